What follows belongs to an exercise in optimizing a design on an open flow for small area, a short achievable clock period and few clock cycles per item; a production flow would make more cautious choices.
The RTL was checked by simulation tests, not by an equivalence proof against the original design.
Runs are listed by start time; runs that overlapped did not see each other's results, and the first one shown may already differ from the original design.
Some runs may be left out. An edit can pass the tests and still lose a function that they never use.

`design.v`:
```
module zlc_blkcomp (
    input  wire         clk,
    input  wire         rst,         
    input  wire         in_valid,
    output wire         in_ready,
    input  wire [255:0] in_x,        
    input  wire [2:0]   in_fmt,      
    input  wire [1:0]   in_rnd,      
    input  wire [63:0]  in_key,      
    input  wire [31:0]  in_tile_id,
    input  wire [31:0]  in_sstep,
    input  wire [31:0]  in_index,    
    output wire         out_valid,
    input  wire         out_ready,
    output wire [7:0]   out_scale,
    output wire [127:0] out_codes,   
    output wire [4:0]   out_nnz
);
    localparam S_IDLE  = 3'd0,
               S_SCALE = 3'd1,
               S_HINIT = 3'd2,
               S_HASH  = 3'd3,
               S_ENC   = 3'd4,
               S_OUT   = 3'd5;
    reg [2:0]   state;
    reg [255:0] x_q;
    reg [2:0]   fmt_q;
    reg [1:0]   rnd_q;
    reg [63:0]  key_q;
    reg [31:0]  tile_q, sstep_q, index_q;
    reg [7:0]   scale_q;
    reg [127:0] codes_q;
    reg [4:0]   nnz_q;
    reg [3:0]   idx;
    reg [1:0]   rcnt;
    wire [7:0]  scale_c;
    wire [7:0]  code_c;
    wire        zero_c;
    wire [31:0] y0;
    wire        is_sr = (rnd_q == 2'd2);
    zc_scale u_scale (
        .x    (x_q),
        .fmt  (fmt_q),
        .code (scale_c)
    );
    zc_mix4 u_mix (
        .clk   (clk),
        .start (state == S_HINIT),
        .step  (state == S_HASH),
        .key   (key_q),
        .w0    (tile_q),
        .w1    (index_q + {28'd0, idx}),
        .w2    (sstep_q),
        .w3    ({29'd0, fmt_q}),
        .y0    (y0)
    );
    zc_encode u_enc (
        .x            (x_q[16*idx +: 16]),
        .c            (scale_q),
        .fmt          (fmt_q),
        .rnd          (rnd_q),
        .u            (y0[15:0]),
        .code         (code_c),
        .is_zero_code (zero_c)
    );
    always @(posedge clk) begin
        if (rst) begin
            state <= S_IDLE;
        end else begin
            case (state)
                S_IDLE: if (in_valid) begin
                    x_q     <= in_x;
                    fmt_q   <= in_fmt;
                    rnd_q   <= in_rnd;
                    key_q   <= in_key;
                    tile_q  <= in_tile_id;
                    sstep_q <= in_sstep;
                    index_q <= in_index;
                    state   <= S_SCALE;
                end
                S_SCALE: begin
                    scale_q <= scale_c;
                    idx     <= 4'd0;
                    nnz_q   <= 5'd0;
                    state   <= is_sr ? S_HINIT : S_ENC;
                end
                S_HINIT: begin
                    rcnt  <= 2'd0;
                    state <= S_HASH;
                end
                S_HASH: begin
                    rcnt <= rcnt + 2'd1;
                    if (rcnt == 2'd3)
                        state <= S_ENC;
                end
                S_ENC: begin
                    codes_q[8*idx +: 8] <= code_c;
                    nnz_q <= nnz_q + {4'd0, ~zero_c};
                    idx   <= idx + 4'd1;
                    if (idx == 4'd15)
                        state <= S_OUT;
                    else
                        state <= is_sr ? S_HINIT : S_ENC;
                end
                S_OUT: if (out_ready)
                    state <= S_IDLE;
                default: state <= S_IDLE;
            endcase
        end
    end
    assign in_ready  = (state == S_IDLE);
    assign out_valid = (state == S_OUT);
    assign out_scale = scale_q;
    assign out_codes = codes_q;
    assign out_nnz   = nnz_q;
endmodule
module zc_scale (
    input  wire [255:0] x,       
    input  wire [2:0]   fmt,     
    output reg  [7:0]   code
);
    integer i;
    reg         nonfinite;
    reg  [14:0] amax;
    reg  [15:0] xi;
    reg  [2:0]  lead;
    reg  [7:0]  nsig;
    reg  signed [9:0] fl2;
    reg  signed [9:0] s;
    reg  [3:0]  emaxf;
    reg  [7:0]  thr;
    always @(*) begin
        nonfinite = 1'b0;
        amax      = 15'd0;
        for (i = 0; i < 16; i = i + 1) begin
            xi = x[16*i +: 16];
            if (xi[14:7] == 8'hFF)
                nonfinite = 1'b1;
            else if (xi[14:0] > amax)
                amax = xi[14:0];
        end
        case (fmt)
            3'd2:    begin emaxf = 4'd15; thr = 8'd224; end    
            3'd3:    begin emaxf = 4'd8;  thr = 8'd224; end    
            3'd4:    begin emaxf = 4'd4;  thr = 8'd224; end    
            3'd5:    begin emaxf = 4'd2;  thr = 8'd192; end    
            3'd6:    begin emaxf = 4'd6;  thr = 8'd254; end    
            default: begin emaxf = 4'd2;  thr = 8'd224; end    
        endcase
        lead = 3'd0;
        for (i = 0; i < 7; i = i + 1)
            if (amax[i]) lead = i[2:0];
        if (amax[14:7] != 8'd0) begin
            fl2  = $signed({2'b00, amax[14:7]}) - 10'sd127;
            nsig = {1'b1, amax[6:0]};
        end else begin
            fl2  = $signed({7'd0, lead}) - 10'sd133;
            nsig = {1'b0, amax[6:0]} << (3'd7 - lead);
        end
        s = fl2 - $signed({6'd0, emaxf});
        if (nsig > thr)
            s = s + 10'sd1;
        if (fmt != 3'd2 && nonfinite)
            code = 8'd255;
        else if (amax == 15'd0)
            code = 8'd127;
        else if (s < -10'sd127)
            code = 8'd0;
        else
            code = s[7:0] + 8'd127;
    end
endmodule
module zc_encode (
    input  wire [15:0] x,        
    input  wire [7:0]  c,        
    input  wire [2:0]  fmt,      
    input  wire [1:0]  rnd,      
    input  wire [15:0] u,        
    output reg  [7:0]  code,
    output reg         is_zero_code   
);
    reg               xs;
    reg  [7:0]        xe;
    reg  [6:0]        xf;
    reg               is_nan, is_inf, is_zero, is_int;
    reg  [7:0]        sig;
    reg  [2:0]        lead;
    reg  signed [11:0] ex, lsb_e, ev, emin, qe, sh;
    reg  [1:0]        fb;
    reg  [5:0]        shc;
    reg  [58:0]       wide;
    reg  [10:0]       k;
    reg  [15:0]       t;
    reg               sticky, up;
    reg  [11:0]       kr;
    reg  signed [11:0] base;
    reg  [11:0]       mag;
    reg  [7:0]        ival;
    integer           i;
    always @(*) begin
        xs = x[15];
        xe = x[14:7];
        xf = x[6:0];
        is_nan  = (xe == 8'hFF) && (xf != 7'd0);
        is_inf  = (xe == 8'hFF) && (xf == 7'd0);
        is_zero = (xe == 8'd0) && (xf == 7'd0);
        is_int  = (fmt == 3'd6) || (fmt == 3'd7);
        case (fmt)
            3'd2:    begin emin = -12'sd14; fb = 2'd2; end    
            3'd3:    begin emin = -12'sd6;  fb = 2'd3; end    
            3'd4:    begin emin = -12'sd2;  fb = 2'd2; end    
            3'd5:    begin emin =  12'sd0;  fb = 2'd1; end    
            default: begin emin =  12'sd0;  fb = 2'd0; end    
        endcase
        sig  = {xe != 8'd0, xf};
        lead = 3'd0;
        for (i = 0; i < 7; i = i + 1)
            if (xf[i]) lead = i[2:0];
        if (xe != 8'd0) begin
            ex = $signed({4'd0, xe}) - 12'sd127;
            ev = 12'sd7;
        end else begin
            ex = -12'sd126;
            ev = $signed({9'd0, lead});
        end
        lsb_e = ex - 12'sd7 - ($signed({4'd0, c}) - 12'sd127);
        ev    = ev + lsb_e;                            
        if (is_int)
            qe = 12'sd0;
        else if (ev > emin)
            qe = ev - $signed({10'd0, fb});
        else
            qe = emin - $signed({10'd0, fb});
        sh = qe - lsb_e + 12'sd3;
        if (sh < 12'sd0)
            shc = 6'd0;
        else if (sh > 12'sd48)
            shc = 6'd48;
        else
            shc = sh[5:0];
        wide   = {sig, 3'b000, 48'd0} >> shc;
        k      = wide[58:48];
        t      = wide[47:32];
        sticky = |wide[31:0];
        case (rnd)
            2'd0:    up = t[15] & ((|t[14:0]) | sticky | k[0]);
            2'd2:    up = (u < t);
            default: up = 1'b0;
        endcase
        kr = {1'b0, k} + {11'd0, up};
        if (is_int || is_zero || ev <= emin)
            base = 12'sd0;
        else
            base = (ev - emin) <<< fb;
        mag  = base + kr;
        ival = xs ? (8'd0 - kr[7:0]) : kr[7:0];
        if (c == 8'd255)
            code = 8'h00;
        else if (is_nan)
            code = 8'h7E;                               
        else if (is_inf)
            code = {xs, 7'h7C};                         
        else begin
            case (fmt)
                3'd2, 3'd3: code = {xs, mag[6:0]};
                3'd4:       code = {2'b00, xs, mag[4:0]};
                3'd5:       code = {4'b0000, xs, mag[2:0]};
                3'd6:       code = ival;
                default:    code = {4'b0000, ival[3:0]};
            endcase
        end
        is_zero_code = (c != 8'd255) && !is_nan && !is_inf &&
                       (is_int ? (ival == 8'd0) : (mag == 12'd0));
    end
endmodule
module zc_mix4 (
    input  wire        clk,
    input  wire        start,    
    input  wire        step,     
    input  wire [63:0] key,
    input  wire [31:0] w0,
    input  wire [31:0] w1,
    input  wire [31:0] w2,
    input  wire [31:0] w3,
    output wire [31:0] y0
);
    reg  [31:0] a, b, c, d;
    reg  [1:0]  r;
    reg  [31:0] a1, b1, c1, d1;
    wire [31:0] k0 = key[31:0];
    wire [31:0] k1 = key[63:32];
    function [31:0] rotl;
        input [31:0] v;
        input integer n;
        rotl = (v << n) | (v >> (32 - n));
    endfunction
    always @(*) begin
        a1 = a + b;
        d1 = rotl(d ^ a1, 16);
        c1 = c + d1;
        b1 = rotl(b ^ c1, 12);
        a1 = a1 + b1;
        d1 = rotl(d1 ^ a1, 8);
        c1 = c1 + d1;
        b1 = rotl(b1 ^ c1, 7);
        if (r[0] == 1'b0)
            a1 = a1 + k0 + {30'd0, r};
        else
            a1 = a1 + k1 + {30'd0, r};
    end
    always @(posedge clk) begin
        if (start) begin
            a <= w0 + k0;
            b <= w1 + k1;
            c <= w2 ^ 32'h6A5C_3B19;
            d <= w3 ^ 32'h1D8F_72E4;
            r <= 2'd0;
        end else if (step) begin
            a <= b1;
            b <= c1;
            c <= d1;
            d <= a1;
            r <= r + 2'd1;
        end
    end
    assign y0 = a + w0;
endmodule
```
`run.sh`:
```
#!/bin/bash
# synth_recipe.tcl (not shown) runs the flow's synth.tcl, then flattens the netlist and writes it again
# the make line also repeats each setting of config.mk as NAME=value (left out here)
make -C /OpenROAD-flow-scripts/flow DESIGN_CONFIG=/design/flow/config.mk WORK_HOME=/design/flow/orfs CLKGATE_MAP_FILE= SYNTH_SCRIPT=/design/flow/synth_recipe.tcl finish
```
`config.mk`:
```
export PLATFORM = sky130hd
export DESIGN_NAME = zlc_blkcomp
export DESIGN_NICKNAME = zlc_blkcomp
export VERILOG_FILES = /design/flow/design.v
export SDC_FILE = /design/flow/constraint.sdc
export NUM_CORES = 4
export LEC_CHECK = 0
export CAP_MARGIN = 20
export CORE_MARGIN = 2
export CORE_UTILIZATION = 40
export SLEW_MARGIN = 20
```
`constraint.sdc`:
```
create_clock -name core_clock -period 40.0 [get_ports {clk}]
set_input_delay 8.0000 -clock core_clock [delete_from_list [all_inputs] [get_ports {clk}]]
set_output_delay 8.0000 -clock core_clock [all_outputs]
set_load 0.01 [all_outputs]
```
==> results of run 1 <==
logic make-up (layout without fill, tap and decap cells):
family,count (synthesis),after routing,share of synthesized area
AOI/OAI and AO/OA,1512,1513,0.176
and+or+nand+nor,1406,1408,0.121
DFF,701,701,0.372
adders and majority gates,646,646,0.146
buffers and inverters,612,1253,0.0422
xor gates and xnor gates,540,540,0.0844
muxes,220,220,0.0586
other,0,5,0
cell usage after synthesis, types with 23 or more instances:
master    count  area, um^2
nand2_1     458        1720
maj3_1       30         300
a22oi_1      28         210
and3_1       37         231
a21oi_1     452        2260
clkbuf_1    129         484
edfxtp_1    683       20500
xor2_1      194        1700
or3_1        40         250
a21o_1       78         586
nor3_1       67         335
nand4_1      78         488
ha_1        589        7370
mux2_2       30         338
nor2b_1      66         413
mux4_2       79        1780
o21ai_0     326        1630
a22o_1       62         543
inv_1       436        1640
o21a_1       48         360
mux2i_1      99         991
xnor2_1     346        3030
a211oi_1     31         233
nand2b_1     64         400
o21ai_1      29         145
o21bai_1    172        1290
nand3_1      96         480
nor4_1       27         169
nor2_1      343        1290
a31oi_1      28         175
o211ai_1     29         218
and2_1       34         213
or2_2        23         144
flip-flops by register name (all words and copies together), names as in the netlist:
name / cells
x_q: 256
codes_q: 128
key_q: 64
index_q: 32
sstep_q: 32
tile_q: 32
u_mix.a: 32
u_mix.b: 32
u_mix.c: 32
u_mix.d: 32
scale_q: 8
nnz_q: 5
idx: 4
fmt_q: 3
state: 3
rcnt: 2
rnd_q: 2
u_mix.r: 2
per-layer routing:
layer | track usage | vias to the layer above | routed length [um]
met3 | 0.0443 | 396 | 13600
li1 | - | 22000 | -
met5 | 0 | - | 93
met2 | 0.439 | 1767 | 92000
met4 | 0.117 | 14 | 9500
met1 | 0.354 | 22500 | 83800
final timing paths:
check | slack [ns] | endpoint | start | cells after the start
worst max register to register | 2.55 | scale_q[2] | x_q[8] | 174
worst min register to register | 0.46 | u_mix.d[10] | u_mix.d[10] | 2
worst min-delay path | 0.46 | u_mix.d[10] | u_mix.d[10] | 2
worst max-delay path | 2.55 | scale_q[2] | x_q[8] | 174
per-stage QoR:
stage | instances | worst slack (ns)
floorplan | 5637 | 0.0483
global placement | 7985 | 1.37
detailed placement | 7985 | 0.222
CTS | 8137 | 0.0569
global route | 8160 | -0.136
finish | 8162 | 2.55
worst min-delay path, delay by kind of cell, from the launching register on:
kind,cells,cell delay (ns)
simple gates,2,0.09
flops,1,0.32
area by class of cell:
class,instances,area [um^2],share of cell area
clock buffers,95,2160,0.0322
inverters,437,1640,0.0245
well taps,1876,2350,0.0349
flip-flops and latches,701,20900,0.311
clock inverters,57,599,0.00892
diodes,5,12.5,0.000186
multi-input cells,4327,33100,0.493
repair buffers,664,6440,0.0959
what timing repair did:
item                       in CTS  in global routing
setup buffers                   0                 16
setup endpoints to repair       0                  8
gates resized for setup         0                 44
==> flow_summary.toml, run 1 <==
[setup_path]
path_max_fanout = 19
cp_top_family = "simple AND/OR/NAND/NOR gates"
cp_num_buf_inv = 14
critPathKind = "flop to flop"
required_ns = 40.43
worst_setup_path_start_kind = "flop"
cp.arrival_ns = 37.88
slowest_delay_ns = 0.57
critPathCaptureType = "flop"
cp_common_cell = "ha_1"
worst_path_max_delay_cell = "or4_4"

[grt]
grt_pass1_vias = 45000
grt_usage = 0.270
gr-total-overflow = 0
grt_pass1_wl_mm = 288
antenna_found_initial = 16
grt_max_degree = 159

[job]
max_cap_violations = 0

[layout]
post-route-util = 0.482
layout.nets = 7250
drive_gt1_frac = 0.0758
n_fill_cell = 12900
design_area_mm2 = 0.0672
final_cell_mix = "edfxtp_1, ha_1, clkdlybuf4s50_1"
final_common_cell = "edfxtp_1"
area_growth_pct = 19.8

[placed_design]
dp_hpwl_mm = 160
post_dp_cell_area_mm2 = 0.0640
port_buffers = 567
gp_congestion = 1.00

[logic_synthesis]
ys_ff_latch = 701
syn_area_mm2 = 0.0561
yosysUniqueCellTypes = 123
synth_nets = 6673
synth-async-reset-ratio = 0
yosys_warnings = 4
synth_flop_cell = "edfxtp_1"
synth_edf_count = 683
ys_seq_area_frac = 0.372
postSynthAreaPerCell_um2 = 9.95
synth_cells = 5637

[timing]
setup_viol = 0
hold_ws_ns = 0.458
period_needed_ns = 37.45
hold_viol_final = 0
finalSetupTns_ns = 0
final_max_slew_viol_count = 0
relSlewSlack = 0.263
fmax_mhz = 26.7
worstMarginPinSlew_ns = 1.11
final.setup_skew_ns = 0.0426
fin_crit_sh = 0.936

[floorplanning]
die_h_um = 378
dieArea_mm2 = 0.143
core_mm2 = 0.139
rows = 137
ios = 568
die_w_um = 378
start_util = 0.402

[clock_network]
cts_root_buffer = "clkbuf_16"
htreeDepth = 3
cts_tree = "built"
cts_hold_buf = 0
cts_num_sinks = 701
clk_pin_slew_worst_paths_ns = 0.07
max-clock-path-buffers = 3
cts_buffers = 83
clk_latency_ns = 0.73

[detailed_routing]
antenna_left = 0
routed_via_density = 5.72
drc = 0
wl_mm = 199
vias = 46700
first_pass_iters = 8
drt-initial-drc-count = 3935
wire_per_inst_um = 24.4

[outcome]
status = "timing/DRC/antenna clean"

[worst_hold_path]
hp-class = "flop to flop"
Testbench counts, summed over its fixed seeds: cycles 348,000, blocks 8,000.
Power of run 1 is not shown: default switching activity piles up to over one toggle a cycle in this logic, so the estimate is an artifact.
==> inputs of run 2 (changes only) <==
==> design.v (replaced) <==
module zlc_blkcomp (
    input  wire         clk,
    input  wire         rst,         
    input  wire         in_valid,
    output reg          in_ready,
    input  wire [255:0] in_x,        
    input  wire [2:0]   in_fmt,      
    input  wire [1:0]   in_rnd,      
    input  wire [63:0]  in_key,      
    input  wire [31:0]  in_tile_id,
    input  wire [31:0]  in_sstep,
    input  wire [31:0]  in_index,    
    output reg          out_valid,
    input  wire         out_ready,
    output reg  [7:0]   out_scale,
    output reg  [127:0] out_codes,   
    output reg  [4:0]   out_nnz
);
    reg [255:0] cx;
    reg [2:0]   cfmt;
    reg [1:0]   crnd;
    reg [63:0]  ckey;
    reg [31:0]  ctile, csstep, cindex;
    reg         cv;                  
    always @(posedge clk) begin
        cx     <= in_x;
        cfmt   <= in_fmt;
        crnd   <= in_rnd;
        ckey   <= in_key;
        ctile  <= in_tile_id;
        csstep <= in_sstep;
        cindex <= in_index;
        cv     <= in_valid & ~in_ready & ~rst;
    end
    reg [15:0] covr;
    integer e;
    always @(posedge clk)
        for (e = 0; e < 16; e = e + 1)
            case (in_fmt)
                3'd5:    covr[e] <= in_x[16*e +: 7] > 7'd64;
                3'd6:    covr[e] <= in_x[16*e +: 7] > 7'd126;
                default: covr[e] <= in_x[16*e +: 7] > 7'd96;
            endcase
    wire [7:0]        sc;
    wire signed [9:0] skpc;
    zc_scale u_scale (.x(cx), .ovr(covr), .fmt(cfmt), .code(sc), .kpc(skpc));
    reg [7:0]        c_q;
    reg signed [9:0] kpc_q;
    reg              c255_q;
    always @(posedge clk) begin
        c_q    <= sc;
        kpc_q  <= skpc;
        c255_q <= (sc == 8'd255);
    end
    reg        busy;
    reg [5:0]  k;                    
    wire       sr    = (crnd == 2'd2);
    wire       last  = sr ? (k == 6'd33) : (k == 6'd4);
    wire       start = cv & ~busy & ~out_valid;
    always @(posedge clk) begin
        if (rst) begin
            busy      <= 1'b0;
            k         <= 6'd0;
            in_ready  <= 1'b0;
            out_valid <= 1'b0;
        end else begin
            if (start) begin
                busy <= 1'b1;
                k    <= 6'd1;
            end else if (busy) begin
                k <= last ? 6'd0 : k + 6'd1;
                if (last) busy <= 1'b0;
            end
            in_ready <= busy & (sr ? (k == 6'd32) : (k == 6'd3));
            if (busy & last)
                out_valid <= 1'b1;
            else if (out_ready)
                out_valid <= 1'b0;
        end
    end
    wire [1:0] r    = k[1:0] - 2'd1;
    wire [2:0] p    = (k[4:0] - 5'd1) >> 2;
    wire [2:0] pn   = k[4:0] >> 2;              
    wire [31:0] kr  = (r[0] ? ckey[63:32] : ckey[31:0]) + {30'd0, r};
    wire [31:0] c0  = csstep ^ 32'h6A5C_3B19;
    wire [31:0] d0  = {29'd0, cfmt} ^ 32'h1D8F_72E4;
    wire [31:0] bbase = cindex + ckey[63:32];
    wire [31:0] sbase = ctile + ckey[31:0];
    reg        init0, init1;
    reg [31:0] se0, se1, be0, be1;
    always @(posedge clk) begin
        init0 <= (k[1:0] == 2'd0);
        init1 <= (k[1:0] == 2'd0);
        be0   <= bbase + {pn, 1'b0};
        be1   <= bbase + {pn, 1'b1};
        se0   <= sbase + bbase + {pn, 1'b0};
        se1   <= sbase + bbase + {pn, 1'b1};
    end
    wire [31:0] la0, la1;
    zc_mix4 u_lane0 (.clk(clk), .init(init0), .s_e(se0), .b_e(be0),
                     .c0(c0), .d0(d0), .kr(kr), .a(la0));
    zc_mix4 u_lane1 (.clk(clk), .init(init1), .s_e(se1), .b_e(be1),
                     .c0(c0), .d0(d0), .kr(kr), .a(la1));
    wire [15:0] u0 = la0[15:0] + ctile[15:0];
    wire [15:0] u1 = la1[15:0] + ctile[15:0];
    wire        init = (r == 2'd0);
    wire [2:0] q    = p - 3'd1;
    wire [1:0] sel  = sr ? q[2:1] : k[1:0] - 2'd1;
    wire [7:0]  code [0:3];
    wire [3:0]  nz;
    genvar g;
    generate
        for (g = 0; g < 4; g = g + 1) begin : enc
            zc_encode u_enc (
                .x    (cx[64*sel + 16*g +: 16]),
                .c255 (c255_q),
                .kpc  (kpc_q),
                .fmt  (cfmt),
                .rnd  (crnd),
                .u    (g[0] ? u1 : u0),
                .code (code[g]),
                .nz   (nz[g])
            );
        end
    endgenerate
    wire       sr_enc = sr & init & (k != 6'd1);
    wire [3:0] act    = ~busy ? 4'b0000 :
                        ~sr   ? 4'b1111 :
                        ~sr_enc ? 4'b0000 :
                        q[0]  ? 4'b1100 : 4'b0011;
    wire [2:0] cnt    = {2'b00, act[0] & nz[0]} + {2'b00, act[1] & nz[1]} +
                        {2'b00, act[2] & nz[2]} + {2'b00, act[3] & nz[3]};
    integer i;
    always @(posedge clk) begin
        if (start) begin
            out_nnz <= 5'd0;
        end else if (busy) begin
            out_scale <= c_q;
            out_nnz   <= out_nnz + {2'b00, cnt};
            for (i = 0; i < 16; i = i + 1)
                if (act[i % 4] && sel == i / 4)
                    out_codes[8*i +: 8] <= code[i % 4];
        end
    end
endmodule
module zc_scale (
    input  wire [255:0] x,       
    input  wire [15:0]  ovr,     
    input  wire [2:0]   fmt,     
    output wire [7:0]   code,
    output wire signed [9:0] kpc  
);
    function gt9;
        input [8:0] a, b;
        integer j;
        reg e;
        begin
            gt9 = 1'b0;
            e   = 1'b1;
            for (j = 8; j >= 0; j = j - 1) begin
                gt9 = gt9 | (e & a[j] & ~b[j]);
                e   = e & ~(a[j] ^ b[j]);
            end
        end
    endfunction
    reg  [8:0] key [0:15];
    reg        nonfin, anynz;
    integer i;
    always @(*) begin
        nonfin = 1'b0;
        anynz  = 1'b0;
        for (i = 0; i < 16; i = i + 1) begin
            if (x[16*i+7 +: 8] == 8'hFF) begin
                nonfin = 1'b1;
                key[i] = 9'd0;
            end else begin
                key[i] = {x[16*i+7 +: 8], ovr[i]};
                if (x[16*i +: 15] != 15'd0) anynz = 1'b1;
            end
        end
    end
    wire [8:0] m1 [0:7];
    wire [8:0] m2 [0:3];
    wire [8:0] m3 [0:1];
    wire [8:0] m4;
    genvar g;
    generate
        for (g = 0; g < 8; g = g + 1) begin : l1
            assign m1[g] = gt9(key[2*g], key[2*g+1]) ? key[2*g] : key[2*g+1];
        end
        for (g = 0; g < 4; g = g + 1) begin : l2
            assign m2[g] = gt9(m1[2*g], m1[2*g+1]) ? m1[2*g] : m1[2*g+1];
        end
        for (g = 0; g < 2; g = g + 1) begin : l3
            assign m3[g] = gt9(m2[2*g], m2[2*g+1]) ? m2[2*g] : m2[2*g+1];
        end
    endgenerate
    assign m4 = gt9(m3[0], m3[1]) ? m3[0] : m3[1];
    reg [3:0] emaxf;
    reg signed [9:0] kf;
    always @(*) begin
        case (fmt)
            3'd2:    begin emaxf = 4'd15; kf = -10'sd6; end
            3'd3:    begin emaxf = 4'd8;  kf =  10'sd1; end
            3'd4:    begin emaxf = 4'd4;  kf =  10'sd6; end
            3'd5:    begin emaxf = 4'd2;  kf =  10'sd9; end
            3'd6:    begin emaxf = 4'd6;  kf =  10'sd10; end
            default: begin emaxf = 4'd2;  kf =  10'sd10; end
        endcase
    end
    wire [9:0] kv  = {2'b00, m4[8:1]} + {9'd0, m4[0]};
    wire [9:0] sv  = kv - {6'd0, emaxf};
    wire signed [9:0] kv2 = $signed(kv) + (kf - $signed({6'd0, emaxf}));
    wire sp255 = nonfin && fmt != 3'd2;
    wire sp127 = !anynz;
    assign code = sp255 ? 8'd255 : sp127 ? 8'd127 : sv[9] ? 8'd0 : sv[7:0];
    assign kpc  = sp255 ? kf + 10'sd255 : sp127 ? kf + 10'sd127 : sv[9] ? kf : kv2;
endmodule
module zc_encode (
    input  wire [15:0] x,        
    input  wire        c255,     
    input  wire signed [9:0] kpc,  
    input  wire [2:0]  fmt,      
    input  wire [1:0]  rnd,      
    input  wire [15:0] u,        
    output reg  [7:0]  code,
    output wire        nz        
);
    wire       xs   = x[15];
    wire [7:0] xe   = x[14:7];
    wire [6:0] xf   = x[6:0];
    wire       norm = (xe != 8'd0);
    wire       nonf = (xe == 8'hFF);
    wire       is_int = fmt[2] & fmt[1];
    wire [7:0] sig  = {norm, xf};
    reg [1:0] fb;
    always @(*) begin
        case (fmt)
            3'd2:    fb = 2'd2;
            3'd3:    fb = 2'd3;
            3'd4:    fb = 2'd2;
            3'd5:    fb = 2'd1;
            default: fb = 2'd0;
        endcase
    end
    reg [2:0] msb;
    integer i;
    always @(*) begin
        msb = 3'd0;
        for (i = 0; i < 7; i = i + 1)
            if (xf[i]) msb = i[2:0];
        if (norm) msb = 3'd7;
    end
    wire signed [9:0] a_sh  = $signed({6'd0, {1'b0, msb} + 4'd3}) - $signed({8'd0, fb});
    wire signed [9:0] b_sh  = kpc - $signed({1'b0, norm ? xe : 8'd1});
    wire signed [9:0] diff  = a_sh - b_sh;
    wire              nrm_r = !is_int && (sig != 8'd0) && (diff > 10'sd0);
    wire signed [9:0] sh    = nrm_r ? a_sh : b_sh;
    wire [4:0]        shc   = sh[9] ? 5'd0 : (sh > 10'sd27) ? 5'd27 : sh[4:0];
    wire [26:0] wide0 = {sig, 3'b000, 16'd0};
    wire [26:0] wide  = wide0 >> shc;
    wire [7:0]  k     = wide[23:16];
    wire [15:0] t     = wide[15:0];
    reg sticky;
    always @(*) begin
        sticky = 1'b0;
        for (i = 0; i < 8; i = i + 1)
            if (sig[i] && ({1'b0, shc} > 6'd19 + i)) sticky = 1'b1;
    end
    reg up;
    always @(*) begin
        case (rnd)
            2'd0:    up = t[15] & ((|t[14:0]) | sticky | k[0]);
            2'd2:    up = (u < t);
            default: up = 1'b0;
        endcase
    end
    wire [7:0] kr   = k + {7'd0, up};
    wire [7:0] base = nrm_r ? ({2'b00, diff[5:0]} << fb) : 8'd0;
    wire [7:0] mag  = base + kr;
    wire [7:0] ival = xs ? (8'd0 - kr) : kr;
    always @(*) begin
        if (c255)
            code = 8'h00;
        else if (nonf)
            code = (xf != 7'd0) ? 8'h7E : {xs, 7'h7C};    
        else begin
            case (fmt)
                3'd2, 3'd3: code = {xs, mag[6:0]};
                3'd4:       code = {2'b00, xs, mag[4:0]};
                3'd5:       code = {4'b0000, xs, mag[2:0]};
                3'd6:       code = ival;
                default:    code = {4'b0000, ival[3:0]};
            endcase
        end
    end
    assign nz = c255 | nonf | (kr != 8'd0);
endmodule
module zc_mix4 (
    input  wire        clk,
    input  wire        init,
    input  wire [31:0] s_e,      
    input  wire [31:0] b_e,      
    input  wire [31:0] c0, d0,
    input  wire [31:0] kr,       
    output reg  [31:0] a
);
    reg  [31:0] b, c, d;
    reg  [31:0] a1, b1, c1, d1;
    reg  [31:0] bi, ci, di;
    always @(*) begin
        bi = init ? b_e : b;
        ci = init ? c0  : c;
        di = init ? d0  : d;
        a1 = init ? s_e : a + b;
        d1 = di ^ a1;  d1 = {d1[15:0], d1[31:16]};
        c1 = ci + d1;
        b1 = bi ^ c1;  b1 = {b1[19:0], b1[31:20]};
        a1 = a1 + b1;
        d1 = d1 ^ a1;  d1 = {d1[23:0], d1[31:24]};
        c1 = c1 + d1;
        b1 = b1 ^ c1;  b1 = {b1[24:0], b1[31:25]};
        a1 = a1 + kr;
    end
    always @(posedge clk) begin
        a <= b1;
        b <= c1;
        c <= d1;
        d <= a1;
    end
endmodule
==> flow_summary.toml, run 2 <==
[floorplanning]
die_h_um = 422
start_util = 0.402
ios = 568
dieArea_mm2 = 0.178
core_mm2 = 0.174
rows = 153
die_w_um = 422

[detailed_routing]
antenna_left = 0
routed_via_density = 5.89
vias = 64800
first_pass_iters = 6
drt-initial-drc-count = 7285
drc = 0
wl_mm = 301
wire_per_inst_um = 27.4

[logic_synthesis]
synth_cells = 8012
ys_seq_area_frac = 0.304
yosysUniqueCellTypes = 120
synth_largest_area_cell = "dfxtp_1"
synth_area_leaders = "dfxtp_1, ha_1, xnor2_1, edfxtp_1, a21oi_1"
synth_top_area_share = 0.246
synth_edf_count = 136
synth_flop_cell = "dfxtp_1"
synth_nets = 9117
syn_area_mm2 = 0.0698
synthTopCellsByCount = "dfxtp_1, inv_1, ha_1"
synth_most_common_cell = "dfxtp_1"
ys_ff_latch = 992
postSynthAreaPerCell_um2 = 8.71
synth-async-reset-ratio = 0
yosys_warnings = 5

[clock_network]
cts_hold_buf = 0
htreeDepth = 3
cts_buffers = 109
clk_latency_ns = 0.82
cts_tree = "built"
cts_num_sinks = 992
max-clock-path-buffers = 3
cts_root_buffer = "clkbuf_16"
clk_pin_slew_worst_paths_ns = 0.06
post_cts_buffers = 0
cts-resized-gates = 0

[worst_hold_path]
holdPathStages = 0
hp-class = "flop to flop"

[setup_path]
reg2reg_depth = 91
path_max_fanout = 4
cp.arrival_ns = 19.12
worst_setup_path_start_kind = "flop"
required_ns = 40.67
slowest_delay_ns = 0.48
critPathCaptureType = "flop"
worst_path_max_delay_cell = "o31ai_1"
critPathKind = "flop to flop"
cp_common_cell = "a21oi_1"

[layout]
regArea_mm2 = 0.0212
regMostFlops = "cx"
multi_input_comb_area_mm2 = 0.0453
area_growth_pct = 17.7
final_common_cell = "dfxtp_1"
largest_reg_flops = 256
top_regs = "cx x256, out_codes x128, ckey x64"
layout.nets = 9667
n_fill_cell = 16700
drive_gt1_frac = 0.0567
design_area_mm2 = 0.0821
final_cell_mix = "dfxtp_1, inv_1, ha_1"

[placed_design]
post_dp_cell_area_mm2 = 0.0781
dp_hpwl_mm = 254
gp_congestion = 1.10
port_buffers = 567

[grt]
grt_max_degree = 70
gr-total-overflow = 0
grt_pass1_wl_mm = 426
grt_usage = 0.327
antenna_found_initial = 30
grt_pass1_vias = 61000

[outcome]
status = "timing/DRC/antenna clean"

[timing]
finalSetupTns_ns = 0
final_max_slew_viol_count = 0
worstMarginPinSlew_ns = 1.38
final.setup_skew_ns = 0.105
fin_crit_sh = 0.461
relSlewSlack = 0.0673
setup_viol = 0
period_needed_ns = 18.45
fmax_mhz = 54.2
hold_viol_final = 0
rsz0062_at_grt = "false"

[job]
max_cap_violations = 0
-- run 2: cell count changes after synthesis, sizes merged, moves of 53 or more --
cell / before / now
a22o: 62 / 8
xnor2: 346 / 597
edfxtp: 683 / 136
nor3: 71 / 221
nand2: 460 / 567
dfxtp: 18 / 856
nand3: 97 / 194
xor2: 194 / 305
nor2: 345 / 563
mux2i: 103 / 208
o21ai: 362 / 444
a21oi: 456 / 553
inv: 436 / 653
nor4: 28 / 81
-- run 2: worst paths after layout --
path	startpoint	to	slack, ns
max reg2reg	u_lane1.a[0]	u_lane1.a[5]	21.55
min	c_q[1]	out_scale[1]	0.40
max	u_lane1.a[0]	u_lane1.a[5]	21.55
min reg2reg	c_q[1]	out_scale[1]	0.40
-- run 2: cells by family (layout without fill, tap and decap cells) --
group | after synthesis | in the layout | synth area share
compound gates | 1952 | 1952 | 0.181
simple gates | 2299 | 2299 | 0.162
flops | 992 | 992 | 0.304
xor+xnor | 909 | 909 | 0.116
other cells | 0 | 20 | 0
mux | 316 | 316 | 0.0582
fa+ha+maj | 693 | 693 | 0.132
buf+inv | 851 | 1494 | 0.0473
-- run 2: through the flow --
step	utilization	hold slack (ns)	cells	setup slack, ns
after floorplan	-	0.386	8012	24.92
after global placement	0.450	0.389	10800	22.33
after detailed placement	0.450	0.390	10800	22.03
after CTS	0.473	0.403	11000	21.93
after global routing	0.473	0.403	11000	19.69
final	0.473	0.401	11000	21.55
-- run 2: worst max-delay path, delay by kind of cell (launching register included) --
family | cells | cell delay, ns
XOR/XNOR | 6 | 0.95
buffers and inverters | 1 | 0.07
AO/OA/AOI/OAI | 74 | 14.27
flip-flops | 1 | 0.32
adder cells (fa/ha/maj) | 7 | 2.37
AND/OR/NAND/NOR | 3 | 0.34
-- run 2: metal layers --
metal  vias up  wire length [um]  GRT usage
met5         -               125          0
li1      29800                 -          -
met2      3179            130000      0.496
met1     31200            124000      0.423
met4        18             19200      0.189
met3       637             28400     0.0788
-- run 2: final cells by class --
type / count / area share
diodes: 20 / 0.000609
clock buffers: 134 / 0.0362
clock inverters: 70 / 0.0120
inverters: 655 / 0.0299
multi-input cells: 6169 / 0.552
flip-flops and latches: 992 / 0.259
well taps: 2325 / 0.0354
repair buffers: 635 / 0.0753
Testbench counts for the RTL of run 2, summed over its fixed seeds: cycles 119,058, blocks 8,000.
Power of run 2 is left out for the same reason.
==> inputs of run 3 (changes only) <==
==> design.v (replaced) <==
module zlc_blkcomp (
    input  wire         clk,
    input  wire         rst,         
    input  wire         in_valid,
    output reg          in_ready,
    input  wire [255:0] in_x,        
    input  wire [2:0]   in_fmt,      
    input  wire [1:0]   in_rnd,      
    input  wire [63:0]  in_key,      
    input  wire [31:0]  in_tile_id,
    input  wire [31:0]  in_sstep,
    input  wire [31:0]  in_index,    
    output reg          out_valid,
    input  wire         out_ready,
    output reg  [7:0]   out_scale,
    output reg  [127:0] out_codes,   
    output reg  [4:0]   out_nnz
);
    reg [255:0] cx;
    reg [2:0]   cfmt;
    reg [1:0]   crnd;
    reg [63:0]  ckey;
    reg [31:0]  ctile, csstep, cindex;
    reg         cv;                  
    always @(posedge clk) begin
        cx     <= in_x;
        cfmt   <= in_fmt;
        crnd   <= in_rnd;
        ckey   <= in_key;
        ctile  <= in_tile_id;
        csstep <= in_sstep;
        cindex <= in_index;
        cv     <= in_valid & ~in_ready & ~rst;
    end
    reg [15:0] covr;
    integer e;
    always @(posedge clk)
        for (e = 0; e < 16; e = e + 1)
            case (in_fmt)
                3'd5:    covr[e] <= in_x[16*e +: 7] > 7'd64;
                3'd6:    covr[e] <= in_x[16*e +: 7] > 7'd126;
                default: covr[e] <= in_x[16*e +: 7] > 7'd96;
            endcase
    wire [7:0]        sc;
    wire              sc255;
    wire signed [9:0] skpc, sqn, sqs;
    zc_scale u_scale (.x(cx), .ovr(covr), .fmt(cfmt), .code(sc), .c255(sc255),
                      .kpc(skpc), .qn(sqn), .qs(sqs));
    reg [1:0] fb;
    always @(*) begin
        case (cfmt)
            3'd2:    fb = 2'd2;
            3'd3:    fb = 2'd3;
            3'd4:    fb = 2'd2;
            3'd5:    fb = 2'd1;
            default: fb = 2'd0;
        endcase
    end
    reg [7:0]        c_q;
    reg signed [9:0] kpc_q, qn_q, qs_q;
    reg [1:0]        fb_q;
    reg              c255_q;
    always @(posedge clk) begin
        c_q    <= sc;
        kpc_q  <= skpc;
        qn_q   <= sqn;
        qs_q   <= sqs;
        fb_q   <= fb;
        c255_q <= sc255;
    end
    reg        busy;
    reg [5:0]  k;                    
    wire       sr    = (crnd == 2'd2);
    wire       last  = sr ? (k == 6'd34) : (k == 6'd4);
    wire       start = cv & ~busy & ~out_valid;
    always @(posedge clk) begin
        if (rst) begin
            busy      <= 1'b0;
            k         <= 6'd0;
            in_ready  <= 1'b0;
            out_valid <= 1'b0;
        end else begin
            if (start) begin
                busy <= 1'b1;
                k    <= 6'd1;
            end else if (busy) begin
                k <= last ? 6'd0 : k + 6'd1;
                if (last) busy <= 1'b0;
            end
            in_ready <= busy & (sr ? (k == 6'd33) : (k == 6'd3));
            if (busy & last)
                out_valid <= 1'b1;
            else if (out_ready)
                out_valid <= 1'b0;
        end
    end
    wire [4:0]  mn   = k[4:0];                   
    wire [4:0]  mbn  = k[4:0] - 5'd1;            
    wire [1:0]  rbn  = mbn[2:1];
    wire [2:0]  en   = {mn[4:3], mn[0]};         
    wire [31:0] c0   = csstep ^ 32'h6A5C_3B19;
    wire [31:0] d0   = {29'd0, cfmt} ^ 32'h1D8F_72E4;
    wire [31:0] bbase = cindex + ckey[63:32];
    wire [31:0] sbase = ctile + ckey[31:0];
    reg        init0, init1;
    reg [31:0] se0, se1, be0, be1, kr0, kr1;
    always @(posedge clk) begin
        init0 <= (mn[2:1] == 2'd0);
        init1 <= (mn[2:1] == 2'd0);
        be0   <= bbase + {en, 1'b0};
        be1   <= bbase + {en, 1'b1};
        se0   <= sbase + bbase + {en, 1'b0};
        se1   <= sbase + bbase + {en, 1'b1};
        kr0   <= (rbn[0] ? ckey[63:32] : ckey[31:0]) + {30'd0, rbn};
        kr1   <= (rbn[0] ? ckey[63:32] : ckey[31:0]) + {30'd0, rbn};
    end
    wire [31:0] la0, la1;
    zc_mix4 u_lane0 (.clk(clk), .init(init0), .s_e(se0), .b_e(be0),
                     .c0(c0), .d0(d0), .kr(kr0), .a(la0));
    zc_mix4 u_lane1 (.clk(clk), .init(init1), .s_e(se1), .b_e(be1),
                     .c0(c0), .d0(d0), .kr(kr1), .a(la1));
    wire [15:0] u0 = la0[15:0] + ctile[15:0];
    wire [15:0] u1 = la1[15:0] + ctile[15:0];
    wire [5:0] kq   = k - 6'd8;
    wire       srn_enc = (k >= 6'd8) & (kq[2:1] == 2'd0);
    wire [1:0] seln = sr ? kq[4:3] : k[1:0];
    wire       busyn = start | (busy & ~last);
    wire [3:0] actn = ~busyn ? 4'b0000 :
                      ~sr    ? 4'b1111 :
                      ~srn_enc ? 4'b0000 :
                      kq[0]  ? 4'b1100 : 4'b0011;
    reg [15:0] ex [0:3];
    reg [3:0]  act;
    reg [1:0]  sel;
    integer j;
    always @(posedge clk) begin
        for (j = 0; j < 4; j = j + 1)
            ex[j] <= cx[64*seln + 16*j +: 16];
        act <= actn;
        sel <= seln;
    end
    wire [7:0]  code [0:3];
    wire [3:0]  nz;
    genvar g;
    generate
        for (g = 0; g < 4; g = g + 1) begin : enc
            zc_encode u_enc (
                .x    (ex[g]),
                .c255 (c255_q),
                .kpc  (kpc_q),
                .qn   (qn_q),
                .qs   (qs_q),
                .fb   (fb_q),
                .fmt  (cfmt),
                .rnd  (crnd),
                .u    (g[0] ? u1 : u0),
                .code (code[g]),
                .nz   (nz[g])
            );
        end
    endgenerate
    wire [2:0] cnt    = {2'b00, act[0] & nz[0]} + {2'b00, act[1] & nz[1]} +
                        {2'b00, act[2] & nz[2]} + {2'b00, act[3] & nz[3]};
    integer i;
    always @(posedge clk) begin
        if (start) begin
            out_nnz <= 5'd0;
        end else if (busy) begin
            out_scale <= c_q;
            out_nnz   <= out_nnz + {2'b00, cnt};
            for (i = 0; i < 16; i = i + 1)
                if (act[i % 4] && sel == i / 4)
                    out_codes[8*i +: 8] <= code[i % 4];
        end
    end
endmodule
module zc_scale (
    input  wire [255:0] x,       
    input  wire [15:0]  ovr,     
    input  wire [2:0]   fmt,     
    output wire [7:0]   code,
    output wire        c255,    
    output wire signed [9:0] kpc,  
    output wire signed [9:0] qn,   
    output wire signed [9:0] qs    
);
    function gt9;
        input [8:0] a, b;
        integer j;
        reg e;
        begin
            gt9 = 1'b0;
            e   = 1'b1;
            for (j = 8; j >= 0; j = j - 1) begin
                gt9 = gt9 | (e & a[j] & ~b[j]);
                e   = e & ~(a[j] ^ b[j]);
            end
        end
    endfunction
    reg  [8:0] key [0:15];
    reg        nonfin, anynz;
    integer i;
    always @(*) begin
        nonfin = 1'b0;
        anynz  = 1'b0;
        for (i = 0; i < 16; i = i + 1) begin
            if (x[16*i+7 +: 8] == 8'hFF) begin
                nonfin = 1'b1;
                key[i] = 9'd0;
            end else begin
                key[i] = {x[16*i+7 +: 8], ovr[i]};
                if (x[16*i +: 15] != 15'd0) anynz = 1'b1;
            end
        end
    end
    function [8:0] max4;
        input [8:0] k0, k1, k2, k3;
        reg g01, g02, g03, g12, g13, g23;
        begin
            g01 = gt9(k1, k0); g02 = gt9(k2, k0); g03 = gt9(k3, k0);
            g12 = gt9(k2, k1); g13 = gt9(k3, k1); g23 = gt9(k3, k2);
            max4 = ({9{~g01 & ~g02 & ~g03}} & k0) |
                   ({9{ g01 & ~g12 & ~g13}} & k1) |
                   ({9{ g02 &  g12 & ~g23}} & k2) |
                   ({9{ g03 &  g13 &  g23}} & k3);
        end
    endfunction
    wire [8:0] m1 [0:3];
    genvar g;
    generate
        for (g = 0; g < 4; g = g + 1) begin : l1
            assign m1[g] = max4(key[4*g], key[4*g+1], key[4*g+2], key[4*g+3]);
        end
    endgenerate
    wire [8:0] m4 = max4(m1[0], m1[1], m1[2], m1[3]);
    reg [3:0] emaxf;
    reg signed [9:0] kf;
    reg [1:0] fb;
    always @(*) begin
        case (fmt)
            3'd2:    begin emaxf = 4'd15; kf = -10'sd6;  fb = 2'd2; end
            3'd3:    begin emaxf = 4'd8;  kf =  10'sd1;  fb = 2'd3; end
            3'd4:    begin emaxf = 4'd4;  kf =  10'sd6;  fb = 2'd2; end
            3'd5:    begin emaxf = 4'd2;  kf =  10'sd9;  fb = 2'd1; end
            3'd6:    begin emaxf = 4'd6;  kf =  10'sd10; fb = 2'd0; end
            default: begin emaxf = 4'd2;  kf =  10'sd10; fb = 2'd0; end
        endcase
    end
    wire [9:0] sv   = {2'b00, m4[8:1]} - {6'd0, emaxf} + {9'd0, m4[0]};
    wire signed [9:0] kfe = kf - $signed({6'd0, emaxf});
    wire signed [9:0] kv2 = $signed({2'b00, m4[8:1]}) + kfe + $signed({9'd0, m4[0]});
    wire signed [9:0] qn2 = $signed({2'b00, m4[8:1]}) + (kfe - 10'sd10 + $signed({8'd0, fb})) + $signed({9'd0, m4[0]});
    wire signed [9:0] qs2 = $signed({2'b00, m4[8:1]}) + (kfe - 10'sd4 + $signed({8'd0, fb})) + $signed({9'd0, m4[0]});
    wire sp255 = nonfin && fmt != 3'd2;
    wire sp127 = !anynz;
    wire signed [9:0] ksp = sp255 ? kf + 10'sd255 : sp127 ? kf + 10'sd127 : kf;
    wire usek = !sp255 && !sp127 && !sv[9];
    assign code = sp255 ? 8'd255 : sp127 ? 8'd127 : sv[9] ? 8'd0 : sv[7:0];
    assign c255 = sp255;
    assign kpc  = usek ? kv2 : ksp;
    assign qn   = usek ? qn2 : ksp - 10'sd10 + $signed({8'd0, fb});
    assign qs   = usek ? qs2 : ksp - 10'sd4 + $signed({8'd0, fb});
endmodule
module zc_encode (
    input  wire [15:0] x,        
    input  wire        c255,     
    input  wire signed [9:0] kpc,  
    input  wire signed [9:0] qn,
    input  wire signed [9:0] qs,
    input  wire [1:0]  fb,       
    input  wire [2:0]  fmt,      
    input  wire [1:0]  rnd,      
    input  wire [15:0] u,        
    output reg  [7:0]  code,
    output wire        nz        
);
    wire       xs   = x[15];
    wire [7:0] xe   = x[14:7];
    wire [6:0] xf   = x[6:0];
    wire       norm = (xe != 8'd0);
    wire       nonf = (xe == 8'hFF);
    wire       is_int = fmt[2] & fmt[1];
    wire [7:0] sig  = {norm, xf};
    reg [2:0] lead;
    integer i;
    always @(*) begin
        lead = 3'd0;
        for (i = 0; i < 7; i = i + 1)
            if (xf[i]) lead = i[2:0];
    end
    wire signed [9:0] a_sh  = norm ? $signed({8'd0, ~fb}) + 10'sd7      
                                   : $signed({6'd0, {1'b0, lead} + 4'd3}) - $signed({8'd0, fb});
    wire signed [9:0] b_sh  = kpc - $signed({1'b0, norm ? xe : 8'd1});
    wire signed [9:0] diff  = norm ? $signed({2'b00, xe}) - qn : $signed({7'd0, lead}) - qs;
    wire              nrm_r = !is_int && (sig != 8'd0) && (diff > 10'sd0);
    wire signed [9:0] sh    = nrm_r ? a_sh : b_sh;
    wire [4:0]        shc   = sh[9] ? 5'd0 : (sh > 10'sd27) ? 5'd27 : sh[4:0];
    wire [26:0] wide0 = {sig, 3'b000, 16'd0};
    wire [26:0] wide  = wide0 >> shc;
    wire [7:0]  k     = wide[23:16];
    wire [15:0] t     = wide[15:0];
    reg sticky;
    always @(*) begin
        sticky = 1'b0;
        for (i = 0; i < 8; i = i + 1)
            if (sig[i] && ({1'b0, shc} > 6'd19 + i)) sticky = 1'b1;
    end
    reg up;
    always @(*) begin
        case (rnd)
            2'd0:    up = t[15] & ((|t[14:0]) | sticky | k[0]);
            2'd2:    up = (u < t);
            default: up = 1'b0;
        endcase
    end
    wire [7:0] base = nrm_r ? ({2'b00, diff[5:0]} << fb) : 8'd0;
    wire [7:0] bk   = base + k;
    wire [7:0] mag  = bk + {7'd0, up};
    wire [7:0] ks   = xs ? ~k : k;                  
    wire [7:0] ival = ks + {7'd0, xs ^ up};         
    always @(*) begin
        if (c255)
            code = 8'h00;
        else if (nonf)
            code = (xf != 7'd0) ? 8'h7E : {xs, 7'h7C};    
        else begin
            case (fmt)
                3'd2, 3'd3: code = {xs, mag[6:0]};
                3'd4:       code = {2'b00, xs, mag[4:0]};
                3'd5:       code = {4'b0000, xs, mag[2:0]};
                3'd6:       code = ival;
                default:    code = {4'b0000, ival[3:0]};
            endcase
        end
    end
    assign nz = c255 | nonf | (k != 8'd0) | up;
endmodule
module zc_mix4 (
    input  wire        clk,
    input  wire        init,
    input  wire [31:0] s_e,      
    input  wire [31:0] b_e,      
    input  wire [31:0] c0, d0,
    input  wire [31:0] kr,       
    output reg  [31:0] a
);
    reg  [31:0] b, c, d;             
    reg  [31:0] ha, hb, hc, hd;      
    reg  [31:0] a1, b1, c1, d1;
    always @(*) begin
        a1 = init ? s_e : a + b;
        d1 = (init ? d0 : d) ^ a1;  d1 = {d1[15:0], d1[31:16]};
        c1 = (init ? c0 : c) + d1;
        b1 = (init ? b_e : b) ^ c1; b1 = {b1[19:0], b1[31:20]};
    end
    reg  [31:0] a2, b2, c2, d2;
    always @(*) begin
        a2 = ha + hb;
        d2 = hd ^ a2;  d2 = {d2[23:0], d2[31:24]};
        c2 = hc + d2;
        b2 = hb ^ c2;  b2 = {b2[24:0], b2[31:25]};
        a2 = a2 + kr;
    end
    always @(posedge clk) begin
        ha <= a1;  hb <= b1;  hc <= c1;  hd <= d1;
        a  <= b2;  b  <= c2;  c  <= d2;  d  <= a2;
    end
endmodule
==> flow_summary.toml, run 3 <==
[outcome]
status = "finished with violations"
failed_checks = "antenna violations"

[clock_network]
cts_root_buffer = "clkbuf_16"
clk_pin_slew_worst_paths_ns = 0.07
post_cts_buffers = 0
cts-resized-gates = 0
cts_buffers = 155
cts_num_sinks = 1370
max-clock-path-buffers = 3
cts_tree = "built"
htreeDepth = 4
clk_latency_ns = 0.86
cts_hold_buf = 0

[grt]
grt_max_degree = 144
grt_pass1_vias = 73400
antenna_found_initial = 74
gr-total-overflow = 0
grt_pass1_wl_mm = 532
grt_usage = 0.340

[floorplanning]
die_h_um = 463
rows = 168
start_util = 0.402
core_mm2 = 0.210
die_w_um = 463
ios = 568
dieArea_mm2 = 0.214

[layout]
largest_reg_flops = 256
final_cell_mix = "dfxtp_1, nand2_1, ha_1"
area_growth_pct = 17.0
design_area_mm2 = 0.0987
post-route-util = 0.471
finalNonFillerCells = 13200
final_common_cell = "dfxtp_1"
top_regs = "cx x256, out_codes x128"
regMostFlops = "cx"
drive_gt1_frac = 0.0555
layout.nets = 11400
n_fill_cell = 20200

[placed_design]
gp_congestion = 1.04
dp_cells = 12800
dp_hpwl_mm = 312
port_buffers = 567
post_dp_cell_area_mm2 = 0.0930

[setup_path]
critPathCaptureType = "flop"
critPathKind = "flop to flop"
slowest_delay_ns = 0.84
required_ns = 40.52
cp_common_cell = "a21oi_1"
cp.arrival_ns = 10.68
worst_path_max_delay_cell = "a21oi_1"
path_max_fanout = 24
worst_setup_path_start_kind = "flop"

[logic_synthesis]
yosysUniqueCellTypes = 117
synth_edf_count = 136
syn_area_mm2 = 0.0843
ys_seq_area_frac = 0.341
synthTopCellsByCount = "dfxtp_1, nand2_1, ha_1"
synth_most_common_cell = "dfxtp_1"
synth_flop_cell = "dfxtp_1"
synth_cells = 9683
ys_ff_latch = 1370
synth_largest_area_cell = "dfxtp_1"
synth_nets = 10900
postSynthAreaPerCell_um2 = 8.71
synth_top_area_share = 0.293
synth_area_leaders = "dfxtp_1, ha_1, xnor2_1, edfxtp_1, nand2_1"
synth-async-reset-ratio = 0
yosys_warnings = 7

[timing]
setup_viol = 0
fmax_mhz = 98.4
finalSetupTns_ns = 0
final.setup_skew_ns = 0.0490
final_max_slew_viol_count = 0
hold_viol_final = 0
period_needed_ns = 10.17
relSlewSlack = 0.0133
fin_crit_sh = 0.254
worstMarginPinSlew_ns = 1.47
rsz0062_at_grt = "false"

[detailed_routing]
drt-initial-drc-count = 9171
drc = 0
antenna_left = 1
routed_via_density = 5.92
vias = 77900
wl_mm = 380
wire_per_inst_um = 28.8
first_pass_iters = 8

[worst_hold_path]
hp-class = "flop to flop"

[job]
max_cap_violations = 1
-- run 3: routing by layer --
metal  GRT usage  vias to the layer above  share of wire
li1            -                    35600              -
met4       0.141                       48          0.045
met5           0                        -        0.00075
met3      0.0763                      663          0.098
met2       0.490                     3932           0.41
met1       0.486                    37600           0.45
-- run 3: per-stage QoR --
stage                     hold slack (ns)  setup WS [ns]
after detailed placement            0.400          29.97
after global placement              0.395          29.75
after CTS                           0.415          29.89
final                               0.412          29.83
after global routing                0.422          29.10
after floorplan                     0.386          31.01
-- run 3: worst max-delay path, delay by kind of cell (launching register included) --
| family | cells | cell delay (ns) |
|---|---|---|
| simple gates | 12 | 2.26 |
| buf+inv | 1 | 0.06 |
| mux | 2 | 0.61 |
| xor+xnor | 3 | 0.44 |
| fa+ha+maj | 5 | 1.80 |
| flops | 1 | 0.35 |
| compound gates | 21 | 4.33 |
-- run 3: final timing paths --
path              from  slack (ns)       endpoint  cells past startpoint
max          ex[3][12]       29.83  out_codes[94]                     44
min             c_q[3]        0.41   out_scale[3]                      0
max reg2reg  ex[3][12]       29.83  out_codes[94]                     44
min reg2reg     c_q[3]        0.41   out_scale[3]                      0
-- run 3: layout make-up --
class	count	area (um^2)	share of cell area
well taps	2805	3510	0.0356
clock buffers	197	4250	0.0431
clock inverters	89	1230	0.0124
diodes	35	87.6	0.000888
flip-flops and latches	1370	28800	0.292
inverters	693	2600	0.0264
multi-input cells	7293	51700	0.524
repair buffers	673	6480	0.0657
-- run 3: cell families (layout without fill, tap and decap cells) --
kind of cell               count (synthesis)  in the layout  synth area share
and+or+nand+nor                         2966           2966             0.174
other                                      0             35                 0
xor gates and xnor gates                 959            959             0.100
adders and majority gates                791            791             0.125
AOI/OAI and AO/OA                       2344           2344             0.183
buffers and inverters                   1020           1652            0.0477
muxes                                    233            233            0.0293
DFF                                     1370           1370             0.341
Testbench counts for the RTL of run 3, summed over its fixed seeds: cycles 121,508, blocks 8,000.
Power of run 3 is not shown: the default activity estimate is doubtful for this run.
==> inputs of run 4 (changes only) <==
--- a/design.v
+++ b/design.v
@@ -71,7 +71,7 @@
     reg        busy;
     reg [5:0]  k;                    
     wire       sr    = (crnd == 2'd2);
-    wire       last  = sr ? (k == 6'd34) : (k == 6'd4);
+    wire       last  = sr ? (k == 6'd18) : (k == 6'd4);
     wire       start = cv & ~busy & ~out_valid;
     always @(posedge clk) begin
         if (rst) begin
@@ -87,7 +87,7 @@
                 k <= last ? 6'd0 : k + 6'd1;
                 if (last) busy <= 1'b0;
             end
-            in_ready <= busy & (sr ? (k == 6'd33) : (k == 6'd3));
+            in_ready <= busy & (sr ? (k == 6'd17) : (k == 6'd3));
             if (busy & last)
                 out_valid <= 1'b1;
             else if (out_ready)
@@ -97,38 +97,37 @@
     wire [4:0]  mn   = k[4:0];                   
     wire [4:0]  mbn  = k[4:0] - 5'd1;            
     wire [1:0]  rbn  = mbn[2:1];
-    wire [2:0]  en   = {mn[4:3], mn[0]};         
+    wire [1:0]  en   = {mn[3], mn[0]};           
     wire [31:0] c0   = csstep ^ 32'h6A5C_3B19;
     wire [31:0] d0   = {29'd0, cfmt} ^ 32'h1D8F_72E4;
     wire [31:0] bbase = cindex + ckey[63:32];
     wire [31:0] sbase = ctile + ckey[31:0];
-    reg        init0, init1;
-    reg [31:0] se0, se1, be0, be1, kr0, kr1;
+    reg  [31:0] kr_q, s4, b4;
     always @(posedge clk) begin
-        init0 <= (mn[2:1] == 2'd0);
-        init1 <= (mn[2:1] == 2'd0);
-        be0   <= bbase + {en, 1'b0};
-        be1   <= bbase + {en, 1'b1};
-        se0   <= sbase + bbase + {en, 1'b0};
-        se1   <= sbase + bbase + {en, 1'b1};
-        kr0   <= (rbn[0] ? ckey[63:32] : ckey[31:0]) + {30'd0, rbn};
-        kr1   <= (rbn[0] ? ckey[63:32] : ckey[31:0]) + {30'd0, rbn};
+        kr_q <= (rbn[0] ? ckey[63:32] : ckey[31:0]) + {30'd0, rbn};
+        b4   <= bbase + {28'd0, en, 2'b00};
+        s4   <= sbase + bbase + {28'd0, en, 2'b00};
     end
-    wire [31:0] la0, la1;
-    zc_mix4 u_lane0 (.clk(clk), .init(init0), .s_e(se0), .b_e(be0),
-                     .c0(c0), .d0(d0), .kr(kr0), .a(la0));
-    zc_mix4 u_lane1 (.clk(clk), .init(init1), .s_e(se1), .b_e(be1),
-                     .c0(c0), .d0(d0), .kr(kr1), .a(la1));
-    wire [15:0] u0 = la0[15:0] + ctile[15:0];
-    wire [15:0] u1 = la1[15:0] + ctile[15:0];
+    wire [15:0] u [0:3];
+    genvar g;
+    generate
+        for (g = 0; g < 4; g = g + 1) begin : lane
+            reg        init_q;
+            always @(posedge clk)
+                init_q <= (mn[2:1] == 2'd0);
+            wire [31:0] se = s4 + g;
+            wire [31:0] be = b4 + g;
+            wire [31:0] la;
+            zc_mix4 u_lane (.clk(clk), .init(init_q), .s_e(se), .b_e(be),
+                            .c0(c0), .d0(d0), .kr(kr_q), .a(la));
+            assign u[g] = la[15:0] + ctile[15:0];
+        end
+    endgenerate
     wire [5:0] kq   = k - 6'd8;
     wire       srn_enc = (k >= 6'd8) & (kq[2:1] == 2'd0);
-    wire [1:0] seln = sr ? kq[4:3] : k[1:0];
+    wire [1:0] seln = sr ? {kq[3], kq[0]} : k[1:0];
     wire       busyn = start | (busy & ~last);
-    wire [3:0] actn = ~busyn ? 4'b0000 :
-                      ~sr    ? 4'b1111 :
-                      ~srn_enc ? 4'b0000 :
-                      kq[0]  ? 4'b1100 : 4'b0011;
+    wire [3:0] actn = (busyn & (~sr | srn_enc)) ? 4'b1111 : 4'b0000;
     reg [15:0] ex [0:3];
     reg [3:0]  act;
     reg [1:0]  sel;
@@ -141,7 +140,6 @@
     end
     wire [7:0]  code [0:3];
     wire [3:0]  nz;
-    genvar g;
     generate
         for (g = 0; g < 4; g = g + 1) begin : enc
             zc_encode u_enc (
@@ -153,7 +151,7 @@
                 .fb   (fb_q),
                 .fmt  (cfmt),
                 .rnd  (crnd),
-                .u    (g[0] ? u1 : u0),
+                .u    (u[g]),
                 .code (code[g]),
                 .nz   (nz[g])
             );
--- a/config.mk
+++ b/config.mk
@@ -5,6 +5,7 @@
 export SDC_FILE = /design/flow/constraint.sdc
 export NUM_CORES = 4
 export LEC_CHECK = 0
+export ABC_AREA = 1
 export CAP_MARGIN = 20
 export CORE_MARGIN = 2
 export CORE_UTILIZATION = 40
==> flow_summary.toml, run 4 <==
[outcome]
status = "timing/DRC/antenna clean"

[layout]
largest_reg_flops = 256
regArea_mm2 = 0.0377
final_cell_mix = "nand2_1, inv_1, dfxtp_1"
n_fill_cell = 28000
layout.nets = 16900
regMostFlops = "cx"
final_common_cell = "nand2_1"
design_area_mm2 = 0.129
multi_input_comb_area_mm2 = 0.0657
area_growth_pct = 15.7
drive_gt1_frac = 0.0474

[setup_path]
cp_common_cell = "o21ai_0"
cp_top_family = "compound AO/OA/AOI/OAI gates"
slowest_delay_ns = 0.80
path_max_fanout = 4
required_ns = 40.74
reg2reg_depth = 40
worst_setup_path_start_kind = "flop"
cp_num_buf_inv = 2
critPathCaptureType = "flop"
regToRegEndpoint = "lane[1].u_lane.hb[8]"
worst_path_max_delay_cell = "dfxtp_1"
r2r_slack_ns = 29.72
critPathKind = "flop to flop"
cp.arrival_ns = 11.03
reg2reg_from = "lane[1].u_lane.a[1]"
crit_start = "lane[1].u_lane.a[1]"

[detailed_routing]
antenna_left = 0
vias = 104000
drc = 0
wire_per_inst_um = 26.7
first_pass_iters = 6
drt-initial-drc-count = 11700
wl_mm = 512
routed_via_density = 5.43

[worst_hold_path]
min_delay_worst_endpoint = "out_scale[7]"
min-delay-start = "c_q[7]"
holdPathStages = 0
hp-class = "flop to flop"

[grt]
gr-total-overflow = 0
antenna_found_initial = 76
grt_max_degree = 77
grt_pass1_vias = 96100
grt_pass1_wl_mm = 703
grt_usage = 0.352

[timing]
worstMarginPinSlew_ns = 1.39
final.setup_skew_ns = 0.0796
final_max_slew_viol_count = 0
fin_crit_sh = 0.257
hold_viol_final = 0
period_needed_ns = 10.28
setup_viol = 0
fmax_mhz = 97.2
rsz0062_at_grt = "false"
finalSetupTns_ns = 0
worst_slack_ns = 29.72
relSlewSlack = 0.0633

[logic_synthesis]
synth_compound_area_frac = 0.123
ys_ff_latch = 1817
synthTopCellsByCount = "nand2_1, inv_1, dfxtp_1"
synth_area_leaders = "dfxtp_1, ha_1, nand2_1, xor2_1, inv_1"
yosys_warnings = 7
ys_seq_area_frac = 0.340
synth_cells = 14600
synth_comb_area_leader = "simple AND/OR/NAND/NOR gates"
synthMuxAreaShare = 0.00694
synth_nets = 16200
synthAdderAreaFrac = 0.137
synth_largest_area_cell = "dfxtp_1"
synth_simple_gate_area_frac = 0.215
synth_top_area_share = 0.303
yosysUniqueCellTypes = 68
postSynthAreaPerCell_um2 = 7.60
synth_flop_cell = "dfxtp_1"
synth_edf_count = 136
synth-async-reset-ratio = 0
synth_most_common_cell = "nand2_1"
syn_area_mm2 = 0.111
synthXorXnorAreaFrac = 0.108

[job]
max_cap_violations = 0

[clock_network]
clk_pin_slew_worst_paths_ns = 0.07
cts_tree = "built"
clk_latency_ns = 0.93
post_cts_buffers = 0
max-clock-path-buffers = 4
cts_num_sinks = 1817
cts-resized-gates = 0
cts_buffers = 202
cts_root_buffer = "clkbuf_16"
cts_hold_buf = 0
htreeDepth = 4

[placed_design]
port_buffers = 567
gp_congestion = 1.06
dp_hpwl_mm = 434
post_dp_cell_area_mm2 = 0.121
place_ws_ns = 30.04

[floorplanning]
die_w_um = 531
rows = 193
core_mm2 = 0.276
die_h_um = 531
ios = 568
start_util = 0.402
dieArea_mm2 = 0.282
[run 4: cell types whose count changed in the layout (fill, tap and decap cells not counted), moves of 357 or more]
| cell | before | now |
|---|---|---|
| xor2_1 | 309 | 985 |
| dfxtp_1 | 1233 | 1679 |
| nor2_1 | 667 | 1024 |
| a21oi_1 | 551 | 1060 |
| nand3_1 | 241 | 671 |
| nand2_1 | 826 | 3315 |
| inv_1 | 685 | 1753 |
| ha_1 | 687 | 1057 |
[run 4: layout make-up]
cell class / instances / share of cell area
Tap cell: 3705 / 0.0361
Clock inverter: 109 / 0.0102
Antenna cell: 36 / 0.000701
Inverter: 1826 / 0.0534
Timing Repair Buffer: 684 / 0.0512
Multi-Input combinational cell: 10800 / 0.511
Clock buffer: 261 / 0.0437
Sequential cell: 1817 / 0.294
[run 4: routing by layer]
| layer | vias up | part of all wire | track usage |
|---|---|---|---|
| li1 | 49400 | - | - |
| met1 | 48900 | 0.43 | 0.477 |
| met2 | 4985 | 0.41 | 0.517 |
| met3 | 910 | 0.10 | 0.0835 |
| met4 | 32 | 0.059 | 0.184 |
| met5 | - | 0.00040 | 0 |
[run 4: stage by stage]
stage	instances	hold slack (ns)	utilization
floorplan	14600	0.386	-
global placement	18800	0.390	0.440
detailed placement	18800	0.389	0.440
CTS	19200	0.403	0.465
global route	19200	0.410	0.465
finish	19200	0.401	0.465
[run 4: logic make-up (layout without fill, tap and decap cells)]
| kind of cell | count (synthesis) | after routing |
|---|---|---|
| other | 0 | 36 |
| AOI/OAI and AO/OA | 2442 | 2442 |
| muxes | 77 | 77 |
| DFF | 1817 | 1817 |
| adders and majority gates | 1158 | 1158 |
| buffers and inverters | 2044 | 2880 |
| xor gates and xnor gates | 1373 | 1373 |
| and+or+nand+nor | 5707 | 5707 |
[run 4: worst max-delay path by stage]
stage / to / slack [ns] / cells past startpoint
after CTS: lane[1].u_lane.hb[8] / 30.00 / 40
after global placement: lane[1].u_lane.hb[8] / 30.13 / 40
after global routing: lane[1].u_lane.hb[8] / 29.39 / 40
after floorplan: covr[1] / 30.94 / 7
final: lane[1].u_lane.hb[8] / 29.72 / 40
after detailed placement: lane[1].u_lane.hb[8] / 30.04 / 40
Testbench counts for the RTL of run 4, summed over its fixed seeds: cycles 82,308, blocks 8,000.
Power of run 4 is not shown: default switching activity piles up to over one toggle a cycle in this logic, so the estimate is an artifact.
==> inputs of run 5 (changes only) <==
--- a/design.v
+++ b/design.v
@@ -72,7 +72,7 @@
     reg [5:0]  k;                    
     wire       sr    = (crnd == 2'd2);
     wire       last  = sr ? (k == 6'd18) : (k == 6'd4);
-    wire       start = cv & ~busy & ~out_valid;
+    wire       start = cv & ~busy & (~out_valid | out_ready);
     always @(posedge clk) begin
         if (rst) begin
             busy      <= 1'b0;
@@ -87,7 +87,7 @@
                 k <= last ? 6'd0 : k + 6'd1;
                 if (last) busy <= 1'b0;
             end
-            in_ready <= busy & (sr ? (k == 6'd17) : (k == 6'd3));
+            in_ready <= busy & (sr ? (k == 6'd16) : (k == 6'd2));
             if (busy & last)
                 out_valid <= 1'b1;
             else if (out_ready)
--- a/config.mk
+++ b/config.mk
@@ -6,7 +6,7 @@
 export NUM_CORES = 4
 export LEC_CHECK = 0
 export ABC_AREA = 1
-export CAP_MARGIN = 20
+export CAP_MARGIN = 10
 export CORE_MARGIN = 2
-export CORE_UTILIZATION = 40
-export SLEW_MARGIN = 20
+export CORE_UTILIZATION = 55
+export SLEW_MARGIN = 10
==> flow_summary.toml, run 5 <==
[logic_synthesis]
synth_comb_area_leader = "simple AND/OR/NAND/NOR gates"
synthMuxAreaShare = 0.00772
synth_simple_gate_area_frac = 0.212
synth_cells = 14700
yosys_warnings = 7
synth_flop_cell = "dfxtp_1"
syn_area_mm2 = 0.111
postSynthAreaPerCell_um2 = 7.59
synth-async-reset-ratio = 0
synthAdderAreaFrac = 0.137
ys_seq_area_frac = 0.339
synth_largest_area_cell = "dfxtp_1"
synth_area_leaders = "dfxtp_1, ha_1, nand2_1, xor2_1, inv_1"
synth_top_area_share = 0.302
synthTopCellsByCount = "nand2_1, inv_1, dfxtp_1"
synthXorXnorAreaFrac = 0.107
synth_edf_count = 136
synth_compound_area_frac = 0.123
yosysUniqueCellTypes = 71
synth_nets = 16300
ys_ff_latch = 1817
synth_most_common_cell = "nand2_1"

[detailed_routing]
routed_via_density = 6.17
wl_mm = 522
drt-initial-drc-count = 17400
drc = 0
antenna_left = 0
vias = 113000
wire_per_inst_um = 28.6
first_pass_iters = 17

[setup_path]
crit_chain = "clkdlybuf4s50_1"
crit_cells = 1
cp_num_buf_inv = 1
slowest_delay_ns = 0.80
r2r_slack_ns = 30.13
reg2reg_depth = 47
worst_path_max_delay_cell = "clkdlybuf4s50_1"
critPathCaptureType = "output port"
cp.arrival_ns = 2.26
cp_top_family = "buffers and inverters"
critPathKind = "flop to output port"
path_max_fanout = 2
required_ns = 32.00
worst_setup_path_start_kind = "flop"

[clock_network]
cts_tree = "built"
cts_root_buffer = "clkbuf_16"
cts_hold_buf = 0
htreeDepth = 4
cts_num_sinks = 1817
post_cts_buffers = 0
clk_latency_ns = 0.91
cts_buffers = 193
clk_pin_slew_worst_paths_ns = 0.06
cts-resized-gates = 0
max-clock-path-buffers = 3

[timing]
worstMarginPinSlew_ns = 1.52
fin_crit_sh = 0.257
period_needed_ns = 10.26
fmax_mhz = 97.5
final.setup_skew_ns = 0.0746
final_max_slew_viol_count = 3
hold_viol_final = 0
finalSetupTns_ns = 0
rsz0062_at_grt = "false"
setup_viol = 0
relSlewSlack = -0.0259

[layout]
multi_input_comb_area_mm2 = 0.0655
final_cell_mix = "nand2_1, inv_1, dfxtp_1"
design_area_mm2 = 0.127
drive_gt1_frac = 0.0434
largest_reg_flops = 256
regMostFlops = "cx"
final_common_cell = "nand2_1"
layout.nets = 16900
area_growth_pct = 14.3
n_fill_cell = 17300
regArea_mm2 = 0.0377

[job]
max_cap_violations = 2

[floorplanning]
rows = 165
dieArea_mm2 = 0.206
die_h_um = 454
start_util = 0.553
core_mm2 = 0.202
ios = 568
die_w_um = 454

[worst_hold_path]
holdPathStages = 0
hp-class = "flop to flop"

[grt]
antenna_found_initial = 109
met3_usage = 0.208
grt_pass1_vias = 104000
grt_pass1_wl_mm = 719
grt_max_degree = 114
grt_usage = 0.487
use_met2 = 0.677
busiest_layer = "met2"
gr-total-overflow = 0
met1_usage = 0.608

[placed_design]
dp_hpwl_mm = 425
port_buffers = 567
post_dp_cell_area_mm2 = 0.120
gp_congestion = 1.15

[outcome]
status = "finished with violations"
failed_checks = "max-capacitance violations, max-slew violations"
run 5: path summary, 6_finish.rpt:
kind                    from             end
hold reg to reg       c_q[2]    out_scale[2]
setup reg to reg    ex[0][7]  out_codes[102]
hold / removal        c_q[2]    out_scale[2]
setup / recovery  out_nnz[0]      out_nnz[0]
run 5: cells by family after synthesis:
logic type | count (synthesis)
AOI/OAI and AO/OA | 2454
xor gates and xnor gates | 1365
adders and majority gates | 1158
buffers and inverters | 2196
DFF | 1817
muxes | 86
and+or+nand+nor | 5612
run 5: layer usage:
layer | routed length, um | share of wire
met5 | 1040 | 0.0020
met2 | 204000 | 0.39
met4 | 42000 | 0.080
met3 | 81500 | 0.16
met1 | 194000 | 0.37
run 5: final cells by class:
type	instances	share of cell area
antenna	84	0.00165
sequential	1817	0.296
tap	2672	0.0263
timing repair buffer	653	0.0498
clock inverter	110	0.0119
multi-input combinational	10700	0.514
clock buffer	248	0.0415
inverter	1981	0.0585
run 5: per-stage QoR:
step	hold slack [ns]	cells	setup WS, ns	util
CTS	0.404	18200	29.87	0.630
global placement	0.389	17800	29.68	0.597
global route	0.411	18200	29.64	0.631
finish	0.405	18200	29.74	0.631
floorplan	0.386	14700	30.92	-
detailed placement	0.390	17800	29.70	0.597
Testbench counts for the RTL of run 5, summed over its fixed seeds: cycles 74,316, blocks 8,000.
Power of run 5 is left out for the same reason.
==> inputs of run 6 (changes only) <==
--- a/config.mk
+++ b/config.mk
@@ -5,7 +5,6 @@
 export SDC_FILE = /design/flow/constraint.sdc
 export NUM_CORES = 4
 export LEC_CHECK = 0
-export ABC_AREA = 1
 export CAP_MARGIN = 10
 export CORE_MARGIN = 2
 export CORE_UTILIZATION = 55
==> flow_summary.toml, run 6 <==
[logic_synthesis]
synth_most_common_cell = "dfxtp_1"
synth_largest_area_cell = "dfxtp_1"
synthTopCellsByCount = "dfxtp_1, ha_1, nor2_1"
ys_ff_latch = 1817
synth_cells = 12700
syn_area_mm2 = 0.113
synth_edf_count = 136
yosys_warnings = 7
synth_top_area_share = 0.298
synth_area_leaders = "dfxtp_1, ha_1, xnor2_1, xor2_1, edfxtp_1"
synth-async-reset-ratio = 0
postSynthAreaPerCell_um2 = 8.88
ys_seq_area_frac = 0.334
yosysUniqueCellTypes = 123
synth_flop_cell = "dfxtp_1"
synth_nets = 14300

[detailed_routing]
wl_mm = 500
first_pass_iters = 7
antenna_left = 0
routed_via_density = 6.63
vias = 107000
wire_per_inst_um = 30.9
drt-initial-drc-count = 16200
drc = 0

[grt]
grt_pass1_wl_mm = 698
grt_pass1_vias = 100000
gr-total-overflow = 0
grt_usage = 0.459
grt_max_degree = 156
antenna_found_initial = 113

[worst_hold_path]
holdPathStages = 1
hp-class = "flop to flop"

[setup_path]
worst_setup_path_start_kind = "flop"
worst_path_max_delay_cell = "mux2i_1"
critPathKind = "flop to flop"
r2r_slack_ns = 29.05
critPathCaptureType = "flop"
slowest_delay_ns = 0.85
cp.arrival_ns = 11.49
reg2reg_depth = 42
path_max_fanout = 27
required_ns = 40.54

[timing]
hold_ws_ns = 0.399
fmax_mhz = 91.3
final_max_slew_viol_count = 0
setup_viol = 0
hold_viol_final = 0
worstMarginPinSlew_ns = 1.41
final.setup_skew_ns = 0.0845
period_needed_ns = 10.95
finalSetupTns_ns = 0
worst_slack_ns = 29.05
fin_crit_sh = 0.274
relSlewSlack = 0.0584
rsz0062_at_grt = "false"

[job]
max_cap_violations = 0

[floorplanning]
die_w_um = 457
start_util = 0.553
dieArea_mm2 = 0.209
core_mm2 = 0.204
rows = 166
ios = 568
die_h_um = 457

[clock_network]
cts_buffers = 192
clk_pin_slew_worst_paths_ns = 0.06
cts-resized-gates = 0
cts_hold_buf = 0
post_cts_buffers = 0
cts_root_buffer = "clkbuf_16"
clk_latency_ns = 0.91
htreeDepth = 4
cts_tree = "built"
cts_num_sinks = 1817
max-clock-path-buffers = 3

[placed_design]
dp_cells = 15700
place_ws_ns = 29.43
port_buffers = 567
gp_congestion = 1.16
dp_hpwl_mm = 401

[layout]
layout.nets = 14800
regArea_mm2 = 0.0377
area_growth_pct = 14.1
regMostFlops = "cx"
multi_input_comb_area_mm2 = 0.0704
final_common_cell = "dfxtp_1"
n_fill_cell = 17100
largest_reg_flops = 256
finalNonFillerCells = 16200
drive_gt1_frac = 0.0583
final_cell_mix = "dfxtp_1, ha_1, nor2_1"

[outcome]
status = "timing/DRC/antenna clean"
==> run 6: path summary, 6_finish.rpt <==
check | to | from
setup / recovery | out_codes[94] | ex[3][11]
hold / removal | lane[2].u_lane.c[17] | lane[2].u_lane.hd[9]
setup reg to reg | out_codes[94] | ex[3][11]
hold reg to reg | lane[2].u_lane.c[17] | lane[2].u_lane.hd[9]
==> run 6: worst max-delay path, delay by kind of cell (launching register included) <==
| family | cells | cell delay [ns] |
|---|---|---|
| buf+inv | 1 | 0.07 |
| flops | 1 | 0.34 |
| xor+xnor | 2 | 0.30 |
| simple gates | 11 | 2.24 |
| fa+ha+maj | 5 | 1.49 |
| mux | 2 | 1.23 |
| compound gates | 21 | 4.90 |
==> run 6: layout make-up <==
cell class                 instances  share of cell area
multi-input combinational       9612               0.546
clock inverter                   111              0.0122
inverter                         890              0.0259
tap                             2688              0.0261
antenna                           84             0.00163
clock buffer                     251              0.0418
timing repair buffer             732              0.0539
sequential                      1817               0.293
==> run 6: cells by family (layout without fill, tap and decap cells) <==
logic type	Yosys count	after routing	share of synthesized area
XOR/XNOR	1476	1476	0.116
multiplexers	281	281	0.0332
adder cells (fa/ha/maj)	1173	1173	0.136
buffers and inverters	1297	1984	0.0442
flip-flops	1817	1817	0.334
AND/OR/NAND/NOR	3464	3464	0.150
other	0	84	0
AO/OA/AOI/OAI	3218	3218	0.187
==> run 6: metrics by stage <==
step           cell area (um^2)   util
5_1_grt                  129000  0.630
6_report                 129000  0.631
4_1_cts                  129000  0.630
2_1_floorplan            113000      -
3_5_place_dp             122000  0.596
3_3_place_gp             122000  0.596
==> run 6: routing by layer <==
metal | track usage | wire length [um]
met1 | 0.586 | 187000
met5 | 0 | 279
met2 | 0.646 | 200000
met4 | 0.318 | 40300
met3 | 0.158 | 72400
Power of run 6 is left out for the same reason.
==> inputs of run 7 (changes only) <==
--- a/config.mk
+++ b/config.mk
@@ -5,7 +5,8 @@
 export SDC_FILE = /design/flow/constraint.sdc
 export NUM_CORES = 4
 export LEC_CHECK = 0
-export CAP_MARGIN = 10
+export ABC_AREA = 1
+export CAP_MARGIN = 20
 export CORE_MARGIN = 2
-export CORE_UTILIZATION = 55
-export SLEW_MARGIN = 10
+export CORE_UTILIZATION = 40
+export SLEW_MARGIN = 20
==> flow_summary.toml, run 7 <==
[outcome]
status = "timing/DRC/antenna clean"

[logic_synthesis]
synth_area_leaders = "dfxtp_1, ha_1, nand2_1, xor2_1, inv_1"
synthTopCellsByCount = "nand2_1, inv_1, dfxtp_1"
synth-async-reset-ratio = 0
synth_top_area_share = 0.302
synth_nets = 16300
synth_flop_cell = "dfxtp_1"
synth_edf_count = 136
synth_cells = 14700
synth_largest_area_cell = "dfxtp_1"
ys_seq_area_frac = 0.339
syn_area_mm2 = 0.111
yosysUniqueCellTypes = 71
synth_most_common_cell = "nand2_1"
yosys_warnings = 7
postSynthAreaPerCell_um2 = 7.59
ys_ff_latch = 1817

[floorplanning]
die_h_um = 532
start_util = 0.403
rows = 193
core_mm2 = 0.277
ios = 568
die_w_um = 532
dieArea_mm2 = 0.283

[layout]
largest_reg_flops = 256
n_fill_cell = 27800
final_cell_mix = "nand2_1, inv_1, dfxtp_1"
finalNonFillerCells = 19300
drive_gt1_frac = 0.0465
final_common_cell = "nand2_1"
layout.nets = 16900
design_area_mm2 = 0.129
area_growth_pct = 15.8
regMostFlops = "cx"

[placed_design]
gp_congestion = 1.09
post_dp_cell_area_mm2 = 0.122
dp_cells = 18900
port_buffers = 567
dp_hpwl_mm = 436

[setup_path]
worst_setup_path_start_kind = "flop"
cp_num_buf_inv = 1
path_max_fanout = 2
cp_top_family = "buffers and inverters"
slowest_delay_ns = 0.81
critPathCaptureType = "output port"
critPathKind = "flop to output port"
crit_chain = "clkdlybuf4s50_1"
cp.arrival_ns = 2.15
worst_path_max_delay_cell = "clkdlybuf4s50_1"
required_ns = 32.00

[timing]
setup_viol = 0
hold_viol_final = 0
finalSetupTns_ns = 0
worstMarginPinSlew_ns = 1.33
final_max_slew_viol_count = 0
fmax_mhz = 98.5
relSlewSlack = 0.105
period_needed_ns = 10.15
final.setup_skew_ns = 0.0699
rsz0062_at_grt = "false"
fin_crit_sh = 0.254

[clock_network]
cts-resized-gates = 0
clk_latency_ns = 0.94
post_cts_buffers = 0
cts_hold_buf = 0
htreeDepth = 4
cts_root_buffer = "clkbuf_16"
clk_pin_slew_worst_paths_ns = 0.07
max-clock-path-buffers = 4
cts_num_sinks = 1817
cts_tree = "built"
cts_buffers = 207

[detailed_routing]
vias = 105000
drc = 0
wl_mm = 521
first_pass_iters = 9
routed_via_density = 5.43
antenna_left = 0
wire_per_inst_um = 27.0
drt-initial-drc-count = 13100

[worst_hold_path]
hp-class = "flop to flop"

[grt]
grt_pass1_wl_mm = 714
grt_max_degree = 97
gr-total-overflow = 0
grt_usage = 0.354
antenna_found_initial = 90
grt_pass1_vias = 95800

[job]
max_cap_violations = 0
## run 7: final timing paths
kind | startpoint | to | slack [ns] | cells past startpoint
min | c_q[1] | out_scale[1] | 0.41 | 0
min reg2reg | c_q[1] | out_scale[1] | 0.41 | 0
max | in_ready | in_ready | 29.85 | 1
max reg2reg | ex[1][1] | out_codes[14] | 30.49 | 48
## run 7: cell type report
type | instances | area, um^2 | area share
antenna | 53 | 133 | 0.00103
clock inverter | 109 | 1320 | 0.0102
inverter | 1981 | 7440 | 0.0577
multi-input combinational | 10700 | 65500 | 0.507
sequential | 1817 | 37700 | 0.292
clock buffer | 268 | 5770 | 0.0447
tap | 3705 | 4640 | 0.0359
timing repair buffer | 683 | 6590 | 0.0510
## run 7: routing by layer
layer  vias up  GRT usage  wire length, um
li1      49600          -                -
met4        38      0.179            29200
met2      5222      0.510           210000
met3       962     0.0877            57700
met5         -          0              231
met1     48900      0.487           223000
## run 7: stage by stage
step            util  hold WS (ns)  setup slack (ns)
2_1_floorplan      -         0.386             30.92
3_3_place_gp   0.440         0.387             30.02
3_5_place_dp   0.440         0.393             29.99
4_1_cts        0.466         0.408             29.79
5_1_grt        0.466         0.410             29.76
6_report       0.467         0.405             29.85
## run 7: cell families after synthesis
kind of cell | after synthesis | share of synthesized area
xor+xnor | 1365 | 0.107
mux | 86 | 0.00772
fa+ha+maj | 1158 | 0.137
simple gates | 5612 | 0.212
compound gates | 2454 | 0.123
flops | 1817 | 0.339
buf+inv | 2196 | 0.0748
Power of run 7 is left out for the same reason.
==> inputs of run 8 (changes only) <==
--- a/design.v
+++ b/design.v
@@ -71,7 +71,7 @@
     reg        busy;
     reg [5:0]  k;                    
     wire       sr    = (crnd == 2'd2);
-    wire       last  = sr ? (k == 6'd18) : (k == 6'd4);
+    wire       last  = sr ? (k == 6'd34) : (k == 6'd4);
     wire       start = cv & ~busy & (~out_valid | out_ready);
     always @(posedge clk) begin
         if (rst) begin
@@ -87,7 +87,7 @@
                 k <= last ? 6'd0 : k + 6'd1;
                 if (last) busy <= 1'b0;
             end
-            in_ready <= busy & (sr ? (k == 6'd16) : (k == 6'd2));
+            in_ready <= busy & (sr ? (k == 6'd32) : (k == 6'd2));
             if (busy & last)
                 out_valid <= 1'b1;
             else if (out_ready)
@@ -97,37 +97,35 @@
     wire [4:0]  mn   = k[4:0];                   
     wire [4:0]  mbn  = k[4:0] - 5'd1;            
     wire [1:0]  rbn  = mbn[2:1];
-    wire [1:0]  en   = {mn[3], mn[0]};           
+    wire [2:0]  en   = {mn[4:3], mn[0]};         
     wire [31:0] c0   = csstep ^ 32'h6A5C_3B19;
     wire [31:0] d0   = {29'd0, cfmt} ^ 32'h1D8F_72E4;
     wire [31:0] bbase = cindex + ckey[63:32];
     wire [31:0] sbase = ctile + ckey[31:0];
-    reg  [31:0] kr_q, s4, b4;
+    reg        init0, init1;
+    reg [31:0] s2, b2, kr;
     always @(posedge clk) begin
-        kr_q <= (rbn[0] ? ckey[63:32] : ckey[31:0]) + {30'd0, rbn};
-        b4   <= bbase + {28'd0, en, 2'b00};
-        s4   <= sbase + bbase + {28'd0, en, 2'b00};
+        init0 <= (mn[2:1] == 2'd0);
+        init1 <= (mn[2:1] == 2'd0);
+        b2    <= bbase + {28'd0, en, 1'b0};
+        s2    <= sbase + bbase + {28'd0, en, 1'b0};
+        kr    <= (rbn[0] ? ckey[63:32] : ckey[31:0]) + {30'd0, rbn};
     end
-    wire [15:0] u [0:3];
-    genvar g;
-    generate
-        for (g = 0; g < 4; g = g + 1) begin : lane
-            reg        init_q;
-            always @(posedge clk)
-                init_q <= (mn[2:1] == 2'd0);
-            wire [31:0] se = s4 + g;
-            wire [31:0] be = b4 + g;
-            wire [31:0] la;
-            zc_mix4 u_lane (.clk(clk), .init(init_q), .s_e(se), .b_e(be),
-                            .c0(c0), .d0(d0), .kr(kr_q), .a(la));
-            assign u[g] = la[15:0] + ctile[15:0];
-        end
-    endgenerate
+    wire [31:0] la0, la1;
+    zc_mix4 u_lane0 (.clk(clk), .init(init0), .s_e(s2), .b_e(b2),
+                     .c0(c0), .d0(d0), .kr(kr), .a(la0));
+    zc_mix4 u_lane1 (.clk(clk), .init(init1), .s_e(s2 + 32'd1), .b_e(b2 + 32'd1),
+                     .c0(c0), .d0(d0), .kr(kr), .a(la1));
+    wire [15:0] u0 = la0[15:0] + ctile[15:0];
+    wire [15:0] u1 = la1[15:0] + ctile[15:0];
     wire [5:0] kq   = k - 6'd8;
     wire       srn_enc = (k >= 6'd8) & (kq[2:1] == 2'd0);
-    wire [1:0] seln = sr ? {kq[3], kq[0]} : k[1:0];
+    wire [1:0] seln = sr ? kq[4:3] : k[1:0];
     wire       busyn = start | (busy & ~last);
-    wire [3:0] actn = (busyn & (~sr | srn_enc)) ? 4'b1111 : 4'b0000;
+    wire [3:0] actn = ~busyn ? 4'b0000 :
+                      ~sr    ? 4'b1111 :
+                      ~srn_enc ? 4'b0000 :
+                      kq[0]  ? 4'b1100 : 4'b0011;
     reg [15:0] ex [0:3];
     reg [3:0]  act;
     reg [1:0]  sel;
@@ -140,6 +138,7 @@
     end
     wire [7:0]  code [0:3];
     wire [3:0]  nz;
+    genvar g;
     generate
         for (g = 0; g < 4; g = g + 1) begin : enc
             zc_encode u_enc (
@@ -151,7 +150,7 @@
                 .fb   (fb_q),
                 .fmt  (cfmt),
                 .rnd  (crnd),
-                .u    (u[g]),
+                .u    (g[0] ? u1 : u0),
                 .code (code[g]),
                 .nz   (nz[g])
             );
==> flow_summary.toml, run 8 <==
[setup_path]
crit_chain = "clkdlybuf4s50_1"
cp_top_family = "buffers and inverters"
slowest_delay_ns = 0.67
worst_setup_path_start_kind = "flop"
worst_path_max_delay_cell = "clkdlybuf4s50_1"
path_max_fanout = 2
cp.arrival_ns = 2.03
critPathCaptureType = "output port"
cp_num_buf_inv = 1
critPathKind = "flop to output port"
required_ns = 32.00

[logic_synthesis]
yosysUniqueCellTypes = 68
synth_area_leaders = "dfxtp_1, nand2_1, ha_1, inv_1, xor2_1"
synth_edf_count = 136
synth_top_area_share = 0.287
ys_seq_area_frac = 0.337
synth_nets = 12300
postSynthAreaPerCell_um2 = 7.40
synth_largest_area_cell = "dfxtp_1"
synth_cells = 11000
syn_area_mm2 = 0.0816
synth_flop_cell = "dfxtp_1"
ys_ff_latch = 1306
synth_most_common_cell = "nand2_1"
synth-async-reset-ratio = 0
yosys_warnings = 7
synthTopCellsByCount = "nand2_1, inv_1, dfxtp_1"

[detailed_routing]
drt-initial-drc-count = 8453
routed_via_density = 5.40
wl_mm = 359
drc = 0
wire_per_inst_um = 24.8
antenna_left = 0
first_pass_iters = 6
vias = 78000

[timing]
finalSetupTns_ns = 0
fmax_mhz = 99.7
period_needed_ns = 10.03
final_max_slew_viol_count = 0
relSlewSlack = 0.209
worstMarginPinSlew_ns = 1.18
fin_crit_sh = 0.251
setup_viol = 0
final.setup_skew_ns = 0.0313
rsz0062_at_grt = "false"
hold_ws_ns = 0.402
hold_viol_final = 0

[layout]
largest_reg_flops = 256
multi_input_comb_area_mm2 = 0.0477
regArea_mm2 = 0.0275
final_common_cell = "nand2_1"
layout.nets = 12800
regMostFlops = "cx"
area_growth_pct = 17.1
n_fill_cell = 20200
drive_gt1_frac = 0.0490
top_regs = "cx x256, out_codes x128"
final_cell_mix = "nand2_1, inv_1, dfxtp_1"

[placed_design]
gp_congestion = 1.05
port_buffers = 567
dp_hpwl_mm = 303

[floorplanning]
die_w_um = 456
die_h_um = 456
start_util = 0.403
rows = 165
ios = 568
dieArea_mm2 = 0.208
core_mm2 = 0.203

[outcome]
status = "timing/DRC/antenna clean"

[job]
max_cap_violations = 0

[clock_network]
max-clock-path-buffers = 3
clk_pin_slew_worst_paths_ns = 0.06
clk_latency_ns = 0.82
htreeDepth = 4
post_cts_buffers = 0
cts_root_buffer = "clkbuf_16"
cts-resized-gates = 0
cts_buffers = 151
cts_num_sinks = 1306
cts_hold_buf = 0
cts_tree = "built"

[grt]
grt_pass1_vias = 72800
grt_pass1_wl_mm = 504
met1_usage = 0.476
grt_usage = 0.333
gr-total-overflow = 0
antenna_found_initial = 55
met3_usage = 0.0744
use_met2 = 0.479
busiest_layer = "met2"
grt_max_degree = 69

[worst_hold_path]
hp-class = "flop to flop"
==> run 8: per-stage QoR <==
stage                     worst slack, ns  cells   util  instance area (um^2)
final                               29.97  14400  0.472                 95500
after global routing                29.70  14400  0.472                 95500
after CTS                           29.94  14400  0.471                 95500
after detailed placement            29.60  14100  0.445                 90200
after global placement              29.64  14100  0.445                 90200
after floorplan                     30.92  11000      -                 81600
==> run 8: final cells by class <==
class	instances	area share
Clock buffer	198	0.0443
Inverter	1491	0.0586
Antenna cell	32	0.000838
Sequential cell	1306	0.288
Timing Repair Buffer	617	0.0633
Clock inverter	76	0.0107
Multi-Input combinational cell	8049	0.499
Tap cell	2672	0.0350
==> run 8: per-layer routing <==
metal | share of wire | vias to the layer above
li1 | - | 37200
met4 | 0.043 | 6
met2 | 0.41 | 3529
met3 | 0.098 | 521
met1 | 0.45 | 36700
met5 | 0.000095 | -
==> run 8: worst paths after layout <==
| kind | endpoint | startpoint | cells past startpoint | slack [ns] |
|---|---|---|---|---|
| worst min-delay path | out_scale[7] | c_q[7] | 0 | 0.40 |
| worst min register to register | out_scale[7] | c_q[7] | 0 | 0.40 |
| worst max register to register | out_codes[118] | ex[2][8] | 47 | 30.46 |
| worst max-delay path | in_ready | in_ready | 1 | 29.97 |
==> run 8: cell families after synthesis <==
group                      share of synthesized area
muxes                                        0.00196
DFF                                            0.337
buffers and inverters                         0.0791
and+or+nand+nor                                0.248
adders and majority gates                      0.131
AOI/OAI and AO/OA                              0.116
xor gates and xnor gates                      0.0875
Testbench counts for the RTL of run 8, summed over its fixed seeds: cycles 113,516, blocks 8,000.
Power of run 8 is left out for the same reason.
==> inputs of run 9 (changes only) <==
--- a/config.mk
+++ b/config.mk
@@ -8,5 +8,5 @@
 export ABC_AREA = 1
 export CAP_MARGIN = 20
 export CORE_MARGIN = 2
-export CORE_UTILIZATION = 40
+export CORE_UTILIZATION = 50
 export SLEW_MARGIN = 20
==> flow_summary.toml, run 9 <==
[grt]
grt_max_degree = 111
grt_pass1_vias = 73600
gr-total-overflow = 0
grt_usage = 0.390
antenna_found_initial = 38
grt_pass1_wl_mm = 481

[placed_design]
gp_congestion = 1.05
dp_hpwl_mm = 280
place_ws_ns = 29.87
port_buffers = 567

[worst_hold_path]
holdPathStages = 0
hp-class = "flop to flop"

[layout]
area_growth_pct = 16.0
n_fill_cell = 15100
top_regs = "cx x256, out_codes x128"
regArea_mm2 = 0.0275
multi_input_comb_area_mm2 = 0.0477
drive_gt1_frac = 0.0477
regMostFlops = "cx"
layout.nets = 12800
largest_reg_flops = 256
final_common_cell = "nand2_1"
final_cell_mix = "nand2_1, inv_1, dfxtp_1"

[floorplanning]
start_util = 0.503
core_mm2 = 0.162
ios = 568
die_h_um = 408
dieArea_mm2 = 0.166
die_w_um = 408
rows = 148

[job]
max_cap_violations = 0

[logic_synthesis]
synthTopCellsByCount = "nand2_1, inv_1, dfxtp_1"
yosys_warnings = 7
synth_most_common_cell = "nand2_1"
synth_cells = 11000
synth_edf_count = 136
synth-async-reset-ratio = 0
ys_seq_area_frac = 0.337
yosysUniqueCellTypes = 68
synth_flop_cell = "dfxtp_1"
postSynthAreaPerCell_um2 = 7.40
synth_nets = 12300
synth_top_area_share = 0.287
ys_ff_latch = 1306
synth_area_leaders = "dfxtp_1, nand2_1, ha_1, inv_1, xor2_1"
synth_largest_area_cell = "dfxtp_1"
syn_area_mm2 = 0.0816

[setup_path]
worst_setup_path_start_kind = "flop"
cp_top_family = "buffers and inverters"
crit_chain = "clkdlybuf4s50_1"
required_ns = 32.00
crit_cells = 1
critPathCaptureType = "output port"
slowest_delay_ns = 0.57
reg2reg_depth = 48
cp.arrival_ns = 1.81
cp_num_buf_inv = 1
critPathKind = "flop to output port"
worst_path_max_delay_cell = "clkdlybuf4s50_1"
path_max_fanout = 4

[detailed_routing]
wire_per_inst_um = 24.1
first_pass_iters = 6
drc = 0
drt-initial-drc-count = 9537
vias = 79600
wl_mm = 336
antenna_left = 0
routed_via_density = 5.72

[timing]
hold_viol_final = 0
final_max_slew_viol_count = 0
finalSetupTns_ns = 0
hold_ws_ns = 0.391
worstMarginPinSlew_ns = 1.15
setup_viol = 0
fmax_mhz = 102
rsz0062_at_grt = "false"
fin_crit_sh = 0.245
worst_slack_ns = 30.19
final.setup_skew_ns = 0.0480
period_needed_ns = 9.81
relSlewSlack = 0.229

[clock_network]
cts_buffers = 142
post_cts_buffers = 0
htreeDepth = 4
cts-resized-gates = 0
cts_hold_buf = 0
clk_latency_ns = 0.86
cts_num_sinks = 1306
cts_root_buffer = "clkbuf_16"
cts_tree = "built"
max-clock-path-buffers = 3
clk_pin_slew_worst_paths_ns = 0.07

[outcome]
status = "timing/DRC/antenna clean"
## run 9: cell type report
| type | instances | area share |
|---|---|---|
| diodes | 19 | 0.000502 |
| clock buffers | 188 | 0.0416 |
| clock inverters | 73 | 0.0116 |
| inverters | 1491 | 0.0592 |
| multi-input cells | 8049 | 0.504 |
| flip-flops and latches | 1306 | 0.291 |
| well taps | 2175 | 0.0287 |
| repair buffers | 619 | 0.0641 |
## run 9: path summary, 6_finish.rpt
path	startpoint	endpoint	slack, ns
max reg2reg	ex[1][1]	out_codes[14]	30.39
min	c_q[3]	out_scale[3]	0.39
min reg2reg	c_q[3]	out_scale[3]	0.39
max	out_nnz[1]	out_nnz[1]	30.19
## run 9: cell families (layout without fill, tap and decap cells)
group / after synthesis / count (layout) / synth area share
and+or+nand+nor: 4704 / 4704 / 0.248
DFF: 1306 / 1306 / 0.337
buffers and inverters: 1676 / 2371 / 0.0791
adders and majority gates: 802 / 802 / 0.131
xor gates and xnor gates: 815 / 815 / 0.0875
AOI/OAI and AO/OA: 1712 / 1712 / 0.116
muxes: 16 / 16 / 0.00196
other: 0 / 19 / 0
## run 9: metal layers
layer  vias up  part of all wire  track usage
li1      37200                 -            -
met1     37400              0.43        0.547
met2      4304              0.40        0.563
met3       676              0.12       0.0995
met4        12             0.047        0.165
met5         -           0.00022            0
## run 9: stage by stage
stage | cells | utilization | cell area, um^2
5_1_grt | 13900 | 0.583 | 94700
6_report | 13900 | 0.583 | 94700
2_1_floorplan | 11000 | - | 81600
3_5_place_dp | 13600 | 0.552 | 89600
4_1_cts | 13900 | 0.583 | 94600
3_3_place_gp | 13600 | 0.552 | 89600
Power of run 9 is left out for the same reason.

-- static timing again, ports no longer ideal --
No port has a modelled driver above. Below, the same layouts with a new extraction and two added sets of constraints.
Step 1 sets driving cells, clkbuf_16 on the clock port and buf_2 on the other inputs (assumed; they add their load-dependent delay and slew).
Step 2 moves the port delays by t, midway between the first and last clock arrival at a register: inputs arrive t later, outputs are due t later. That takes back most of the time a late clock gives input paths.
Three values: no drivers, after step 1, after step 2; two values: the first two.
run	t, ns	setup WS [ns]	worst setup path after step 2
run 1	0.785	2.549 / 2.549 / 2.549	register to register
run 2	0.867	21.549 / 21.549 / 21.549	register to register
run 3	0.936	29.834 / 29.834 / 29.834	register to register
run 4	0.996	29.717 / 29.717 / 29.717	register to register
run 5	0.972	29.740 / 29.636 / 29.616	input to register
run 6	0.969	29.051 / 29.051 / 29.051	register to register
run 7	1.000	29.848 / 29.750 / 29.938	input to register
run 8	0.897	29.966 / 29.872 / 29.391	input to register
run 9	0.916	30.191 / 30.103 / 29.688	input to register
For run 8, which loses most, drivers alone change the setup slack by -0.094 ns; drivers and shift together by -0.575 ns.
